What follows belongs to an exercise in optimizing a design on an open flow for small area, a short achievable clock period and few clock cycles per item; a production flow would make more cautious choices. Only simulation tests tie the RTL to the original design; equivalence was not proved. Runs are listed by start time; runs that overlapped did not see each other's results, and the first one shown may already differ from the original design. Not every run is shown, and edits may drop behaviour that the tests do not exercise.

`flow/constraint.sdc`:
```
create_clock -name core_clock -period 10.0 [get_ports {clk}]
set_input_delay 2.0000 -clock core_clock [delete_from_list [all_inputs] [get_ports {clk}]]
set_output_delay 2.0000 -clock core_clock [all_outputs]
set_load 0.01 [all_outputs]
```
`flow/design.v`:
```
module voler_agu (
    input  wire        clk,
    input  wire        rst,
    input  wire        in_valid,
    output wire        in_ready,
    input  wire [31:0] in_instr,
    input  wire [23:0] in_d,
    input  wire [14:0] in_base,
    output reg         out_valid,
    output reg  [14:0] out_addr0,
    output reg  [14:0] out_addr1,
    output reg  [14:0] out_addr2,
    output reg  [23:0] out_data
);
    localparam [7:0] OP_DSTART = 8'h03;
    localparam [7:0] OP_LDA    = 8'h12;
    localparam [7:0] OP_MVA    = 8'h13;
    localparam [7:0] OP_LD     = 8'h20;
    localparam [7:0] OP_ST     = 8'h21;
    localparam [7:0] OP_LD2    = 8'h22;
    localparam [7:0] OP_STA    = 8'h23;
    localparam [7:0] OP_MACM   = 8'h43;
    localparam [7:0] OP_TAPX   = 8'h44;
    reg [14:0] p_r  [0:7];
    reg [15:0] n_r  [0:7];
    reg [14:0] m_r  [0:7];    
    reg [14:0] lp_r [0:7];    
    reg [7:0]  pend;
    reg [14:0] b_r  [0:7];
    assign in_ready = 1'b1;
    wire       fire = in_valid && in_ready;
    wire [7:0] op   = in_instr[31:24];
    function automatic [15:0] step;
        input [14:0] p;
        input [15:0] n;
        input [14:0] la;
        input [14:0] lp;
        input        pd;
        input [14:0] b;
        reg signed [17:0] q;
        reg signed [17:0] hi;
        reg signed [17:0] r;
        reg               take;
        begin
            q    = $signed({3'b000, p}) + $signed({{2{n[15]}}, n});
            hi   = $signed({3'b000, b}) + $signed({3'b000, la});
            take = 1'b0;
            r    = q;
            if (la != 15'd0) begin
                if (q >= hi) begin
                    r    = q - $signed({3'b000, la});
                    take = pd;
                end else if (q < $signed({3'b000, b})) begin
                    take = pd;
                    r    = q + $signed({3'b000, pd ? lp : la});
                end
            end
            step = {r[14:0], take};
        end
    endfunction
    wire [2:0] am1_mode = in_instr[5:3];
    wire [2:0] am1_p    = in_instr[2:0];
    wire [2:0] am2_mode = in_instr[11:9];
    wire [2:0] am2_p    = in_instr[8:6];
    function automatic [15:0] mode_step;
        input [2:0]  mode;
        input [15:0] n;
        begin
            case (mode)
                3'd1: mode_step = 16'd1;
                3'd2: mode_step = 16'hFFFF;
                default: mode_step = n;
            endcase
        end
    endfunction
    wire [14:0] a1_p  = p_r[am1_p];
    wire [15:0] a1_n  = n_r[am1_p];
    wire [14:0] a1_ea = (am1_mode == 3'd4) ? (a1_p + a1_n[14:0]) : a1_p;
    wire        a1_upd = (am1_mode == 3'd1) || (am1_mode == 3'd2) || (am1_mode == 3'd3);
    wire [15:0] a1_st = step(a1_p, mode_step(am1_mode, a1_n), m_r[am1_p], lp_r[am1_p],
                             pend[am1_p], b_r[am1_p]);
    wire [14:0] a2_p  = p_r[am2_p];
    wire [15:0] a2_n  = n_r[am2_p];
    wire [14:0] a2_ea = (am2_mode == 3'd4) ? (a2_p + a2_n[14:0]) : a2_p;
    wire        a2_upd = (am2_mode == 3'd1) || (am2_mode == 3'd2) || (am2_mode == 3'd3);
    wire [15:0] a2_st = step(a2_p, mode_step(am2_mode, a2_n), m_r[am2_p], lp_r[am2_p],
                             pend[am2_p], b_r[am2_p]);
    wire [2:0]  t_pc   = in_instr[19:17];
    wire [2:0]  t_pd   = in_instr[16:14];
    wire        t_dir  = in_instr[3];
    wire        t_move = in_instr[20];
    wire [15:0] tc_st  = step(p_r[t_pc], 16'd1, m_r[t_pc], lp_r[t_pc], pend[t_pc], b_r[t_pc]);
    wire [15:0] td_st  = step(p_r[t_pd], t_dir ? 16'd1 : 16'hFFFF, m_r[t_pd], lp_r[t_pd],
                              pend[t_pd], b_r[t_pd]);
    wire [15:0] tt_st  = step(p_r[t_pd], t_dir ? 16'hFFFF : 16'd1, m_r[t_pd], lp_r[t_pd],
                              1'b0, b_r[t_pd]);
    wire [2:0]  x_cls  = in_instr[23:21];
    wire [2:0]  x_i    = in_instr[20:18];
    wire        x_flag = in_instr[17];      
    wire [15:0] lda_v  = x_flag ? {1'b0, in_base + in_instr[14:0]} : in_instr[15:0];
    wire [15:0] wr_v   = (op == OP_LDA) ? lda_v : in_d[15:0];
    reg [23:0] mva_rd;
    always @(*) begin
        case (x_cls)
            3'd0: mva_rd = {9'd0, p_r[x_i]};
            3'd1: mva_rd = {{8{n_r[x_i][15]}}, n_r[x_i]};
            3'd2: mva_rd = {9'd0, m_r[x_i]};
            default: mva_rd = {9'd0, b_r[x_i]};
        endcase
    end
    integer k;
    always @(posedge clk) begin
        if (rst) begin
            for (k = 0; k < 8; k = k + 1) begin
                p_r[k]  <= 15'd0;
                n_r[k]  <= 16'd0;
                m_r[k]  <= 15'd0;
                lp_r[k] <= 15'd0;
                b_r[k]  <= 15'd0;
            end
            pend      <= 8'd0;
            out_valid <= 1'b0;
            out_addr0 <= 15'd0;
            out_addr1 <= 15'd0;
            out_addr2 <= 15'd0;
            out_data  <= 24'd0;
        end else begin
            out_valid <= 1'b0;
            if (fire) begin
                case (op)
                    OP_LD, OP_ST, OP_STA, OP_MACM: begin
                        out_valid <= 1'b1;
                        out_addr0 <= a1_ea;
                        out_addr1 <= 15'd0;
                        out_addr2 <= 15'd0;
                        out_data  <= 24'd0;
                        if (a1_upd) begin
                            p_r[am1_p] <= a1_st[15:1];
                            if (a1_st[0]) begin
                                m_r[am1_p]  <= lp_r[am1_p];
                                pend[am1_p] <= 1'b0;
                            end
                        end
                    end
                    OP_LD2: begin
                        out_valid <= 1'b1;
                        out_addr0 <= a1_ea;
                        out_addr1 <= a2_ea;
                        out_addr2 <= 15'd0;
                        out_data  <= 24'd0;
                        if (a1_upd) begin
                            p_r[am1_p] <= a1_st[15:1];
                            if (a1_st[0]) begin
                                m_r[am1_p]  <= lp_r[am1_p];
                                pend[am1_p] <= 1'b0;
                            end
                        end
                        if (a2_upd) begin
                            p_r[am2_p] <= a2_st[15:1];
                            if (a2_st[0]) begin
                                m_r[am2_p]  <= lp_r[am2_p];
                                pend[am2_p] <= 1'b0;
                            end
                        end
                    end
                    OP_TAPX: begin
                        out_valid <= 1'b1;
                        out_addr0 <= p_r[t_pc];
                        out_addr1 <= p_r[t_pd];
                        out_addr2 <= t_move ? tt_st[15:1] : 15'd0;
                        out_data  <= 24'd0;
                        p_r[t_pc] <= tc_st[15:1];
                        if (tc_st[0]) begin
                            m_r[t_pc]  <= lp_r[t_pc];
                            pend[t_pc] <= 1'b0;
                        end
                        p_r[t_pd] <= td_st[15:1];
                        if (td_st[0]) begin
                            m_r[t_pd]  <= lp_r[t_pd];
                            pend[t_pd] <= 1'b0;
                        end
                    end
                    OP_LDA, OP_MVA: begin
                        if (op == OP_MVA && x_flag) begin
                            out_valid <= 1'b1;
                            out_addr0 <= 15'd0;
                            out_addr1 <= 15'd0;
                            out_addr2 <= 15'd0;
                            out_data  <= mva_rd;
                        end else begin
                            case (x_cls)
                                3'd0: begin
                                    p_r[x_i] <= wr_v[14:0];
                                    if (pend[x_i]) begin
                                        m_r[x_i]  <= lp_r[x_i];
                                        pend[x_i] <= 1'b0;
                                    end
                                end
                                3'd1: n_r[x_i] <= wr_v;
                                3'd2: begin
                                    if (m_r[x_i] == 15'd0) begin
                                        m_r[x_i]  <= wr_v[14:0];
                                        pend[x_i] <= 1'b0;
                                    end else begin
                                        lp_r[x_i] <= wr_v[14:0];
                                        pend[x_i] <= 1'b1;
                                    end
                                end
                                default: b_r[x_i] <= wr_v[14:0];
                            endcase
                        end
                    end
                    OP_DSTART: begin
                        pend <= 8'd0;
                    end
                    default: ;
                endcase
            end
        end
    end
endmodule
```
`flow/config.mk`:
```
export PLATFORM = sky130hd
export DESIGN_NAME = voler_agu
export DESIGN_NICKNAME = voler_agu
export VERILOG_FILES = /design/flow/design.v
export SDC_FILE = /design/flow/constraint.sdc
export NUM_CORES = 4
export LEC_CHECK = 0
export CAP_MARGIN = 20
export CORE_MARGIN = 2
export CORE_UTILIZATION = 30
export SLEW_MARGIN = 20
```
`flow/run.sh`:
```
#!/bin/bash
# synth_recipe.tcl (not shown) runs the flow's synth.tcl, then flattens the netlist and writes it again
# the make line also repeats each setting of config.mk as NAME=value (left out here)
make -C /OpenROAD-flow-scripts/flow DESIGN_CONFIG=/design/flow/config.mk WORK_HOME=/design/flow/orfs CLKGATE_MAP_FILE= SYNTH_SCRIPT=/design/flow/synth_recipe.tcl finish
```
==> impl_metrics.yaml, run 1 <==
run_status:
  outcome: "complete, no violations"
place:
  gp_congestion: 1.04
  dp.cells: 10300
  io_buffers: 135
  dp_hpwl_um: 282000
  dpl-instance-area_um2: 77800
die:
  ios: 145
  die_x_um: 487
  initial_core_util: 0.301
  fp.coreArea_um2: 232000
  dieArea_um2: 237000
  die_h_um: 487
  rows: 177
global_routing:
  grtUsageMet2: 0.455
  met1_usage: 0.359
  use_met3: 0.101
  top_usage_layer: "met2"
  antenna_found_initial: 38
  grt_pass1_vias: 63500
  grt_overflow: 0
  grt_pass1_wl_um: 504000
  grtUsageTotal: 0.301
  grt_max_degree: 76
finish:
  layout.nets: 7861
  finalNonFillerCells: 10400
  layout-drive-gt1-share: 0.201
  fin_area_um2: 80600
  syn2layout_area_growth_pct: 15.3
critical_path:
  cp.arrival_ps: 9680
  critPathMaxFanout: 33
  max_stage_delay_ps: 590
  cp.required_ps: 10590
  crit_top_cell: "buf_4"
  worstSetupStartpointType: "input pin"
  cp_slowest_cell: "xor2_1"
  crit_type: "input pin to register"
  crit_path_end_kind: "register"
sta:
  whs_ps: 454
  tightest_slew_ps: 1280
  min_period_ps: 9080
  drv_slew: 0
  maxSlewHeadroom: 0.125
  worst_clock_skew_ps: 30.1
  setup_viol_count_final: 0
  finalCritPeriodShare: 0.908
  rsz0062_at_grt: "false"
  hold_violations: 0
  max_freq_ghz: 0.110
logic_synthesis:
  synth_comb_area_leader: "multiplexers"
  postSynthAreaPerCell_um2: 9.94
  yosys.area_share.simple: 0.136
  synth_edf_count: 608
  synthArstFlopShare: 0
  syn_inst: 7032
  muxShareOfSynthArea: 0.246
  ys_warn_count: 1
  yosys.area_share.adder: 0.0892
  synthesis.nets: 7591
  ys_seq_area_frac: 0.281
  synth_cell_types: 107
  synth_compound_area_frac: 0.171
  synth_ff_type: "edfxtp_1"
  ys_ff_latch: 678
  synth-xor-area-share: 0.0314
  syn_area_um2: 69900
job:
  drv_cap: 0
cts:
  post_cts_buffers: 0
  cts_resized: 0
  clk_pin_slew_ps: 60
  cts_hold_buf: 0
  clock_sinks: 678
  clkLatencyLatePin_ps: 750
  cts_tree: "built"
  clock_path_buffers: 3
  cts_buffers: 81
  clock-root-buffer: "clkbuf_16"
  h-tree-depth: 3
routing:
  drc: 0
  wl_per_cell_um: 35.3
  antenna_left: 0
  dr.pass1.iters: 7
  wl_um: 368000
  viasPerCell: 6.45
  via_count: 67300
  first_iter_violations: 9736
min_path:
  hold_path_class: "register to register"
per-stage QoR:
stage | setup TNS (ps) | worst slack [ps] | util
final | 0 | 918 | 0.347
after global routing | 0 | 551 | 0.347
after CTS | 0 | 1080 | 0.347
after detailed placement | 0 | 350 | 0.335
after global placement | 0 | 397 | 0.335
after floorplan | -726 | -48.4 | -
final timing paths:
kind,startpoint,endpoint,slack (ps),cells past startpoint
max,in_instr[6],p_r[6][14],920,33
min,out_addr2[14],out_addr2[14],450,2
max reg2reg,m_r[7][0],m_r[6][14],2420,30
min reg2reg,out_addr2[14],out_addr2[14],450,2
registers in the layout, indices dropped and copies added (netlist names), 15 cells and up:
signal and count:
lp_r 120, out_addr2 15, m_r 120, b_r 120, out_addr1 15, p_r 120
out_data 16, n_r 128, out_addr0 15
layout by cell type, fill, tap and decap left out, types with 124 or more instances in the layout:
master / netlist / routed
a21oi_1: 367 / 358
buf_4: 24 / 512
edfxtp_1: 608 / 608
ha_1: 464 / 464
inv_1: 271 / 269
mux2i_1: 323 / 309
mux4_2: 565 / 565
nand2_1: 537 / 532
nand3_1: 188 / 188
nor2_1: 800 / 792
nor3_1: 140 / 138
o21ai_0: 310 / 305
o22ai_1: 124 / 124
xnor2_1: 159 / 159
kinds of logic (layout without fill, tap and decap cells):
group | count (synthesis) | count (layout)
DFF | 678 | 678
and+or+nand+nor | 2092 | 2092
AOI/OAI and AO/OA | 1772 | 1772
buffers and inverters | 765 | 1101
muxes | 989 | 989
xor gates and xnor gates | 249 | 249
other | 1 | 20
adders and majority gates | 486 | 486
area by class of cell:
type / count / area [um^2]
Clock buffer: 98 / 2140
Fill cell: 23200 / 151000
Antenna cell: 19 / 47.5
Timing Repair Buffer: 675 / 5820
Tap cell: 3043 / 3810
Clock inverter: 51 / 561
Inverter: 277 / 1040
Multi-Input combinational cell: 5589 / 47600
Sequential cell: 678 / 19700
metal layers:
layer | vias up | wire length, um | part of all wire
met5 | - | 211 | 0.00057
met1 | 33200 | 129000 | 0.35
met2 | 4927 | 159000 | 0.43
met4 | 26 | 31600 | 0.086
li1 | 27900 | - | -
met3 | 1218 | 48200 | 0.13
Yosys cell counts (22+ instances only):
library cell    n  area share
mux4_2        565        0.18
nor3_1        140       0.010
nand2_1       537       0.029
buf_1          82      0.0044
clkbuf_1      288       0.015
a211oi_1       70      0.0075
o21ai_0       310       0.022
a22oi_1       102       0.011
a221oi_1       67      0.0084
or3_1          39      0.0035
nor2b_1        64      0.0057
mux2_2         92       0.015
o21bai_1       39      0.0042
a31oi_1        58      0.0052
buf_2          88      0.0063
nor4_1         34      0.0030
o211ai_1       56      0.0060
and3_1         23      0.0021
o41ai_1        22      0.0028
nand3_1       188       0.013
a21o_1        103       0.011
inv_1         271       0.015
xor2_1         89       0.011
o22ai_1       124       0.011
a22o_1         31      0.0039
buf_4          24      0.0026
or2_2          24      0.0021
and2_1         53      0.0047
edfxtp_1      608        0.26
o31ai_1        98       0.011
nand4_1        42      0.0038
a21oi_1       367       0.026
a31o_2         23      0.0029
o221ai_1       24      0.0030
nand2b_1       86      0.0077
dfxtp_1        70       0.020
xnor2_1       159       0.020
mux2i_1       323       0.046
o21a_1         59      0.0063
nor2_1        800       0.043
ha_1          464       0.083
worst max-delay path, delay by kind of cell:
kind                       cells  cell delay, ps
xor gates and xnor gates       2             720
and+or+nand+nor                6            1000
adders and majority gates      2             600
AOI/OAI and AO/OA             15            2990
muxes                          2             730
buffers and inverters          6            1500
Testbench counts, summed over its fixed seeds: cycles 160,008, items 160,000.
Power of run 1 is not shown: the default activity estimate is doubtful for this run.
==> run 2, diff against run 1 <==
==> flow/design.v (replaced) <==
module voler_agu (
    input  wire        clk,
    input  wire        rst,
    input  wire        in_valid,
    output wire        in_ready,
    input  wire [31:0] in_instr,
    input  wire [23:0] in_d,
    input  wire [14:0] in_base,
    output reg         out_valid,
    output reg  [14:0] out_addr0,
    output reg  [14:0] out_addr1,
    output reg  [14:0] out_addr2,
    output reg  [23:0] out_data
);
    localparam [7:0] OP_DSTART = 8'h03;
    localparam [7:0] OP_LDA    = 8'h12;
    localparam [7:0] OP_MVA    = 8'h13;
    localparam [7:0] OP_LD     = 8'h20;
    localparam [7:0] OP_ST     = 8'h21;
    localparam [7:0] OP_LD2    = 8'h22;
    localparam [7:0] OP_STA    = 8'h23;
    localparam [7:0] OP_MACM   = 8'h43;
    localparam [7:0] OP_TAPX   = 8'h44;
    assign in_ready = 1'b1;
    wire       fire = in_valid && !rst;
    wire [7:0] op   = in_instr[31:24];
    wire d_mem1 = (op == OP_LD) || (op == OP_ST) || (op == OP_STA) || (op == OP_MACM);
    wire d_ld2  = (op == OP_LD2);
    wire d_tapx = (op == OP_TAPX);
    wire d_lda  = (op == OP_LDA);
    wire d_mva  = (op == OP_MVA);
    wire d_dst  = (op == OP_DSTART);
    wire [2:0] am1_mode = in_instr[5:3];
    wire [2:0] am1_p    = in_instr[2:0];
    wire [2:0] am2_mode = in_instr[11:9];
    wire [2:0] am2_p    = in_instr[8:6];
    wire [2:0] t_pc     = in_instr[19:17];
    wire [2:0] t_pd     = in_instr[16:14];
    wire       t_dir    = in_instr[3];
    wire       t_move   = in_instr[20];
    wire [2:0] x_cls    = in_instr[23:21];
    wire [2:0] x_i      = in_instr[20:18];
    wire       x_flag   = in_instr[17];
    wire d_am = d_mem1 || d_ld2;
    wire d_x  = d_lda || d_mva;
    wire d_xw = d_lda || (d_mva && !x_flag);      
    wire d_xr = d_mva && x_flag;                  
    wire [2:0] d_ia = d_tapx ? t_pc : (d_x ? x_i : am1_p);
    wire [2:0] d_ib = d_tapx ? t_pd : am2_p;
    wire am1_upd = (am1_mode == 3'd1) || (am1_mode == 3'd2) || (am1_mode == 3'd3);
    wire am2_upd = (am2_mode == 3'd1) || (am2_mode == 3'd2) || (am2_mode == 3'd3);
    wire [15:0] d_v = d_lda ? (x_flag ? {1'b0, in_base + in_instr[14:0]} : in_instr[15:0])
                            : in_d[15:0];
    reg  [7:0]  e_sa, e_sb;        
    reg         e_a_upd, e_a_n, e_a_neg, e_a_ea;
    reg         e_b_upd, e_b_n, e_b_neg, e_b_ea;
    reg         e_c_neg, e_mv;
    reg         e_o0, e_o1, e_res;
    reg         e_wp, e_wn, e_wm, e_wb;
    reg         e_rp, e_rn, e_rm, e_rb;
    reg         e_dst;
    reg  [15:0] e_v;
    integer k;
    always @(posedge clk) begin
        for (k = 0; k < 8; k = k + 1) begin
            e_sa[k] <= fire && (d_am || d_tapx || d_x) && (d_ia == k);
            e_sb[k] <= fire && (d_ld2 || d_tapx) && (d_ib == k);
        end
        e_a_upd <= fire && ((d_am && am1_upd) || d_tapx);
        e_a_n   <= d_am && ((am1_mode == 3'd3) || (am1_mode == 3'd4));
        e_a_neg <= d_am && (am1_mode == 3'd2);
        e_a_ea  <= d_am && (am1_mode == 3'd4);
        e_b_upd <= fire && ((d_ld2 && am2_upd) || d_tapx);
        e_b_n   <= d_ld2 && ((am2_mode == 3'd3) || (am2_mode == 3'd4));
        e_b_neg <= d_ld2 ? (am2_mode == 3'd2) : !t_dir;
        e_b_ea  <= d_ld2 && (am2_mode == 3'd4);
        e_c_neg <= t_dir;
        e_mv    <= d_tapx && t_move;
        e_o0    <= d_am || d_tapx;
        e_o1    <= d_ld2 || d_tapx;
        e_res   <= fire && (d_am || d_tapx || d_xr);
        e_wp    <= fire && d_xw && (x_cls == 3'd0);
        e_wn    <= fire && d_xw && (x_cls == 3'd1);
        e_wm    <= fire && d_xw && (x_cls == 3'd2);
        e_wb    <= fire && d_xw && (x_cls != 3'd0) && (x_cls != 3'd1) && (x_cls != 3'd2);
        e_rp    <= d_xr && (x_cls == 3'd0);
        e_rn    <= d_xr && (x_cls == 3'd1);
        e_rm    <= d_xr && (x_cls == 3'd2);
        e_rb    <= d_xr && (x_cls != 3'd0) && (x_cls != 3'd1) && (x_cls != 3'd2);
        e_dst   <= fire && d_dst;
        e_v     <= d_v;
    end
    reg [14:0] p_r  [0:7];
    reg [15:0] n_r  [0:7];
    reg [14:0] m_r  [0:7];    
    reg [14:0] lp_r [0:7];    
    reg [7:0]  pend;
    reg [14:0] b_r  [0:7];
    reg [14:0] a_p, a_m, a_l, a_b, b_p, b_m, b_l, b_b;
    reg [15:0] a_n, b_n;
    reg        a_pd, b_pd;
    always @(*) begin
        a_p = 15'd0; a_m = 15'd0; a_l = 15'd0; a_b = 15'd0; a_n = 16'd0; a_pd = 1'b0;
        b_p = 15'd0; b_m = 15'd0; b_l = 15'd0; b_b = 15'd0; b_n = 16'd0; b_pd = 1'b0;
        for (k = 0; k < 8; k = k + 1) begin
            a_p  = a_p  | ({15{e_sa[k]}} & p_r[k]);
            a_n  = a_n  | ({16{e_sa[k]}} & n_r[k]);
            a_m  = a_m  | ({15{e_sa[k]}} & m_r[k]);
            a_l  = a_l  | ({15{e_sa[k]}} & lp_r[k]);
            a_b  = a_b  | ({15{e_sa[k]}} & b_r[k]);
            a_pd = a_pd | (e_sa[k] & pend[k]);
            b_p  = b_p  | ({15{e_sb[k]}} & p_r[k]);
            b_n  = b_n  | ({16{e_sb[k]}} & n_r[k]);
            b_m  = b_m  | ({15{e_sb[k]}} & m_r[k]);
            b_l  = b_l  | ({15{e_sb[k]}} & lp_r[k]);
            b_b  = b_b  | ({15{e_sb[k]}} & b_r[k]);
            b_pd = b_pd | (e_sb[k] & pend[k]);
        end
    end
    function automatic [15:0] step;
        input [14:0] p;
        input [15:0] s;
        input [14:0] la;
        input [14:0] lp;
        input        pd;
        input [14:0] b;
        reg   [17:0] dhi, dlo;
        reg   [14:0] q, rhi, rlo;
        reg          nz, chi, clo;
        begin
            dhi = {3'b000, p} + {{2{s[15]}}, s} - {3'b000, b} - {3'b000, la};
            dlo = {3'b000, p} + {{2{s[15]}}, s} - {3'b000, b};
            q   = p + s[14:0];
            rhi = p + s[14:0] - la;
            rlo = p + s[14:0] + (pd ? lp : la);
            nz  = |la;
            chi = !dhi[17];
            clo = dlo[17];
            if (nz && chi)      step = {1'b1, rhi};
            else if (nz && clo) step = {1'b1, rlo};
            else                step = {1'b0, q};
        end
    endfunction
    wire [15:0] a_s = e_a_n ? a_n : (e_a_neg ? 16'hFFFF : 16'd1);
    wire [15:0] b_s = e_b_n ? b_n : (e_b_neg ? 16'hFFFF : 16'd1);
    wire [15:0] c_s = e_c_neg ? 16'hFFFF : 16'd1;
    wire [15:0] a_st = step(a_p, a_s, a_m, a_l, a_pd, a_b);
    wire [15:0] b_st = step(b_p, b_s, b_m, b_l, b_pd, b_b);
    wire [15:0] c_st = step(b_p, c_s, b_m, b_l, 1'b0, b_b);
    wire [14:0] a_ea = e_a_ea ? (a_p + a_n[14:0]) : a_p;
    wire [14:0] b_ea = e_b_ea ? (b_p + b_n[14:0]) : b_p;
    wire a_mz = (a_m == 15'd0);
    always @(posedge clk) begin
        for (k = 0; k < 8; k = k + 1) begin
            if (rst) begin
                p_r[k]  <= 15'd0;
                n_r[k]  <= 16'd0;
                m_r[k]  <= 15'd0;
                lp_r[k] <= 15'd0;
                b_r[k]  <= 15'd0;
                pend[k] <= 1'b0;
            end else begin
                if (e_sb[k] && e_b_upd)
                    p_r[k] <= b_st[14:0];
                else if (e_sa[k] && e_a_upd)
                    p_r[k] <= a_st[14:0];
                else if (e_sa[k] && e_wp)
                    p_r[k] <= e_v[14:0];
                if (e_sa[k] && e_wn)
                    n_r[k] <= e_v;
                if (e_sa[k] && e_wb)
                    b_r[k] <= e_v[14:0];
                if (e_dst) begin
                    pend[k] <= 1'b0;
                end else if (pend[k] && ((e_sa[k] && ((e_a_upd && a_st[15]) || e_wp)) ||
                                         (e_sb[k] && e_b_upd && b_st[15]))) begin
                    m_r[k]  <= lp_r[k];
                    pend[k] <= 1'b0;
                end else if (e_sa[k] && e_wm) begin
                    if (a_mz) begin
                        m_r[k]  <= e_v[14:0];
                        pend[k] <= 1'b0;
                    end else begin
                        lp_r[k] <= e_v[14:0];
                        pend[k] <= 1'b1;
                    end
                end
            end
        end
    end
    always @(posedge clk) begin
        out_valid <= !rst && e_res;
        out_addr0 <= e_o0 ? a_ea : 15'd0;
        out_addr1 <= e_o1 ? b_ea : 15'd0;
        out_addr2 <= e_mv ? c_st[14:0] : 15'd0;
        out_data  <= ({24{e_rp}} & {9'd0, a_p}) |
                     ({24{e_rn}} & {{8{a_n[15]}}, a_n}) |
                     ({24{e_rm}} & {9'd0, a_m}) |
                     ({24{e_rb}} & {9'd0, a_b});
    end
endmodule
==> run 2 against run 1 <==
Against the previous run: global-route usage down 4.2 points; fmax up 5.6%; area after synthesis down 29%; sequential cell count up 54; wire length down 38%.
==> impl_metrics.yaml, run 2 <==
run_status:
  outcome: "complete, no violations"
critical_path:
  r2r-start: "e_sb[4]"
  rr_worst_depth: 28
  cp.required_ps: 10540
  crit_top_cell: "nand4_1"
  worstSetupStartpointType: "register"
  regToRegEndpoint: "m_r[7][13]"
  ff2ff_setup_slack_ps: 1400
  critPathMaxFanout: 30
  crit_end: "m_r[7][13]"
  cp_slowest_cell: "dfxtp_4"
  startpoint: "e_sb[4]"
  max_stage_delay_ps: 810
  cp.arrival_ps: 9140
  crit_type: "register to register"
  crit_path_end_kind: "register"
routing:
  wl_per_cell_um: 27.3
  drc: 0
  first_iter_violations: 7732
  dr.pass1.iters: 10
  wl_um: 229000
  antenna_left: 0
  via_count: 51500
  viasPerCell: 6.14
global_routing:
  grt_pass1_vias: 48100
  grtUsageMet2: 0.393
  grt_max_degree: 193
  grt_overflow: 0
  grt_pass1_wl_um: 328000
  antenna_found_initial: 14
  use_met3: 0.0786
  grtUsageTotal: 0.259
  met1_usage: 0.315
  top_usage_layer: "met2"
logic_synthesis:
  synth_compound_area_frac: 0.278
  syn_area_um2: 49800
  postSynthAreaPerCell_um2: 7.94
  synth_comb_area_leader: "compound AO/OA/AOI/OAI gates"
  synth_edf_count: 0
  syn_inst: 6269
  synth_top_area_cell: "dfxtp_1"
  ys_seq_area_frac: 0.294
  synth_common_cells: "nand2_1 (803), dfxtp_1 (732), a22oi_1 (628)"
  synth.most_common_cell: "nand2_1"
  yosys-top-cells-area: "dfxtp_1 (29%), a22oi_1 (9.5%), ha_1 (6.5%)"
  synth-xor-area-share: 0.0281
  ys_warn_count: 6
  synthArstFlopShare: 0
  synth_cell_types: 115
  muxShareOfSynthArea: 0.0642
  ys_ff_latch: 732
  synth_ff_type: "dfxtp_1"
  yosys.area_share.simple: 0.184
  synth_top_area_frac: 0.294
  synthesis.nets: 6659
  yosys.area_share.adder: 0.0879
cts:
  clkLatencyLatePin_ps: 730
  clk_pin_slew_ps: 70
  cts_hold_buf: 0
  clock_path_buffers: 3
  post_cts_buffers: 0
  cts_buffers: 84
  clock_sinks: 732
  clock-root-buffer: "clkbuf_16"
  h-tree-depth: 3
  cts_resized: 0
  cts_tree: "built"
job:
  drv_cap: 0
sta:
  fin_tns_setup_ps: 0
  setup_viol_count_final: 0
  drv_slew: 0
  finalCritPeriodShare: 0.860
  maxSlewHeadroom: 0.169
  max_freq_ghz: 0.116
  hold_violations: 0
  tightest_slew_ps: 1250
  min_period_ps: 8600
  rsz0062_at_grt: "false"
  worst_clock_skew_ps: 46.9
finish:
  top_register: "n_r"
  mostFrequentLayoutCells: "nand2_1 (803), dfxtp_1 (703), a22oi_1 (628), a21oi_1 (502), nor2_1 (493)"
  layout-drive-gt1-share: 0.0761
  syn2layout_area_growth_pct: 12.1
  layout.nets: 6515
  largest_reg_flops: 128
  n_fill_cell: 17100
  layout_commonest_cell: "nand2_1"
  utilization: 0.339
place:
  gp_congestion: 0.976
  io_buffers: 135
  dp_hpwl_um: 153000
die:
  die_x_um: 411
  dieArea_um2: 169000
  fp.coreArea_um2: 165000
  ios: 145
  die_h_um: 411
  rows: 149
  initial_core_util: 0.302
min_path:
  hold_path_class: "register to register"
[run 2: changes by cell type in the layout (fill, tap and decap cells not counted), sizes merged, moves of 98 or more]
| cell | before | now |
|---|---|---|
| a22oi | 102 | 628 |
| mux2i | 323 | 187 |
| a21oi | 368 | 518 |
| nor2 | 801 | 496 |
| ha | 464 | 260 |
| mux4 | 574 | 0 |
| nand2 | 537 | 803 |
| nand4 | 42 | 140 |
| dfxtp | 70 | 732 |
| buf | 554 | 133 |
| edfxtp | 608 | 0 |
[run 2: routing by layer]
metal | vias to the layer above | share of wire
li1 | 22700 | -
met1 | 24400 | 0.37
met2 | 3481 | 0.43
met3 | 960 | 0.13
met4 | 10 | 0.075
met5 | - | 0.00032
[run 2: per-stage QoR]
step	instance area, um^2	hold slack (ps)	setup WS (ps)	instances
final	55800	457	1400	8390
after global routing	55800	482	864	8386
after CTS	55700	459	1670	8378
after detailed placement	52700	438	1740	8226
after global placement	52700	454	1740	8226
after floorplan	49800	414	3040	6269
[run 2: cell families (layout without fill, tap and decap cells)]
kind of cell	after synthesis	after routing
XOR/XNOR	159	159
multiplexers	303	303
other	1	11
AO/OA/AOI/OAI	2017	2017
adder cells (fa/ha/maj)	316	316
flip-flops	732	732
buffers and inverters	716	638
AND/OR/NAND/NOR	2025	2025
[run 2: critical path: cells and delay by family, from the launching register on]
kind            cells  cell delay, ps
compound gates     12            3330
xor+xnor            1             160
fa+ha+maj           3            1270
buf+inv             3             850
flops               1             810
simple gates        9            1840
[run 2: area by class of cell]
class,count,area (um^2),share of cell area
inverters,219,822,0.0147
diodes,10,25.0,0.000448
clock buffers,116,2450,0.0439
multi-input cells,4821,32000,0.573
clock inverters,36,593,0.0106
flip-flops and latches,732,14700,0.264
repair buffers,267,2440,0.0437
well taps,2189,2740,0.0491
[run 2: how the worst min path moves through the flow]
stage	start	endpoint	slack (ps)	cells after the start
after floorplan	e_res	out_valid	410	1
after global placement	b_r[5][8]	b_r[5][8]	450	2
after detailed placement	e_res	out_valid	440	1
after CTS	e_res	out_valid	460	1
after global routing	e_res	out_valid	480	1
final	e_res	out_valid	460	1
Testbench counts for the RTL of run 2, summed over its fixed seeds: cycles 160,016, items 160,000.
Power of run 2 is not shown: the default activity estimate is doubtful for this run.
==> run 3, diff against run 2 <==
--- a/flow/design.v
+++ b/flow/design.v
@@ -117,38 +117,51 @@
             b_pd = b_pd | (e_sb[k] & pend[k]);
         end
     end
-    function automatic [15:0] step;
+    function automatic [30:0] step;
         input [14:0] p;
         input [15:0] s;
         input [14:0] la;
         input [14:0] lp;
         input        pd;
         input [14:0] b;
-        reg   [17:0] dhi, dlo;
-        reg   [14:0] q, rhi, rlo;
+        reg   [17:0] xp, xs, xb, xl, s1, c1, s2, c2, dhi, dlo;
+        reg   [14:0] l, t1, k1, t2, k2, q, rhi, rlo;
         reg          nz, chi, clo;
         begin
-            dhi = {3'b000, p} + {{2{s[15]}}, s} - {3'b000, b} - {3'b000, la};
-            dlo = {3'b000, p} + {{2{s[15]}}, s} - {3'b000, b};
-            q   = p + s[14:0];
-            rhi = p + s[14:0] - la;
-            rlo = p + s[14:0] + (pd ? lp : la);
-            nz  = |la;
+            xp  = {3'b000, p};
+            xs  = {{2{s[15]}}, s};
+            xb  = ~{3'b000, b};
+            xl  = ~{3'b000, la};
+            s1  = xp ^ xs ^ xb;
+            c1  = {(xp[16:0] & xs[16:0]) | (xp[16:0] & xb[16:0]) | (xs[16:0] & xb[16:0]), 1'b1};
+            s2  = s1 ^ c1 ^ xl;
+            c2  = {(s1[16:0] & c1[16:0]) | (s1[16:0] & xl[16:0]) | (c1[16:0] & xl[16:0]), 1'b1};
+            dhi = s2 + c2;                   
+            dlo = s1 + c1;                   
             chi = !dhi[17];
             clo = dlo[17];
-            if (nz && chi)      step = {1'b1, rhi};
-            else if (nz && clo) step = {1'b1, rlo};
-            else                step = {1'b0, q};
+            l   = pd ? lp : la;
+            t1  = p ^ s[14:0] ^ ~la;
+            k1  = {(p[13:0] & s[13:0]) | (p[13:0] & ~la[13:0]) | (s[13:0] & ~la[13:0]), 1'b1};
+            rhi = t1 + k1;
+            t2  = p ^ s[14:0] ^ l;
+            k2  = {(p[13:0] & s[13:0]) | (p[13:0] & l[13:0]) | (s[13:0] & l[13:0]), 1'b0};
+            rlo = t2 + k2;
+            q   = p + s[14:0];
+            nz  = |la;
+            if (nz && chi)      step = {q, 1'b1, rhi};
+            else if (nz && clo) step = {q, 1'b1, rlo};
+            else                step = {q, 1'b0, q};
         end
     endfunction
     wire [15:0] a_s = e_a_n ? a_n : (e_a_neg ? 16'hFFFF : 16'd1);
     wire [15:0] b_s = e_b_n ? b_n : (e_b_neg ? 16'hFFFF : 16'd1);
     wire [15:0] c_s = e_c_neg ? 16'hFFFF : 16'd1;
-    wire [15:0] a_st = step(a_p, a_s, a_m, a_l, a_pd, a_b);
-    wire [15:0] b_st = step(b_p, b_s, b_m, b_l, b_pd, b_b);
-    wire [15:0] c_st = step(b_p, c_s, b_m, b_l, 1'b0, b_b);
-    wire [14:0] a_ea = e_a_ea ? (a_p + a_n[14:0]) : a_p;
-    wire [14:0] b_ea = e_b_ea ? (b_p + b_n[14:0]) : b_p;
+    wire [30:0] a_st = step(a_p, a_s, a_m, a_l, a_pd, a_b);
+    wire [30:0] b_st = step(b_p, b_s, b_m, b_l, b_pd, b_b);
+    wire [30:0] c_st = step(b_p, c_s, b_m, b_l, 1'b0, b_b);
+    wire [14:0] a_ea = e_a_ea ? a_st[30:16] : a_p;
+    wire [14:0] b_ea = e_b_ea ? b_st[30:16] : b_p;
     wire a_mz = (a_m == 15'd0);
     always @(posedge clk) begin
         for (k = 0; k < 8; k = k + 1) begin
@@ -170,21 +183,20 @@
                     n_r[k] <= e_v;
                 if (e_sa[k] && e_wb)
                     b_r[k] <= e_v[14:0];
-                if (e_dst) begin
+                if (pend[k] && ((e_sa[k] && ((e_a_upd && a_st[15]) || e_wp)) ||
+                                (e_sb[k] && e_b_upd && b_st[15])))
+                    m_r[k] <= lp_r[k];
+                else if (e_sa[k] && e_wm && a_mz)
+                    m_r[k] <= e_v[14:0];
+                if (e_sa[k] && e_wm && !a_mz)
+                    lp_r[k] <= e_v[14:0];
+                if (e_dst)
                     pend[k] <= 1'b0;
-                end else if (pend[k] && ((e_sa[k] && ((e_a_upd && a_st[15]) || e_wp)) ||
-                                         (e_sb[k] && e_b_upd && b_st[15]))) begin
-                    m_r[k]  <= lp_r[k];
+                else if (e_sa[k] && e_wm)
+                    pend[k] <= !a_mz;
+                else if ((e_sa[k] && ((e_a_upd && a_st[15]) || e_wp)) ||
+                         (e_sb[k] && e_b_upd && b_st[15]))
                     pend[k] <= 1'b0;
-                end else if (e_sa[k] && e_wm) begin
-                    if (a_mz) begin
-                        m_r[k]  <= e_v[14:0];
-                        pend[k] <= 1'b0;
-                    end else begin
-                        lp_r[k] <= e_v[14:0];
-                        pend[k] <= 1'b1;
-                    end
-                end
             end
         end
     end
--- a/flow/config.mk
+++ b/flow/config.mk
@@ -7,5 +7,6 @@
 export LEC_CHECK = 0
 export CAP_MARGIN = 20
 export CORE_MARGIN = 2
-export CORE_UTILIZATION = 30
+export CORE_UTILIZATION = 45
+export SETUP_SLACK_MARGIN = 5
 export SLEW_MARGIN = 20
==> run 3 against run 2 <==
Against the previous run: critical endpoint is now p_r[3][13]; the layout now fails its checks (max-capacitance violations, max-slew violations); first-iteration DRC count up 19%; sequential cell count stayed put; sequential share of layout area shrank 2.9 points; clock-buffer cell count rose by 7; hold slack improved by 8.1 ps; core utilization is 24 points higher; global-route usage is 14 points higher; setup slack improved by 3300 ps.
==> impl_metrics.yaml, run 3 <==
critical_path:
  crit_type: "register to register"
  cp.required_ps: 10580
  worstSetupStartpointType: "register"
  critPathTopFamily: "compound AO/OA/AOI/OAI gates"
  regToRegEndpoint: "p_r[3][13]"
  cp.arrival_ps: 5890
  rr_worst_depth: 22
  crit_top_cell: "buf_12"
  ff2ff_setup_slack_ps: 4700
  critPathMaxFanout: 16
  crit_path_end_kind: "register"
  r2r-start: "e_sa[6]"
  max_stage_delay_ps: 730
  cp_slowest_cell: "nand4_1"
  cp_cell_sequence: "buf_12 -> buf_12 -> buf_16 -> a22oi_2 -> nand4_1 -> nor2_1 -> a21oi_1 -> fa_1 -> ha_2 -> inv_1 -> fa_2 -> nor2b_4 -> o31a_1 -> o21ai_4 -> a211oi_2 -> o41ai_2 -> xor2_1 -> buf_4 -> o21ai_2 -> buf_6 -> nor2_4 -> o32ai_2"
  path_buf_inv: 6
logic_synthesis:
  synth_ff_type: "dfxtp_1"
  syn_inst: 6205
  synthesis.nets: 6690
  synth_top_area_frac: 0.295
  ys_seq_area_frac: 0.295
  ys_warn_count: 6
  synth_cell_types: 91
  syn_area_um2: 49700
  synth_common_cells: "nand2_1 (1067), dfxtp_1 (732), a21oi_1 (716)"
  postSynthAreaPerCell_um2: 8.01
  synth_edf_count: 0
  synth_top_area_cell: "dfxtp_1"
  yosys-top-cells-area: "dfxtp_1 (29%), nand2_1 (8.1%), a22oi_1 (7.8%)"
  synthArstFlopShare: 0
  synth.most_common_cell: "nand2_1"
  ys_ff_latch: 732
finish:
  syn2layout_area_growth_pct: 26.1
  layout.nets: 6920
  regArea_um2: 14700
  layout_commonest_cell: "nand2_1"
  layout-drive-gt1-share: 0.189
  mostFrequentLayoutCells: "nand2_1 (1039), dfxtp_1 (706), a21oi_1 (667), a22oi_1 (493), inv_1 (319)"
  multiInputGateArea_um2: 34000
  top_register: "n_r"
  n_fill_cell: 9761
  fin_area_um2: 62600
  largest_reg_flops: 128
sta:
  final.setup.worst_slack_ps: 4700
  setup_viol_count_final: 0
  max_freq_ghz: 0.189
  rsz0062_at_grt: "true"
  worst_clock_skew_ps: 43.9
  finalCritPeriodShare: 0.530
  hold_violations: 0
  drv_slew: 16
  tightest_slew_ps: 1590
  fin_tns_setup_ps: 0
  min_period_ps: 5300
  maxSlewHeadroom: -0.0606
  whs_ps: 465
cts:
  h-tree-depth: 3
  clk_pin_slew_ps: 70
  clock_path_buffers: 3
  cts_hold_buf: 0
  cts_buffers: 85
  clock_sinks: 732
  clock-root-buffer: "clkbuf_16"
  cts_tree: "built"
  clkLatencyLatePin_ps: 700
global_routing:
  grt_pass1_vias: 48500
  grt_overflow: 0
  grt_max_degree: 159
  grt_pass1_wl_um: 335000
  antenna_found_initial: 27
  grtUsageTotal: 0.403
min_path:
  hold_path_class: "register to register"
  hp-start: "e_res"
  min_path_cells: 1
  whs_endpoint: "out_valid"
routing:
  viasPerCell: 6.81
  first_iter_violations: 9203
  wl_um: 250000
  wl_per_cell_um: 31.3
  antenna_left: 0
  via_count: 54400
  drc: 0
  dr.pass1.iters: 11
die:
  die_h_um: 336
  fp.coreArea_um2: 109000
  initial_core_util: 0.455
  die_x_um: 336
  ios: 145
  dieArea_um2: 113000
  rows: 121
place:
  io_buffers: 135
  dpl-instance-area_um2: 52000
  dp_hpwl_um: 147000
  gp_congestion: 0.983
  pre_cts_slack_ps: 3120
run_status:
  check.faults: "max-capacitance violations, max-slew violations"
  outcome: "complete, but fails checks"
job:
  drv_cap: 1
## run 3: cell count changes in the layout (fill, tap and decap cells not counted), sizes merged, moves of 60 or more
cell	delta
a22o	+60
o22ai	-142
nor2	-207
mux2	-89
a22oi	-105
mux2i	-100
nand3	-92
buf	+335
fa	+120
nand2	+265
inv	+127
a211oi	+88
a21oi	+198
nor3	-104
## run 3: metal layers
layer,track usage,vias up,share of wire
met1,0.499,25600,0.35
li1,-,22900,-
met3,0.148,1379,0.16
met5,0,-,0.00083
met4,0.283,30,0.092
met2,0.579,4487,0.40
## run 3: cell type report
type                    count  share of cell area
diodes                      7            0.000280
clock inverters            34             0.00517
flip-flops and latches    732               0.235
multi-input cells        4624               0.543
clock buffers             123              0.0408
inverters                 349              0.0216
well taps                1476              0.0295
repair buffers            643               0.125
## run 3: worst max-delay path by stage
stage | startpoint | endpoint | slack, ps | depth (start not counted)
4_1_cts | e_sb[2] | m_r[2][6] | 4840 | 21
5_1_grt | e_sb[2] | m_r[6][14] | 4630 | 20
2_1_floorplan | e_sa[0] | p_r[0][12] | 5010 | 21
3_5_place_dp | e_sb[7] | m_r[2][0] | 3120 | 17
3_3_place_gp | e_sb[7] | m_r[2][11] | 3110 | 17
6_report | e_sa[6] | p_r[3][13] | 4700 | 22
## run 3: cell families after synthesis
logic type	synth area share
compound gates	0.292
xor+xnor	0.0203
buf+inv	0.0696
mux	0.0240
simple gates	0.169
fa+ha+maj	0.130
other cells	0.0000755
flops	0.295
## run 3: timing repair
action / CTS / global route
resized for setup: 301 / 478
pin swaps: 45 / 290
setup endpoints to repair: 263 / 248
setup buffers: 156 / 165
cloned: 21 / 37
## run 3: per-stage QoR
step / utilization / std cells
2_1_floorplan: - / 6205
3_3_place_gp: 0.476 / 7444
3_5_place_dp: 0.477 / 7445
4_1_cts: 0.535 / 7779
5_1_grt: 0.574 / 7982
6_report: 0.574 / 7988
Testbench counts for the RTL of run 3, summed over its fixed seeds: cycles 160,016, items 160,000.
Power of run 3 is not shown: the default activity estimate is doubtful for this run.
==> run 4, diff against run 3 <==
--- a/flow/config.mk
+++ b/flow/config.mk
@@ -5,8 +5,8 @@
 export SDC_FILE = /design/flow/constraint.sdc
 export NUM_CORES = 4
 export LEC_CHECK = 0
-export CAP_MARGIN = 20
+export CAP_MARGIN = 40
 export CORE_MARGIN = 2
 export CORE_UTILIZATION = 45
 export SETUP_SLACK_MARGIN = 5
-export SLEW_MARGIN = 20
+export SLEW_MARGIN = 40
==> run 4 against run 3 <==
Against the previous run: the run now finishes clean; register-to-register slack improved by 20 ps; global-route usage rose by 1.4 points; setup slack improved by 23 ps; sequential share of layout area rose by 0.21 points; die area did not move; critical path depth fell by 1; final cell count fell by 0.61%; clock skew fell by 6.7 ps; sequential cell count did not move; cell area fell by 0.86%; wire length barely moved.
==> impl_metrics.yaml, run 4 <==
routing:
  first_iter_violations: 9110
  dr.pass1.iters: 10
  via_count: 54100
  drc: 0
  wl_per_cell_um: 31.5
  viasPerCell: 6.82
  wl_um: 250000
  antenna_left: 0
cts:
  cts_hold_buf: 0
  cts_buffers: 84
  clk_pin_slew_ps: 60
  cts_tree: "built"
  clock_path_buffers: 3
  clock-root-buffer: "clkbuf_16"
  h-tree-depth: 3
  clkLatencyLatePin_ps: 710
  clock_sinks: 732
die:
  initial_core_util: 0.455
  die_x_um: 336
  dieArea_um2: 113000
  die_h_um: 336
  fp.coreArea_um2: 109000
  ios: 145
  rows: 121
finish:
  layout.nets: 6871
  layout_commonest_cell: "nand2_1"
  utilization: 0.569
  largest_reg_flops: 128
  layout-drive-gt1-share: 0.174
  fin_area_um2: 62100
  syn2layout_area_growth_pct: 25.0
  top_register: "n_r"
  mostFrequentLayoutCells: "nand2_1 (1031), dfxtp_1 (704), a21oi_1 (682), a22oi_1 (494), inv_1 (330)"
sta:
  whs_ps: 465
  drv_slew: 0
  max_freq_ghz: 0.189
  setup_viol_count_final: 0
  fin_tns_setup_ps: 0
  tightest_slew_ps: 987
  rsz0062_at_grt: "true"
  worst_clock_skew_ps: 37.2
  finalCritPeriodShare: 0.528
  min_period_ps: 5280
  maxSlewHeadroom: 0.342
  hold_violations: 0
critical_path:
  critPathMaxFanout: 8
  cp.required_ps: 10530
  max_stage_delay_ps: 660
  cp.arrival_ps: 5810
  worstSetupStartpointType: "register"
  cp_cell_sequence: "buf_16 -> a222oi_1 -> a41oi_4 -> fa_1 -> inv_2 -> fa_1 -> inv_2 -> ha_4 -> or4_4 -> o21ai_4 -> a311oi_2 -> buf_4 -> o21ai_4 -> o21ai_4 -> buf_12 -> a311oi_4 -> buf_12 -> buf_12 -> buf_12 -> buf_16 -> a211oi_2"
  crit_type: "register to register"
  crit_path_end_kind: "register"
  crit_top_cell: "buf_12"
  path_buf_inv: 9
  cp_slowest_cell: "fa_1"
  critPathTopFamily: "compound AO/OA/AOI/OAI gates"
logic_synthesis:
  synth_cell_types: 91
  postSynthAreaPerCell_um2: 8.01
  ys_warn_count: 6
  syn_inst: 6205
  synth_common_cells: "nand2_1 (1067), dfxtp_1 (732), a21oi_1 (716)"
  synth.most_common_cell: "nand2_1"
  syn_area_um2: 49700
  synth_top_area_cell: "dfxtp_1"
  yosys-top-cells-area: "dfxtp_1 (29%), nand2_1 (8.1%), a22oi_1 (7.8%)"
  synthArstFlopShare: 0
  synth_edf_count: 0
  ys_seq_area_frac: 0.295
  ys_ff_latch: 732
  synth_top_area_frac: 0.295
  synthesis.nets: 6690
  synth_ff_type: "dfxtp_1"
global_routing:
  grt_pass1_vias: 49600
  antenna_found_initial: 18
  grt_max_degree: 159
  grt_pass1_wl_um: 345000
  grtUsageTotal: 0.417
  grt_overflow: 0
min_path:
  hold_path_class: "register to register"
place:
  dpl-instance-area_um2: 52200
  io_buffers: 135
  dp_hpwl_um: 147000
  gp_congestion: 0.983
job:
  drv_cap: 0
run_status:
  outcome: "complete, no violations"
[run 4: cell counts after synthesis]
Identical to the previous run, type by type.
[run 4: kinds of logic (layout without fill, tap and decap cells)]
| group | Yosys count | in the layout | synth area share |
|---|---|---|---|
| XOR/XNOR | 115 | 115 | 0.0203 |
| flip-flops | 732 | 732 | 0.295 |
| other | 1 | 7 | 0.0000755 |
| buffers and inverters | 852 | 1102 | 0.0696 |
| multiplexers | 114 | 114 | 0.0240 |
| adder cells (fa/ha/maj) | 411 | 411 | 0.130 |
| AO/OA/AOI/OAI | 2107 | 2109 | 0.292 |
| AND/OR/NAND/NOR | 1873 | 1873 | 0.169 |
[run 4: per-stage QoR]
step / setup slack, ps / instances
global route: 4640 / 7933
finish: 4720 / 7939
detailed placement: 3150 / 7449
floorplan: 5010 / 6205
global placement: 3110 / 7444
CTS: 4820 / 7834
[run 4: final timing paths]
path            from         end  slack [ps]  depth (start not counted)
max          e_sb[2]  m_r[3][11]        4720                         21
min            e_res   out_valid         470                          1
max reg2reg  e_sb[2]  m_r[3][11]        4720                         21
min reg2reg    e_res   out_valid         470                          1
[run 4: final cells by class]
cell class | count | area (um^2)
Antenna cell | 6 | 15.0
Clock buffer | 114 | 2410
Clock inverter | 43 | 478
Fill cell | 9761 | 47100
Inverter | 349 | 1340
Multi-Input combinational cell | 4623 | 33600
Sequential cell | 732 | 14700
Tap cell | 1476 | 1850
Timing Repair Buffer | 596 | 7670
[run 4: what timing repair did]
item                       4_1_cts  5_1_grt
cloned                          41       15
pin swaps                       93      180
gates resized for setup        354      246
setup buffers                  187       81
setup endpoints to repair      249      248
[run 4: per-layer routing]
layer  track usage  routed length (um)  share of wire
met5             0                 308         0.0012
met4         0.296               23900          0.096
met3         0.179               41200           0.16
met2         0.589               98000           0.39
met1         0.507               86600           0.35
Power of run 4 is not shown: the default activity estimate is doubtful for this run.
==> run 5, diff against run 4 <==
--- a/flow/design.v
+++ b/flow/design.v
@@ -10,8 +10,11 @@
     output reg  [14:0] out_addr0,
     output reg  [14:0] out_addr1,
     output reg  [14:0] out_addr2,
-    output reg  [23:0] out_data
+    output wire [23:0] out_data
 );
+    reg [14:0] out_d;
+    reg        out_sgn;
+    assign out_data = {{9{out_sgn}}, out_d};
     localparam [7:0] OP_DSTART = 8'h03;
     localparam [7:0] OP_LDA    = 8'h12;
     localparam [7:0] OP_MVA    = 8'h13;
@@ -169,7 +172,6 @@
                 p_r[k]  <= 15'd0;
                 n_r[k]  <= 16'd0;
                 m_r[k]  <= 15'd0;
-                lp_r[k] <= 15'd0;
                 b_r[k]  <= 15'd0;
                 pend[k] <= 1'b0;
             end else begin
@@ -188,8 +190,6 @@
                     m_r[k] <= lp_r[k];
                 else if (e_sa[k] && e_wm && a_mz)
                     m_r[k] <= e_v[14:0];
-                if (e_sa[k] && e_wm && !a_mz)
-                    lp_r[k] <= e_v[14:0];
                 if (e_dst)
                     pend[k] <= 1'b0;
                 else if (e_sa[k] && e_wm)
@@ -201,13 +201,17 @@
         end
     end
     always @(posedge clk) begin
+        for (k = 0; k < 8; k = k + 1)
+            if (!rst && e_sa[k] && e_wm && !a_mz)
+                lp_r[k] <= e_v[14:0];
+    end
+    always @(posedge clk) begin
         out_valid <= !rst && e_res;
         out_addr0 <= e_o0 ? a_ea : 15'd0;
         out_addr1 <= e_o1 ? b_ea : 15'd0;
         out_addr2 <= e_mv ? c_st[14:0] : 15'd0;
-        out_data  <= ({24{e_rp}} & {9'd0, a_p}) |
-                     ({24{e_rn}} & {{8{a_n[15]}}, a_n}) |
-                     ({24{e_rm}} & {9'd0, a_m}) |
-                     ({24{e_rb}} & {9'd0, a_b});
+        out_d     <= ({15{e_rp}} & a_p) | ({15{e_rn}} & a_n[14:0]) |
+                     ({15{e_rm}} & a_m) | ({15{e_rb}} & a_b);
+        out_sgn   <= e_rn && a_n[15];
     end
 endmodule
==> run 5 against run 4 <==
Against the previous run: core utilization hardly changed; via count is 2.7% lower; sequential cell count stayed put; wire length is 1.2% lower; global-route usage is 0.64 points lower; clock skew is 27 ps higher; register-to-register slack better by 80 ps; first-iteration DRC count is 1.2% higher; die area is 0.63% lower; largest cell class unchanged.
==> impl_metrics.yaml, run 5 <==
run_status:
  outcome: "complete, no violations"
critical_path:
  cp.required_ps: 10560
  worstSetupStartpointType: "register"
  crit_type: "register to register"
  cp.arrival_ps: 5770
  crit_path_end_kind: "register"
  critPathMaxFanout: 15
logic_synthesis:
  synthesis.nets: 6247
  synth_top_area_frac: 0.248
  synth_compound_area_frac: 0.305
  syn_area_um2: 49400
  synth.most_common_cell: "nand2_1"
  ys_seq_area_frac: 0.321
  synth_top_area_cell: "dfxtp_1"
  yosys.area_share.simple: 0.142
  yosys.area_share.adder: 0.131
  synth_cell_types: 96
  postSynthAreaPerCell_um2: 8.57
  synth_ff_type: "dfxtp_1"
  synth-xor-area-share: 0.0202
  synth_comb_area_leader: "compound AO/OA/AOI/OAI gates"
  syn_inst: 5762
  muxShareOfSynthArea: 0.0130
  synth_edf_count: 120
  synthArstFlopShare: 0
  ys_ff_latch: 732
  ys_warn_count: 6
  synth_common_cells: "nand2_1 (793), dfxtp_1 (612), a21oi_1 (568)"
  yosys-top-cells-area: "dfxtp_1 (25%), a22oi_1 (8.4%), edfxtp_1 (7.3%)"
place:
  dp.cells: 6996
  dp_hpwl_um: 148000
  gp_congestion: 0.960
  io_buffers: 135
  dpl-instance-area_um2: 51700
routing:
  first_iter_violations: 9218
  drc: 0
  antenna_left: 0
  dr.pass1.iters: 9
  wl_per_cell_um: 32.6
  viasPerCell: 6.96
  via_count: 52700
  wl_um: 247000
finish:
  mostFrequentLayoutCells: "nand2_1 (779), dfxtp_1 (581), a21oi_1 (540), a22oi_1 (517), buf_4 (324)"
  regArea_um2: 15900
  layout-drive-gt1-share: 0.193
  finalNonFillerCells: 7569
  largest_reg_flops: 128
  layout_commonest_cell: "nand2_1"
  layout.nets: 6560
  fin_area_um2: 61900
  n_fill_cell: 9581
  syn2layout_area_growth_pct: 25.4
  multiInputGateArea_um2: 32100
  top_register: "n_r"
sta:
  drv_slew: 0
  maxSlewHeadroom: 0.160
  worst_clock_skew_ps: 63.8
  rsz0062_at_grt: "true"
  max_freq_ghz: 0.192
  setup_viol_count_final: 0
  fin_tns_setup_ps: 0
  tightest_slew_ps: 1260
  whs_ps: 469
  finalCritPeriodShare: 0.520
  min_period_ps: 5200
  hold_violations: 0
die:
  initial_core_util: 0.454
  fp.coreArea_um2: 109000
  die_x_um: 335
  rows: 121
  dieArea_um2: 112000
  ios: 145
  die_h_um: 335
global_routing:
  grt_overflow: 0
  antenna_found_initial: 21
  grtUsageTotal: 0.411
  grt_pass1_vias: 48100
  grt_pass1_wl_um: 337000
  grt_max_degree: 128
cts:
  cts_tree: "built"
  h-tree-depth: 3
  cts_hold_buf: 0
  clk_pin_slew_ps: 60
  clock_sinks: 732
  clkLatencyLatePin_ps: 730
  clock-root-buffer: "clkbuf_16"
  cts_buffers: 86
  clock_path_buffers: 3
min_path:
  hold_path_class: "register to register"
job:
  drv_cap: 0
run 5: cell count changes after synthesis, moves of 32 or more:
cell,previous run,this run
a311oi_1,36,1
clkbuf_1,356,305
a21oi_1,716,568
buf_2,62,29
mux2i_1,85,52
edfxtp_1,0,120
a22oi_1,518,550
nand2_1,1067,793
dfxtp_1,732,612
a211oi_1,41,243
nor2_1,288,233
run 5: repair_timing:
| action | in CTS | in global routing |
|---|---|---|
| endpoints found under the setup margin | 271 | 251 |
| gates cloned | 18 | 22 |
| pin swaps | 97 | 168 |
| setup buffers | 226 | 135 |
| gates resized for setup | 291 | 287 |
run 5: stage by stage:
step | worst slack [ps] | utilization
final | 4800 | 0.569
after global routing | 4760 | 0.569
after CTS | 4920 | 0.541
after detailed placement | 2930 | 0.475
after global placement | 2980 | 0.474
after floorplan | 5010 | -
run 5: path summary, 6_finish.rpt:
kind	from	endpoint	slack, ps	cells past startpoint
worst max-delay path	e_sb[3]	m_r[7][2]	4800	22
worst min-delay path	b_r[2][3]	b_r[2][3]	470	2
worst max register to register	e_sb[3]	m_r[7][2]	4800	22
worst min register to register	b_r[2][3]	b_r[2][3]	470	2
run 5: cell families (layout without fill, tap and decap cells):
family	count (synthesis)	in the layout
AOI/OAI and AO/OA	2128	2131
and+or+nand+nor	1529	1534
buffers and inverters	784	1162
DFF	732	732
adders and majority gates	411	411
xor gates and xnor gates	114	114
muxes	63	63
other	1	8
run 5: metal layers:
| layer | share of wire | up-vias | GRT usage | routed length [um] |
|---|---|---|---|---|
| met3 | 0.16 | 1278 | 0.172 | 39100 |
| met1 | 0.35 | 25100 | 0.499 | 86400 |
| met5 | 0.0022 | - | 0.00174 | 533 |
| li1 | - | 22000 | - | - |
| met4 | 0.091 | 30 | 0.282 | 22400 |
| met2 | 0.40 | 4306 | 0.588 | 98600 |
run 5: worst max-delay path, cell delays in order (launching register included):
cell	delay, ps
dfxtp_4	420
buf_6	180
clkbuf_16	210
a22oi_2	200
and4_4	350
inv_1	90
fa_1	550
inv_2	50
fa_1	480
ha_1	310
o211ai_1	90
a21o_1	190
a221oi_2	250
o21ai_2	110
a21o_2	230
buf_12	150
o21ai_4	60
buf_12	170
buf_12	130
nand2_8	120
a21o_4	270
buf_12	150
a211oi_1	250
run 5: cell type report:
| type | instances | share of cell area |
|---|---|---|
| antenna | 7 | 0.000283 |
| clock buffer | 102 | 0.0369 |
| clock inverter | 59 | 0.0130 |
| inverter | 331 | 0.0204 |
| multi-input combinational | 4254 | 0.518 |
| sequential | 732 | 0.257 |
| tap | 1414 | 0.0286 |
| timing repair buffer | 670 | 0.126 |
Testbench counts for the RTL of run 5, summed over its fixed seeds: cycles 160,016, items 160,000.
Power of run 5 is not shown: the default activity estimate is doubtful for this run.
==> run 6, diff against run 5 <==
--- a/flow/design.v
+++ b/flow/design.v
@@ -55,8 +55,8 @@
     wire [15:0] d_v = d_lda ? (x_flag ? {1'b0, in_base + in_instr[14:0]} : in_instr[15:0])
                             : in_d[15:0];
     reg  [7:0]  e_sa, e_sb;        
-    reg         e_a_upd, e_a_n, e_a_neg, e_a_ea;
-    reg         e_b_upd, e_b_n, e_b_neg, e_b_ea;
+    reg         e_a_upd, e_a_ea;
+    reg         e_b_upd, e_b_ea;
     reg         e_c_neg, e_mv;
     reg         e_o0, e_o1, e_res;
     reg         e_wp, e_wn, e_wm, e_wb;
@@ -64,18 +64,19 @@
     reg         e_dst;
     reg  [15:0] e_v;
     integer k;
-    always @(posedge clk) begin
+    reg [7:0] d_sa, d_sb;
+    always @(*) begin
         for (k = 0; k < 8; k = k + 1) begin
-            e_sa[k] <= fire && (d_am || d_tapx || d_x) && (d_ia == k);
-            e_sb[k] <= fire && (d_ld2 || d_tapx) && (d_ib == k);
-        end
+            d_sa[k] = fire && (d_am || d_tapx || d_x) && (d_ia == k);
+            d_sb[k] = fire && (d_ld2 || d_tapx) && (d_ib == k);
+        end
+    end
+    always @(posedge clk) begin
+        e_sa    <= d_sa;
+        e_sb    <= d_sb;
         e_a_upd <= fire && ((d_am && am1_upd) || d_tapx);
-        e_a_n   <= d_am && ((am1_mode == 3'd3) || (am1_mode == 3'd4));
-        e_a_neg <= d_am && (am1_mode == 3'd2);
         e_a_ea  <= d_am && (am1_mode == 3'd4);
         e_b_upd <= fire && ((d_ld2 && am2_upd) || d_tapx);
-        e_b_n   <= d_ld2 && ((am2_mode == 3'd3) || (am2_mode == 3'd4));
-        e_b_neg <= d_ld2 ? (am2_mode == 3'd2) : !t_dir;
         e_b_ea  <= d_ld2 && (am2_mode == 3'd4);
         e_c_neg <= t_dir;
         e_mv    <= d_tapx && t_move;
@@ -99,27 +100,67 @@
     reg [14:0] lp_r [0:7];    
     reg [7:0]  pend;
     reg [14:0] b_r  [0:7];
+    reg [14:0] r_ap, r_am, r_al, r_ab, r_bp, r_bm, r_bl, r_bb;
+    reg [15:0] r_an, r_bn;
+    reg        r_apd, r_bpd;
+    always @(*) begin
+        r_ap = 15'd0; r_am = 15'd0; r_al = 15'd0; r_ab = 15'd0; r_an = 16'd0; r_apd = 1'b0;
+        r_bp = 15'd0; r_bm = 15'd0; r_bl = 15'd0; r_bb = 15'd0; r_bn = 16'd0; r_bpd = 1'b0;
+        for (k = 0; k < 8; k = k + 1) begin
+            r_ap  = r_ap  | ({15{d_sa[k]}} & p_r[k]);
+            r_an  = r_an  | ({16{d_sa[k]}} & n_r[k]);
+            r_am  = r_am  | ({15{d_sa[k]}} & m_r[k]);
+            r_al  = r_al  | ({15{d_sa[k]}} & lp_r[k]);
+            r_ab  = r_ab  | ({15{d_sa[k]}} & b_r[k]);
+            r_apd = r_apd | (d_sa[k] & pend[k]);
+            r_bp  = r_bp  | ({15{d_sb[k]}} & p_r[k]);
+            r_bn  = r_bn  | ({16{d_sb[k]}} & n_r[k]);
+            r_bm  = r_bm  | ({15{d_sb[k]}} & m_r[k]);
+            r_bl  = r_bl  | ({15{d_sb[k]}} & lp_r[k]);
+            r_bb  = r_bb  | ({15{d_sb[k]}} & b_r[k]);
+            r_bpd = r_bpd | (d_sb[k] & pend[k]);
+        end
+    end
     reg [14:0] a_p, a_m, a_l, a_b, b_p, b_m, b_l, b_b;
-    reg [15:0] a_n, b_n;
     reg        a_pd, b_pd;
-    always @(*) begin
-        a_p = 15'd0; a_m = 15'd0; a_l = 15'd0; a_b = 15'd0; a_n = 16'd0; a_pd = 1'b0;
-        b_p = 15'd0; b_m = 15'd0; b_l = 15'd0; b_b = 15'd0; b_n = 16'd0; b_pd = 1'b0;
-        for (k = 0; k < 8; k = k + 1) begin
-            a_p  = a_p  | ({15{e_sa[k]}} & p_r[k]);
-            a_n  = a_n  | ({16{e_sa[k]}} & n_r[k]);
-            a_m  = a_m  | ({15{e_sa[k]}} & m_r[k]);
-            a_l  = a_l  | ({15{e_sa[k]}} & lp_r[k]);
-            a_b  = a_b  | ({15{e_sa[k]}} & b_r[k]);
-            a_pd = a_pd | (e_sa[k] & pend[k]);
-            b_p  = b_p  | ({15{e_sb[k]}} & p_r[k]);
-            b_n  = b_n  | ({16{e_sb[k]}} & n_r[k]);
-            b_m  = b_m  | ({15{e_sb[k]}} & m_r[k]);
-            b_l  = b_l  | ({15{e_sb[k]}} & lp_r[k]);
-            b_b  = b_b  | ({15{e_sb[k]}} & b_r[k]);
-            b_pd = b_pd | (e_sb[k] & pend[k]);
-        end
-    end
+    function automatic [76:0] fwd;
+        input [7:0]  sel;
+        input [14:0] rp;
+        input [15:0] rn;
+        input [14:0] rb;
+        input [14:0] rm;
+        input [14:0] rl;
+        input        rpd;
+        input [7:0]  sa;         
+        input [7:0]  sb;
+        input        a_pw;       
+        input [14:0] pa;
+        input        b_pw;       
+        input [14:0] pb;
+        input        wn, wb, wm, mz, dst;
+        input [15:0] v;
+        input        a_tk;       
+        input [14:0] la_a;
+        input        b_tk;
+        input [14:0] la_b;
+        input        a_ev;       
+        input        b_ev;
+        reg          ma, mb;
+        reg   [14:0] p, b, m, l;
+        reg   [15:0] n;
+        reg          pd;
+        begin
+            ma = |(sel & sa);
+            mb = |(sel & sb);
+            p  = (mb && b_pw) ? pb : ((ma && a_pw) ? pa : rp);
+            n  = (ma && wn) ? v : rn;
+            b  = (ma && wb) ? v[14:0] : rb;
+            m  = (ma && a_tk) ? la_a : ((mb && b_tk) ? la_b : ((ma && wm && mz) ? v[14:0] : rm));
+            l  = (ma && wm && !mz) ? v[14:0] : rl;
+            pd = dst ? 1'b0 : ((ma && wm) ? !mz : (((ma && a_ev) || (mb && b_ev)) ? 1'b0 : rpd));
+            fwd = {pd, l, m, b, n, p};
+        end
+    endfunction
     function automatic [30:0] step;
         input [14:0] p;
         input [15:0] s;
@@ -157,8 +198,11 @@
             else                step = {q, 1'b0, q};
         end
     endfunction
-    wire [15:0] a_s = e_a_n ? a_n : (e_a_neg ? 16'hFFFF : 16'd1);
-    wire [15:0] b_s = e_b_n ? b_n : (e_b_neg ? 16'hFFFF : 16'd1);
+    reg  [15:0] a_s, b_s;
+    wire        d_an  = (d_am && ((am1_mode == 3'd3) || (am1_mode == 3'd4))) || (d_xr && (x_cls == 3'd1));
+    wire        d_aneg = d_am && (am1_mode == 3'd2);
+    wire        d_bn  = d_ld2 && ((am2_mode == 3'd3) || (am2_mode == 3'd4));
+    wire        d_bneg = d_ld2 ? (am2_mode == 3'd2) : !t_dir;
     wire [15:0] c_s = e_c_neg ? 16'hFFFF : 16'd1;
     wire [30:0] a_st = step(a_p, a_s, a_m, a_l, a_pd, a_b);
     wire [30:0] b_st = step(b_p, b_s, b_m, b_l, b_pd, b_b);
@@ -166,6 +210,24 @@
     wire [14:0] a_ea = e_a_ea ? a_st[30:16] : a_p;
     wire [14:0] b_ea = e_b_ea ? b_st[30:16] : b_p;
     wire a_mz = (a_m == 15'd0);
+    wire        f_apw = e_a_upd || e_wp;
+    wire [14:0] f_pa  = e_a_upd ? a_st[14:0] : e_v[14:0];
+    wire        f_aev = (e_a_upd && a_st[15]) || e_wp;
+    wire        f_bev = e_b_upd && b_st[15];
+    wire [76:0] fa = fwd(d_sa, r_ap, r_an, r_ab, r_am, r_al, r_apd, e_sa, e_sb,
+                         f_apw, f_pa, e_b_upd, b_st[14:0], e_wn, e_wb, e_wm, a_mz, e_dst, e_v,
+                         a_pd && f_aev, a_l, b_pd && f_bev, b_l, f_aev, f_bev);
+    wire [76:0] fb = fwd(d_sb, r_bp, r_bn, r_bb, r_bm, r_bl, r_bpd, e_sa, e_sb,
+                         f_apw, f_pa, e_b_upd, b_st[14:0], e_wn, e_wb, e_wm, a_mz, e_dst, e_v,
+                         a_pd && f_aev, a_l, b_pd && f_bev, b_l, f_aev, f_bev);
+    always @(posedge clk) begin
+        {a_pd, a_l, a_m, a_b} <= fa[76:31];
+        a_p <= fa[14:0];
+        a_s <= d_an ? fa[30:15] : (d_aneg ? 16'hFFFF : 16'd1);
+        {b_pd, b_l, b_m, b_b} <= fb[76:31];
+        b_p <= fb[14:0];
+        b_s <= d_bn ? fb[30:15] : (d_bneg ? 16'hFFFF : 16'd1);
+    end
     always @(posedge clk) begin
         for (k = 0; k < 8; k = k + 1) begin
             if (rst) begin
@@ -210,8 +272,8 @@
         out_addr0 <= e_o0 ? a_ea : 15'd0;
         out_addr1 <= e_o1 ? b_ea : 15'd0;
         out_addr2 <= e_mv ? c_st[14:0] : 15'd0;
-        out_d     <= ({15{e_rp}} & a_p) | ({15{e_rn}} & a_n[14:0]) |
+        out_d     <= ({15{e_rp}} & a_p) | ({15{e_rn}} & a_s[14:0]) |
                      ({15{e_rm}} & a_m) | ({15{e_rb}} & a_b);
-        out_sgn   <= e_rn && a_n[15];
+        out_sgn   <= e_rn && a_s[15];
     end
 endmodule
==> flow/flow/run.sh (new file) <==
#!/bin/bash
bash standard.sh SETUP_SLACK_MARGIN=${MARGIN:-5.5} finish > standard.log 2>&1
==> flow/standard.sh (new file) <==
#!/bin/bash
# synth_recipe.tcl (not shown) runs the flow's synth.tcl, then flattens the netlist and writes it again
# the make line also repeats each setting of config.mk as NAME=value (left out here)
make -C /OpenROAD-flow-scripts/flow DESIGN_CONFIG=/design/flow/config.mk WORK_HOME=/design/flow/orfs CLKGATE_MAP_FILE= SYNTH_SCRIPT=/design/flow/synth_recipe.tcl "${@:-finish}"
removed: flow/run.sh
==> run 6 against run 5 <==
Against the previous run: hold slack got worse by 30 ps; setup slack improved by 630 ps; sequential cell count rose by 150; non-clock buffer count fell by 214; synthesized cell count rose by 10%; critical path depth fell by 8; critical endpoint is now a_p[5]; largest cell class unchanged.
==> impl_metrics.yaml, run 6 <==
run_status:
  outcome: "complete, no violations"
routing:
  viasPerCell: 6.76
  antenna_left: 0
  highest_layer: "met5"
  dr.pass1.iters: 9
  wl_um: 262000
  met3WireLength_um: 39600
  m1WireLength_um: 96600
  first_iter_violations: 9214
  wl_per_cell_um: 32.2
  dr_wl_met2_um: 103000
  drc: 0
  via_count: 55000
logic_synthesis:
  synth_ff_type: "dfxtp_1"
  synth_comb_area_leader: "compound AO/OA/AOI/OAI gates"
  synth-xor-area-share: 0.0189
  synth_cell_types: 105
  ys_warn_count: 6
  syn_inst: 6360
  synthesis.nets: 6847
  syn_area_um2: 54600
  ys_seq_area_frac: 0.345
  ys_ff_latch: 882
  synth_top_area_frac: 0.279
  synth_compound_area_frac: 0.258
  yosys-top-cells-area: "dfxtp_1 (28%), edfxtp_1 (6.6%), fa_1 (6.5%)"
  muxShareOfSynthArea: 0.0514
  synth.most_common_cell: "nand2_1"
  synthArstFlopShare: 0
  synth_common_cells: "nand2_1 (764), dfxtp_1 (762), a21oi_1 (507)"
  postSynthAreaPerCell_um2: 8.59
  synth_top_area_cell: "dfxtp_1"
  yosys.area_share.simple: 0.144
  yosys.area_share.adder: 0.119
  synth_edf_count: 120
sta:
  min_period_ps: 4580
  maxSlewHeadroom: 0.321
  worst_clock_skew_ps: 42.7
  max_freq_ghz: 0.218
  tightest_slew_ps: 1020
  setup_viol_count_final: 0
  finalCritPeriodShare: 0.458
  final.setup.worst_slack_ps: 5420
  hold_violations: 0
  fin_tns_setup_ps: 0
  drv_slew: 0
  rsz0062_at_grt: "true"
critical_path:
  worstSetupStartpointType: "register"
  r2r-start: "b_b[10]"
  ff2ff_setup_slack_ps: 5420
  cp_slowest_cell: "dfxtp_1"
  cp.required_ps: 10560
  max_stage_delay_ps: 750
  rr_worst_depth: 14
  cp_cell_sequence: "fa_1 -> fa_1 -> inv_1 -> ha_1 -> a21oi_1 -> o21ai_0 -> nand2_1 -> a311oi_2 -> buf_6 -> buf_4 -> buf_4 -> a311o_1 -> o21ai_2 -> o21ai_0"
  crit_type: "register to register"
  regToRegEndpoint: "a_p[5]"
  critPathMaxFanout: 10
  crit_path_end_kind: "register"
  cp.arrival_ps: 5140
finish:
  largest_reg_flops: 128
  layout.nets: 6913
  top_register: "n_r"
  mostFrequentLayoutCells: "nand2_1 (747), dfxtp_1 (684), a21oi_1 (489), nor2_1 (380), inv_1 (356)"
  layout_commonest_cell: "nand2_1"
  syn2layout_area_growth_pct: 19.0
  layout-drive-gt1-share: 0.138
global_routing:
  grt_max_degree: 95
  grt_pass1_wl_um: 362000
  antenna_found_initial: 20
  grtUsageTotal: 0.396
  grt_overflow: 0
  grt_pass1_vias: 50700
cts:
  clock_path_buffers: 3
  cts_tree: "built"
  h-tree-depth: 3
  clkLatencyLatePin_ps: 760
  clock_sinks: 882
  cts_hold_buf: 0
  cts_buffers: 99
  clk_pin_slew_ps: 60
  clock-root-buffer: "clkbuf_16"
die:
  rows: 127
  die_x_um: 352
  ios: 145
  dieArea_um2: 124000
  fp.coreArea_um2: 120000
  initial_core_util: 0.455
  die_h_um: 352
min_path:
  hp-start: "e_res"
  whs_endpoint: "out_valid"
  hold_path_class: "register to register"
  min_path_cells: 1
place:
  io_buffers: 135
  pre_cts_slack_ps: 3030
  dp_hpwl_um: 164000
  gp_congestion: 1.00
job:
  drv_cap: 0
[run 6: worst max-delay path by stage]
stage | from | end | depth (start not counted)
3_3_place_gp | in_instr[29] | a_m[4] | 13
5_1_grt | b_m[1] | a_p[12] | 15
4_1_cts | in_instr[25] | b_s[11] | 15
6_report | b_b[10] | a_p[5] | 14
2_1_floorplan | e_c_neg | out_addr2[11] | 15
3_5_place_dp | in_instr[24] | b_b[6] | 10
[run 6: what timing repair did]
action                                  CTS  global route
cloned                                   19            17
gates resized for setup                 330           168
setup buffers                            86            66
endpoints found under the setup margin  429           304
pin swaps                                42            52
[run 6: kinds of logic (layout without fill, tap and decap cells)]
kind of cell	Yosys count	in the layout
compound gates	2071	2073
mux	274	274
xor+xnor	118	118
other cells	1	10
simple gates	1724	1737
flops	882	882
fa+ha+maj	413	413
buf+inv	877	1011
[run 6: through the flow]
| step | utilization | std cells | hold WS [ps] | instance area (um^2) |
|---|---|---|---|---|
| final | 0.541 | 8130 | 439 | 65000 |
| after global routing | 0.541 | 8125 | 458 | 65000 |
| after CTS | 0.527 | 8036 | 448 | 63300 |
| after detailed placement | 0.481 | 7747 | 433 | 57800 |
| after global placement | 0.478 | 7732 | 420 | 57400 |
| after floorplan | - | 6360 | 403 | 55000 |
[run 6: layer usage]
layer | up-vias | global-route usage
li1 | 23400 | -
met1 | 26000 | 0.506
met2 | 4336 | 0.552
met3 | 1198 | 0.147
met4 | 22 | 0.268
met5 | - | 0.00885
[run 6: worst max-delay path, delay by kind of cell (launching register included)]
family	cells	cell delay (ps)
simple gates	1	160
buf+inv	4	550
compound gates	6	1530
fa+ha+maj	3	1390
flops	1	750
[run 6: cell type report]
class	instances	area (um^2)
Sequential cell	882	19000
Inverter	371	1440
Clock buffer	142	2940
Multi-Input combinational cell	4616	33900
Timing Repair Buffer	456	5180
Clock inverter	42	472
Fill cell	11000	55100
Tap cell	1612	2020
Antenna cell	9	22.5
Testbench counts for the RTL of run 6, summed over its fixed seeds: cycles 160,016, items 160,000.
Power of run 6 is not shown: the default activity estimate is doubtful for this run.
==> run 7, diff against run 6 <==
--- a/flow/design.v
+++ b/flow/design.v
@@ -64,16 +64,20 @@
     reg         e_dst;
     reg  [15:0] e_v;
     integer k;
-    reg [7:0] d_sa, d_sb;
+    wire       f_tapx = in_instr[30] && in_instr[26];
+    wire       f_x    = in_instr[28];
+    wire [2:0] f_ia   = f_tapx ? t_pc : (f_x ? x_i : am1_p);
+    wire [2:0] f_ib   = f_tapx ? t_pd : am2_p;
+    reg  [7:0] d_sa, d_sb;
     always @(*) begin
         for (k = 0; k < 8; k = k + 1) begin
-            d_sa[k] = fire && (d_am || d_tapx || d_x) && (d_ia == k);
-            d_sb[k] = fire && (d_ld2 || d_tapx) && (d_ib == k);
-        end
-    end
-    always @(posedge clk) begin
-        e_sa    <= d_sa;
-        e_sb    <= d_sb;
+            d_sa[k] = (f_ia == k);
+            d_sb[k] = (f_ib == k);
+        end
+    end
+    always @(posedge clk) begin
+        e_sa    <= d_sa & {8{fire && (d_am || d_tapx || d_x)}};
+        e_sb    <= d_sb & {8{fire && (d_ld2 || d_tapx)}};
         e_a_upd <= fire && ((d_am && am1_upd) || d_tapx);
         e_a_ea  <= d_am && (am1_mode == 3'd4);
         e_b_upd <= fire && ((d_ld2 && am2_upd) || d_tapx);
==> flow/flow/run.sh (replaced) <==
#!/bin/bash
bash standard.sh SETUP_SLACK_MARGIN=${MARGIN:-6} finish > standard.log 2>&1
==> run 7 against run 6 <==
Against the previous run: setup slack gained 170 ps; clock skew increased by 5.6 ps; clock-buffer cell count is 19 lower; sequential share of layout area fell by 2.0 points; area after synthesis is 2.7% higher; critical path depth is 2 higher; sequential cell count unchanged; hold slack gained 18 ps; cell area is 8.2% higher; die area increased by 2.7%; critical path type unchanged; largest cell class unchanged.
==> impl_metrics.yaml, run 7 <==
routing:
  wl_per_cell_um: 33.4
  dr.pass1.iters: 10
  first_iter_violations: 9288
  via_count: 59500
  antenna_left: 0
  viasPerCell: 6.87
  drc: 0
  wl_um: 289000
global_routing:
  grtUsageTotal: 0.429
  top_usage_layer: "met2"
  grtUsageMet2: 0.613
  antenna_found_initial: 20
  grt_max_degree: 119
  grt_pass1_wl_um: 395000
  grt_overflow: 0
  use_met3: 0.176
  grt_pass1_vias: 55100
  met1_usage: 0.504
cts:
  clock_sinks: 882
  clock-root-buffer: "clkbuf_16"
  clock_path_buffers: 3
  clk_pin_slew_ps: 60
  clkLatencyLatePin_ps: 790
  cts_tree: "built"
  cts_hold_buf: 0
  h-tree-depth: 3
  cts_buffers: 98
place:
  io_buffers: 135
  gp_congestion: 1.04
  dpl-instance-area_um2: 59500
  dp_hpwl_um: 174000
sta:
  whs_ps: 457
  min_period_ps: 4410
  tightest_slew_ps: 1070
  drv_slew: 0
  setup_viol_count_final: 0
  rsz0062_at_grt: "true"
  worst_clock_skew_ps: 48.3
  hold_violations: 0
  max_freq_ghz: 0.227
  fin_tns_setup_ps: 0
  finalCritPeriodShare: 0.441
  maxSlewHeadroom: 0.285
logic_synthesis:
  synth_common_cells: "nand2_1 (1042), dfxtp_1 (762), a21oi_1 (566)"
  ys_warn_count: 6
  synth_cell_types: 98
  synth.most_common_cell: "nand2_1"
  ys_ff_latch: 882
  syn_inst: 6671
  synth_ff_type: "dfxtp_1"
  ys_seq_area_frac: 0.336
  synth_top_area_cell: "dfxtp_1"
  synthArstFlopShare: 0
  syn_area_um2: 56100
  yosys-top-cells-area: "dfxtp_1 (27%), nand2_1 (7.0%), edfxtp_1 (6.4%)"
  synthesis.nets: 7158
  postSynthAreaPerCell_um2: 8.41
  synth_edf_count: 120
  synth_top_area_frac: 0.272
finish:
  layout.nets: 7413
  syn2layout_area_growth_pct: 25.3
  top_register: "n_r"
  largest_reg_flops: 128
  layout-drive-gt1-share: 0.201
  fin_area_um2: 70300
  layout_commonest_cell: "nand2_1"
  mostFrequentLayoutCells: "nand2_1 (1000), dfxtp_1 (668), a21oi_1 (520), nor2_1 (386), inv_1 (326)"
critical_path:
  worstSetupStartpointType: "register"
  critPathMaxFanout: 6
  crit_path_end_kind: "register"
  cp_slowest_cell: "a211oi_1"
  cp_cell_sequence: "inv_4 -> fa_1 -> inv_2 -> fa_1 -> ha_1 -> nand2_2 -> nor3_4 -> o31ai_4 -> a211o_4 -> buf_4 -> a211oi_1 -> a31oi_4 -> buf_4 -> o21ai_0 -> a221oi_1 -> nor2_1"
  crit_type: "register to register"
  ff2ff_setup_slack_ps: 5590
  max_stage_delay_ps: 620
  cp.arrival_ps: 5090
  cp.required_ps: 10680
die:
  fp.coreArea_um2: 124000
  dieArea_um2: 128000
  rows: 129
  die_x_um: 357
  ios: 145
  initial_core_util: 0.454
  die_h_um: 357
run_status:
  outcome: "complete, no violations"
job:
  drv_cap: 0
min_path:
  hold_path_class: "register to register"
==> run 7: repair_timing <==
item / 4_1_cts / 5_1_grt
pin swaps: 109 / 194
gates resized for setup: 482 / 392
cloned: 32 / 19
setup buffers: 202 / 126
endpoints found under the setup margin: 420 / 412
==> run 7: worst max-delay path: cells and delay by family, from the launching register on <==
| kind | cells | cell delay, ps |
|---|---|---|
| AO/OA/AOI/OAI | 6 | 1620 |
| adder cells (fa/ha/maj) | 3 | 1270 |
| buffers and inverters | 4 | 480 |
| flip-flops | 1 | 550 |
| AND/OR/NAND/NOR | 3 | 400 |
==> run 7: final cells by class <==
type                       instances  area [um^2]
clock buffer                     123         2720
multi-input combinational       4945        37100
fill                           10900        53300
timing repair buffer             637         7160
clock inverter                    59          764
antenna                           11         27.5
sequential                       882        19100
tap                             1637         2050
inverter                         362         1440
==> run 7: path summary, 6_finish.rpt <==
kind | end | cells after the start | startpoint
worst max register to register | p_r[3][2] | 16 | a_s[5]
worst max-delay path | p_r[3][2] | 16 | a_s[5]
worst min-delay path | out_valid | 1 | e_res
worst min register to register | out_valid | 1 | e_res
==> run 7: metrics by stage <==
stage	std cells	util	worst slack (ps)
floorplan	6671	-	5240
global placement	8061	0.477	3310
detailed placement	8082	0.481	3270
CTS	8498	0.545	5800
global route	8645	0.569	5560
finish	8656	0.569	5590
==> run 7: cell families (layout without fill, tap and decap cells) <==
family	count (synthesis)	in the layout	synth area share
AO/OA/AOI/OAI	2038	2042	0.243
XOR/XNOR	107	107	0.0167
adder cells (fa/ha/maj)	413	413	0.116
buffers and inverters	862	1181	0.0610
flip-flops	882	882	0.336
multiplexers	359	359	0.0712
other	1	12	0.0000668
AND/OR/NAND/NOR	2009	2023	0.156
==> run 7: layer usage <==
layer / vias up / wire length (um)
li1: 24600 / -
met1: 28400 / 99400
met2: 4922 / 117000
met3: 1623 / 43900
met4: 16 / 29300
met5: - / 103
Testbench counts for the RTL of run 7, summed over its fixed seeds: cycles 160,016, items 160,000.
Power of run 7 is not shown: the default activity estimate is doubtful for this run.
==> run 8, diff against run 7 <==
--- a/flow/design.v
+++ b/flow/design.v
@@ -62,22 +62,17 @@
     reg         e_wp, e_wn, e_wm, e_wb;
     reg         e_rp, e_rn, e_rm, e_rb;
     reg         e_dst;
-    reg  [15:0] e_v;
     integer k;
-    wire       f_tapx = in_instr[30] && in_instr[26];
-    wire       f_x    = in_instr[28];
-    wire [2:0] f_ia   = f_tapx ? t_pc : (f_x ? x_i : am1_p);
-    wire [2:0] f_ib   = f_tapx ? t_pd : am2_p;
-    reg  [7:0] d_sa, d_sb;
+    reg [7:0] d_sa, d_sb;
     always @(*) begin
         for (k = 0; k < 8; k = k + 1) begin
-            d_sa[k] = (f_ia == k);
-            d_sb[k] = (f_ib == k);
-        end
-    end
-    always @(posedge clk) begin
-        e_sa    <= d_sa & {8{fire && (d_am || d_tapx || d_x)}};
-        e_sb    <= d_sb & {8{fire && (d_ld2 || d_tapx)}};
+            d_sa[k] = fire && (d_am || d_tapx || d_x) && (d_ia == k);
+            d_sb[k] = fire && (d_ld2 || d_tapx) && (d_ib == k);
+        end
+    end
+    always @(posedge clk) begin
+        e_sa    <= d_sa;
+        e_sb    <= d_sb;
         e_a_upd <= fire && ((d_am && am1_upd) || d_tapx);
         e_a_ea  <= d_am && (am1_mode == 3'd4);
         e_b_upd <= fire && ((d_ld2 && am2_upd) || d_tapx);
@@ -96,7 +91,6 @@
         e_rm    <= d_xr && (x_cls == 3'd2);
         e_rb    <= d_xr && (x_cls != 3'd0) && (x_cls != 3'd1) && (x_cls != 3'd2);
         e_dst   <= fire && d_dst;
-        e_v     <= d_v;
     end
     reg [14:0] p_r  [0:7];
     reg [15:0] n_r  [0:7];
@@ -214,6 +208,7 @@
     wire [14:0] a_ea = e_a_ea ? a_st[30:16] : a_p;
     wire [14:0] b_ea = e_b_ea ? b_st[30:16] : b_p;
     wire a_mz = (a_m == 15'd0);
+    wire [15:0] e_v = a_s;                        
     wire        f_apw = e_a_upd || e_wp;
     wire [14:0] f_pa  = e_a_upd ? a_st[14:0] : e_v[14:0];
     wire        f_aev = (e_a_upd && a_st[15]) || e_wp;
@@ -227,7 +222,7 @@
     always @(posedge clk) begin
         {a_pd, a_l, a_m, a_b} <= fa[76:31];
         a_p <= fa[14:0];
-        a_s <= d_an ? fa[30:15] : (d_aneg ? 16'hFFFF : 16'd1);
+        a_s <= d_xw ? d_v : (d_an ? fa[30:15] : (d_aneg ? 16'hFFFF : 16'd1));
         {b_pd, b_l, b_m, b_b} <= fb[76:31];
         b_p <= fb[14:0];
         b_s <= d_bn ? fb[30:15] : (d_bneg ? 16'hFFFF : 16'd1);
==> flow/flow/run.sh (replaced) <==
#!/bin/bash
bash standard.sh SETUP_SLACK_MARGIN=${MARGIN:-5.5} finish > standard.log 2>&1
==> run 8 against run 7 <==
Against the previous run: still clean; final cell count shrank 5.5%; register-to-register slack lost 100 ps; clock-buffer cell count is 12 higher; cell area fell by 6.6%; global-route usage fell by 1.3 points; hold slack worse by 8.1 ps; wire length shrank 5.9%; critical path depth stayed put; critical endpoint is now b_m[10]; largest cell class unchanged; highest routed layer unchanged.
==> impl_metrics.yaml, run 8 <==
critical_path:
  max_stage_delay_ps: 630
  cp.required_ps: 10620
  cp_cell_sequence: "buf_8 -> buf_12 -> or4b_4 -> nor2_8 -> mux2_4 -> and3_4 -> a222oi_1 -> buf_4 -> nand2_4 -> buf_12 -> nand3_4 -> buf_12 -> buf_16 -> nand4_1 -> o221ai_1 -> a21oi_1"
  path_buf_inv: 6
  critPathMaxFanout: 7
  worstSetupStartpointType: "input pin"
  crit_path_end_kind: "register"
  critPathTopFamily: "simple AND/OR/NAND/NOR gates"
  cp_slowest_cell: "or4b_4"
  crit_top_cell: "buf_12"
  cp.arrival_ps: 5320
  crit_type: "input pin to register"
min_path:
  hold_path_class: "register to register"
die:
  rows: 127
  dieArea_um2: 123000
  ios: 145
  die_h_um: 351
  initial_core_util: 0.453
  fp.coreArea_um2: 120000
  die_x_um: 351
routing:
  antenna_left: 0
  highest_layer: "met5"
  dr_wl_met2_um: 108000
  m1WireLength_um: 95900
  dr.pass1.iters: 9
  via_count: 55800
  drc: 0
  wl_um: 272000
  met3WireLength_um: 41900
  first_iter_violations: 9120
  wl_per_cell_um: 33.3
  viasPerCell: 6.82
cts:
  h-tree-depth: 3
  cts_hold_buf: 0
  clock_path_buffers: 3
  clkLatencyLatePin_ps: 750
  clock-root-buffer: "clkbuf_16"
  clk_pin_slew_ps: 70
  cts_buffers: 97
  cts_tree: "built"
  clock_sinks: 866
sta:
  rsz0062_at_grt: "true"
  tightest_slew_ps: 939
  worst_clock_skew_ps: 49.4
  min_period_ps: 4700
  fin_tns_setup_ps: 0
  max_freq_ghz: 0.213
  hold_violations: 0
  drv_slew: 0
  finalCritPeriodShare: 0.470
  maxSlewHeadroom: 0.374
  setup_viol_count_final: 0
logic_synthesis:
  postSynthAreaPerCell_um2: 8.56
  synthArstFlopShare: 0
  ys_ff_latch: 866
  synth_top_area_cell: "dfxtp_1"
  ys_warn_count: 6
  synth_edf_count: 136
  syn_area_um2: 54300
  yosys-top-cells-area: "dfxtp_1 (27%), edfxtp_1 (7.5%), fa_1 (6.6%)"
  synthesis.nets: 6824
  synth_cell_types: 106
  synth_top_area_frac: 0.269
  ys_seq_area_frac: 0.345
  synth_common_cells: "nand2_1 (803), dfxtp_1 (730), a21oi_1 (531)"
  synth.most_common_cell: "nand2_1"
  synth_ff_type: "dfxtp_1"
  syn_inst: 6337
finish:
  layout.nets: 6964
  layout-drive-gt1-share: 0.153
  top_register: "n_r"
  mostFrequentLayoutCells: "nand2_1 (766), dfxtp_1 (689), a21oi_1 (512), nor2_1 (448), inv_1 (347)"
  largest_reg_flops: 128
  layout_commonest_cell: "nand2_1"
  syn2layout_area_growth_pct: 21.1
global_routing:
  grt_pass1_wl_um: 369000
  grtUsageTotal: 0.417
  grt_overflow: 0
  antenna_found_initial: 30
  grt_max_degree: 165
  grt_pass1_vias: 50800
place:
  io_buffers: 135
  dp_hpwl_um: 159000
  gp_congestion: 1.02
run_status:
  outcome: "complete, no violations"
job:
  drv_cap: 0
==> run 8: cells by family after synthesis <==
| kind of cell | synth area share |
|---|---|
| AOI/OAI and AO/OA | 0.266 |
| muxes | 0.0423 |
| buffers and inverters | 0.0652 |
| and+or+nand+nor | 0.142 |
| other | 0.0000691 |
| xor gates and xnor gates | 0.0199 |
| adders and majority gates | 0.120 |
| DFF | 0.345 |
==> run 8: worst paths after layout <==
path,from,to,slack [ps],cells after the start
max,in_instr[24],b_m[10],5300,16
min,e_res,out_valid,450,1
min reg2reg,e_res,out_valid,450,1
max reg2reg,a_s[4],b_p[10],5490,18
==> run 8: area by class of cell <==
cell class | count | area, um^2
timing repair buffer | 533 | 6190
fill | 10800 | 54100
inverter | 377 | 1540
antenna | 13 | 32.5
multi-input combinational | 4602 | 33800
sequential | 866 | 18800
clock buffer | 135 | 2760
clock inverter | 44 | 579
tap | 1612 | 2020
==> run 8: timing repair <==
action | in CTS | in global routing
hold endpoints to repair | 0 | 0
cloned | 32 | 21
pin swaps | 39 | 54
setup buffers | 130 | 94
endpoints found under the setup margin | 441 | 414
gates resized for setup | 305 | 255
==> run 8: stage by stage <==
stage	worst slack [ps]	hold WS (ps)	std cells	utilization	cell area (um^2)
global placement	2890	449	7702	0.474	56800
finish	5300	449	8182	0.549	65700
global route	5310	485	8170	0.548	65700
CTS	5480	463	8049	0.529	63400
floorplan	5230	403	6337	-	54700
detailed placement	2890	429	7708	0.476	57100
==> run 8: worst register-to-register path, stage by stage, from the launching register on <==
cell      delay, ps
edfxtp_1        350
buf_6           250
clkinv_4        240
fa_1            540
inv_1            70
fa_1            400
ha_1            300
nand2_1          90
nor3_4          220
o31ai_4         110
a21oi_2         200
o21ai_2          70
buf_6           170
buf_12          170
mux2i_4         210
nand2_1          80
o21ai_1         100
o211ai_1        650
o21ai_1         150
==> run 8: per-layer routing <==
metal  GRT usage  vias to the layer above
li1            -                    23300
met1       0.504                    26400
met2       0.590                     4621
met3       0.172                     1390
met4       0.311                       24
met5           0                        -
Testbench counts for the RTL of run 8, summed over its fixed seeds: cycles 160,016, items 160,000.
Power of run 8 is not shown: the default activity estimate is doubtful for this run.
==> run 9, diff against run 8 <==
--- a/flow/design.v
+++ b/flow/design.v
@@ -63,16 +63,20 @@
     reg         e_rp, e_rn, e_rm, e_rb;
     reg         e_dst;
     integer k;
-    reg [7:0] d_sa, d_sb;
+    wire       f_tapx = in_instr[30] && in_instr[26];
+    wire       f_x    = in_instr[28];
+    wire [2:0] f_ia   = f_tapx ? t_pc : (f_x ? x_i : am1_p);
+    wire [2:0] f_ib   = f_tapx ? t_pd : am2_p;
+    reg  [7:0] d_sa, d_sb;
     always @(*) begin
         for (k = 0; k < 8; k = k + 1) begin
-            d_sa[k] = fire && (d_am || d_tapx || d_x) && (d_ia == k);
-            d_sb[k] = fire && (d_ld2 || d_tapx) && (d_ib == k);
-        end
-    end
-    always @(posedge clk) begin
-        e_sa    <= d_sa;
-        e_sb    <= d_sb;
+            d_sa[k] = (f_ia == k);
+            d_sb[k] = (f_ib == k);
+        end
+    end
+    always @(posedge clk) begin
+        e_sa    <= d_sa & {8{fire && (d_am || d_tapx || d_x)}};
+        e_sb    <= d_sb & {8{fire && (d_ld2 || d_tapx)}};
         e_a_upd <= fire && ((d_am && am1_upd) || d_tapx);
         e_a_ea  <= d_am && (am1_mode == 3'd4);
         e_b_upd <= fire && ((d_ld2 && am2_upd) || d_tapx);
==> run 9 against run 8 <==
Against the previous run: sequential cell count unchanged; cell area up 1.5%; critical path depth up 1; clock-buffer cell count up 1; area after synthesis up 2.0%; sequential share of layout area down 0.42 points; global-route usage up 1.5 points; hold slack better by 0.77 ps; clock skew up 13 ps; critical path type is now register to register; critical endpoint is now b_p[13]; highest routed layer unchanged.
==> impl_metrics.yaml, run 9 <==
global_routing:
  grt_pass1_wl_um: 392000
  grt_pass1_vias: 53600
  grt_overflow: 0
  grt_max_degree: 100
  grtUsageTotal: 0.432
  antenna_found_initial: 23
sta:
  rsz0062_at_grt: "true"
  drv_slew: 0
  maxSlewHeadroom: 0.387
  hold_violations: 0
  fin_tns_setup_ps: 0
  min_period_ps: 4620
  finalCritPeriodShare: 0.462
  setup_viol_count_final: 0
  tightest_slew_ps: 917
  worst_clock_skew_ps: 62.4
  max_freq_ghz: 0.217
cts:
  clkLatencyLatePin_ps: 770
  cts_tree: "built"
  cts_buffers: 100
  clock-root-buffer: "clkbuf_16"
  clock_path_buffers: 3
  clk_pin_slew_ps: 60
  h-tree-depth: 3
  cts_hold_buf: 0
  clock_sinks: 866
logic_synthesis:
  yosys-top-cells-area: "dfxtp_1 (26%), edfxtp_1 (7.4%), nand2_1 (7.0%)"
  synth.most_common_cell: "nand2_1"
  syn_inst: 6665
  synth_ff_type: "dfxtp_1"
  synthArstFlopShare: 0
  synth_edf_count: 136
  synthesis.nets: 7152
  syn_area_um2: 55400
  ys_ff_latch: 866
  synth_top_area_frac: 0.264
  ys_seq_area_frac: 0.338
  ys_warn_count: 6
  synth_cell_types: 95
  synth_common_cells: "nand2_1 (1025), dfxtp_1 (730), a21oi_1 (669)"
  postSynthAreaPerCell_um2: 8.30
  synth_top_area_cell: "dfxtp_1"
finish:
  largest_reg_flops: 128
  layout-drive-gt1-share: 0.139
  top_register: "n_r"
  mostFrequentLayoutCells: "nand2_1 (1007), dfxtp_1 (685), a21oi_1 (655), nor2_1 (388), inv_1 (343)"
  layout.nets: 7279
  syn2layout_area_growth_pct: 20.5
  layout_commonest_cell: "nand2_1"
  fin_area_um2: 66700
place:
  dp_hpwl_um: 181000
  dpl-instance-area_um2: 59000
  io_buffers: 135
  gp_congestion: 1.09
routing:
  met3WireLength_um: 45700
  highest_layer: "met5"
  dr.pass1.iters: 10
  first_iter_violations: 9748
  antenna_left: 0
  wl_per_cell_um: 34.0
  drc: 0
  wl_um: 289000
  viasPerCell: 6.92
  m1WireLength_um: 100000
  dr_wl_met2_um: 115000
  via_count: 59000
die:
  die_h_um: 355
  rows: 128
  fp.coreArea_um2: 122000
  ios: 145
  die_x_um: 355
  dieArea_um2: 126000
  initial_core_util: 0.454
job:
  drv_cap: 0
critical_path:
  cp.required_ps: 10590
  critPathMaxFanout: 7
  worstSetupStartpointType: "register"
  crit_path_end_kind: "register"
  crit_type: "register to register"
  cp.arrival_ps: 5200
min_path:
  hold_path_class: "register to register"
run_status:
  outcome: "complete, no violations"
==> run 9: worst max-delay path: stages, from the launching register on <==
cell and delay [ps]:
dfxtp_4 360, buf_12 130, buf_4 190, buf_4 180
o21ai_4 80, fa_2 580, ha_2 180, inv_1 50
fa_1 450, nor2b_1 290, o31ai_4 130, a211oi_2 350
o41ai_2 130, xor2_1 460, o2111ai_4 240, a31oi_2 300
a221o_1 230, o21ai_0 90
==> run 9: timing repair <==
action	4_1_cts	5_1_grt
resized for setup	210	238
setup endpoints to repair	434	387
pin swaps	32	44
gates cloned	15	22
setup buffers	84	91
==> run 9: path summary, 6_finish.rpt <==
path,cells after the start,slack (ps),to,start
worst min-delay path,1,450,out_valid,e_res
worst min register to register,1,450,out_valid,e_res
worst max-delay path,17,5380,b_p[13],a_pd
worst max register to register,17,5380,b_p[13],a_pd
==> run 9: area by class of cell <==
| type | instances | area (um^2) |
|---|---|---|
| clock buffers | 136 | 2900 |
| repair buffers | 527 | 6020 |
| inverters | 369 | 1470 |
| multi-input cells | 4928 | 34900 |
| flip-flops and latches | 866 | 18800 |
| well taps | 1625 | 2030 |
| clock inverters | 50 | 538 |
| fillers | 11100 | 55200 |
| diodes | 20 | 50.0 |
==> run 9: cells by family (layout without fill, tap and decap cells) <==
| kind of cell | count (synthesis) | count (layout) | synth area share |
|---|---|---|---|
| multiplexers | 269 | 269 | 0.0523 |
| XOR/XNOR | 108 | 108 | 0.0171 |
| AO/OA/AOI/OAI | 2223 | 2225 | 0.264 |
| other | 1 | 21 | 0.0000677 |
| flip-flops | 866 | 866 | 0.338 |
| AND/OR/NAND/NOR | 1905 | 1912 | 0.149 |
| buffers and inverters | 880 | 1082 | 0.0622 |
| adder cells (fa/ha/maj) | 413 | 413 | 0.118 |
==> run 9: routing by layer <==
metal  vias to the layer above  track usage
li1                      24400            -
met1                     27900        0.520
met2                      5030        0.611
met3                      1574        0.182
met4                        22        0.318
met5                         -       0.0102
==> run 9: per-stage QoR <==
| step | utilization | setup slack, ps | hold slack (ps) | std cells |
|---|---|---|---|---|
| finish | 0.547 | 5380 | 450 | 8521 |
| global route | 0.547 | 5320 | 474 | 8506 |
| CTS | 0.529 | 5500 | 458 | 8385 |
| detailed placement | 0.484 | 3030 | 447 | 8100 |
| global placement | 0.480 | 2730 | 425 | 8085 |
| floorplan | - | 5070 | 414 | 6665 |
Testbench counts for the RTL of run 9, summed over its fixed seeds: cycles 160,016, items 160,000.
Power of run 9 is not shown: the default activity estimate is doubtful for this run.

what the ideal ports hide:
Ports are ideal in the flow. The routed layouts listed here were re-timed in OpenROAD.
Step 1: set_driving_cell puts a clkbuf_16 on clk and a buf_2 on each other input, an assumption about the parent block.
Step 2 adds t to the input delays and takes it off the output delays; t is the mean of the earliest and latest rising clock arrival at the registers after step 1. Input paths then give back, and output paths get back, about the clock's delay inside the block.
Three values: ideal ports, drivers, drivers and shift; two values: the first two.
| run | t (ns) | setup slack, ns | pins driven straight from the clock port |
|---|---|---|---|
| run 1 | 0.835 | 0.918 / 0.962 / 0.126 | 1 |
| run 2 | 0.788 | 1.403 / 1.403 / 1.403 | 1 |
| run 3 | 0.764 | 4.698 / 4.698 / 4.698 | 1 |
| run 4 | 0.772 | 4.722 / 4.722 / 4.722 | 1 |
| run 5 | 0.771 | 4.797 / 4.797 / 4.797 | 1 |
| run 6 | 0.811 | 5.423 / 5.423 / 4.644 | 1 |
| run 7 | 0.836 | 5.593 / 5.593 / 5.007 | 1 |
| run 8 | 0.801 | 5.298 / 5.334 / 4.533 | 1 |
| run 9 | 0.818 | 5.385 / 5.385 / 4.628 | 1 |
The setup slack of run 1, which loses most, moves by +0.044 ns with the drivers and by -0.792 ns with both steps.
